This is an optimization exercise on Yosys and OpenROAD, whose aim is small area, a short achievable clock period and few clock cycles per item, not a production implementation. At most, simulation tests tie the RTL to the original design; equivalence was not proved. The runs stand in the order in which they began. Some may have run side by side, so a run need not build on the results above it, and the first need not be the original design. The series may have gaps, and a smaller design here may also do less where the tests do not look. Only the layout flow was run in runs 2 and 11; the RTL was not checked for function there.

## design/flow/design.v

```verilog
module sp_coder (
    input  wire        clk,
    input  wire        rst,            
    input  wire        in_valid,
    output wire        in_ready,
    input  wire [3:0]  in_slot,
    input  wire [63:0] in_p,           
    input  wire        in_skip,        
    input  wire        in_still,
    input  wire        in_jump,
    input  wire        in_refresh,
    output reg         out_valid,
    input  wire        out_ready,
    output reg  [3:0]  out_slot,
    output reg  [7:0]  out_code,
    output reg         out_esc_valid,
    output reg  [63:0] out_esc
);
    localparam NSLOT = 16;
    localparam [7:0] CODE_JUMP  = 8'h7F;
    localparam [7:0] CODE_TRACK = 8'h81;
    localparam [7:0] CODE_STILL = 8'h80;
    localparam [3:0] HEAD_RST = 4'd14;
    reg [63:0] ring_r [0:NSLOT-1];
    reg [63:0] ring_v [0:NSLOT-1];
    reg [NSLOT-1:1] stale;
    reg [3:0] head;
    reg        a_valid;
    reg        a_match;            
    reg [3:0]  a_slot;
    reg [63:0] a_p;
    reg        a_skip, a_still, a_jump, a_refresh;
    reg        s_valid;
    reg [3:0]  s_slot;
    reg [7:0]  s_code;
    reg        s_esc_valid;
    reg [63:0] s_esc;
    wire go = a_valid && a_match && !s_valid;
    assign in_ready = !a_valid || go;
    wire [63:0] r_cur = ring_r[0];
    wire [63:0] v_cur = ring_v[0];
    wire [63:0] p     = a_p;
    wire [63:0] rv    = r_cur + v_cur;
    wire [63:0] t     = p - r_cur - v_cur + 64'd128;
    wire        hi_eq = (&t[63:15]) || !(|t[63:15]);
    wire        c_ok  = hi_eq && (t[15:8] != 8'h7F) && (t[15:8] != 8'h80) && (t[15:8] != 8'h81);
    wire [8:0]  k     = 9'd128 - {1'b0, t[7:0]};
    wire [63:0] kx    = {{55{k[8]}}, k};
    wire [63:0] r_step = p + kx;
    wire [63:0] v_step = p - r_cur + kx;
    wire [63:0] v_trk  = p - r_cur;
    reg [63:0] r_next;
    reg [63:0] v_next;
    reg [7:0]  code;
    reg        esc;
    always @(*) begin
        r_next = r_cur;
        v_next = v_cur;
        code   = 8'd0;
        esc    = 1'b0;
        if (a_skip) begin
            code   = 8'd0;
            r_next = rv;
        end else if (a_still) begin
            code   = CODE_STILL;
            v_next = 64'd0;
        end else if (a_jump) begin
            code   = CODE_JUMP;
            esc    = 1'b1;
            r_next = p;
        end else if (a_refresh || !c_ok) begin
            code   = CODE_TRACK;
            esc    = 1'b1;
            v_next = v_trk;
            r_next = p;
        end else begin
            code   = t[15:8];
            v_next = v_step;
            r_next = r_step;
        end
    end
    integer j;
    always @(posedge clk) begin
        if (rst || stale[NSLOT-1]) begin
            ring_r[0] <= 64'd0;
            ring_v[0] <= 64'd0;
        end else begin
            ring_r[0] <= ring_r[NSLOT-1];
            ring_v[0] <= ring_v[NSLOT-1];
        end
        if (go) begin
            ring_r[1] <= r_next;
            ring_v[1] <= v_next;
        end else begin
            ring_r[1] <= ring_r[0];
            ring_v[1] <= ring_v[0];
        end
        for (j = 2; j < NSLOT; j = j + 1) begin
            ring_r[j] <= ring_r[j-1];
            ring_v[j] <= ring_v[j-1];
        end
    end
    always @(posedge clk) begin
        if (rst) begin
            stale <= {(NSLOT-1){1'b1}};
            head  <= HEAD_RST;
        end else begin
            stale <= {stale[NSLOT-2:1], 1'b0};
            head  <= head + 4'd1;
        end
    end
    always @(posedge clk) begin
        if (rst) begin
            a_valid <= 1'b0;
        end else if (in_ready) begin
            a_valid <= in_valid;
        end
        if (in_ready) begin
            a_slot    <= in_slot;
            a_p       <= in_p;
            a_skip    <= in_skip;
            a_still   <= in_still;
            a_jump    <= in_jump;
            a_refresh <= in_refresh;
            a_match   <= (in_slot == head + 4'd1);
        end else begin
            a_match   <= (a_slot == head + 4'd1);
        end
    end
    wire out_free = !out_valid || out_ready;
    always @(posedge clk) begin
        if (rst) begin
            out_valid <= 1'b0;
            s_valid   <= 1'b0;
        end else if (out_free) begin
            out_valid <= s_valid || go;
            s_valid   <= s_valid && go;
        end else begin
            s_valid   <= s_valid || go;
        end
    end
    always @(posedge clk) begin
        if (go) begin
            s_slot      <= a_slot;
            s_code      <= code;
            s_esc_valid <= esc;
            s_esc       <= p;
        end
        if (out_free) begin
            if (s_valid) begin
                out_slot      <= s_slot;
                out_code      <= s_code;
                out_esc_valid <= s_esc_valid;
                out_esc       <= s_esc;
            end else begin
                out_slot      <= a_slot;
                out_code      <= code;
                out_esc_valid <= esc;
                out_esc       <= p;
            end
        end
    end
endmodule
```

## design/flow/run.sh

```bash
#!/bin/bash
# synth_recipe.tcl (not shown) runs the flow's synth.tcl, then flattens the netlist and writes it again
# the make line also repeats each setting of config.mk as NAME=value (left out here)
make -C /OpenROAD-flow-scripts/flow DESIGN_CONFIG=/design/flow/config.mk WORK_HOME=/design/flow/orfs CLKGATE_MAP_FILE= SYNTH_SCRIPT=/design/flow/synth_recipe.tcl finish
```

## design/flow/config.mk

```make
export PLATFORM = sky130hd
export DESIGN_NAME = sp_coder
export DESIGN_NICKNAME = sp_coder
export VERILOG_FILES = /design/flow/design.v
export SDC_FILE = /design/flow/constraint.sdc
export NUM_CORES = 4
export LEC_CHECK = 0
export CAP_MARGIN = 20
export CORE_MARGIN = 2
export CORE_UTILIZATION = 40
export SLEW_MARGIN = 20
```

## design/flow/constraint.sdc

```tcl
create_clock -name core_clock -period 14.5 [get_ports {clk}]
set_input_delay 2.9000 -clock core_clock [delete_from_list [all_inputs] [get_ports {clk}]]
set_output_delay 2.9000 -clock core_clock [all_outputs]
set_load 0.01 [all_outputs]
```

==> impl_metrics.toml, run 1 <==
[status]
status = "timing/DRC/antenna clean"

[clock_tree]
htree_levels = 4
hold_buffers = 0
max-clock-path-buffers = 3
clock_sinks = 2297
cts_root_buf = "clkbuf_16"
cts_buffers = 212
clock_latency_ps = 860
cts_setup_buffers = 0
clk_pin_slew_ps = 60
cts_resized = 0
cts_tree = "built"

[sta]
fmax_ghz = 0.0943
period_share_pct = 73.2
worst_slew_pin_slew_ps = 1130
maxSlewViolCount = 0
slew_headroom_pct = 24.5
clock_skew_ps = 39.7
tns_ps = 0
hold_violations = 0
rsz0062_at_grt = "no"
setup_ws_ps = 3890
min_period_ps = 10610
setup_violations = 0

[place]
dpl.hpwl_um = 123000
gp_congestion = 0.932
dp.cells = 8178
numPortBuffers = 154
dp_slack_ps = 4010

[floorplan]
rows = 156
start_util_pct = 40.1
dieWidth_um = 429
ios = 155
die-area_um2 = 184000
core_um2 = 180000
die_h_um = 429

[critical_path]
endpoint_kind = "flop"
r2r_setup_slack_ps = 3890
r2r_start = "a_p[0]"
crit_cells = 32
required_ps = 15080
cp.buffers_inverters = 4
reg2reg_to = "out_code[0]"
cp_slowest_cell = "or4_1"
critPathKind = "reg -> reg"
cp_slowest_stage_delay_ps = 650
crit_path_max_fanout = 35
cp-start-kind = "flop"
crit_arrival_ps = 11190
ff2ff_path_depth = 32
cp_top_family = "compound AO/OA/AOI/OAI gates"
crit_top_cell = "or4_1"

[cells_and_area]
num-fill-cells = 16100
fin_cells = 8579
syn2layout_area_growth_pct = 16.2
final_nets = 6483
drive_above_1_share_pct = 8.67

[routing]
drt-initial-drc-count = 2834
wl_um = 169000
route.vias.total = 42500
drc_errors = 0
via_per_inst = 4.96
routedWlPerCell_um = 19.7
firstDrtPassIters = 6
drtAntennaViolNets = 0

[yosys]
muxShareOfSynthArea_pct = 2.58
synth_compound_area_share_pct = 11.2
synthXorXnorAreaFrac_pct = 3.66
synth-adder-area-share_pct = 6.70
synthesis.area_um2 = 72300
synth_nets = 6246
synth_warnings = 3
yosys.area_share.simple_pct = 7.08
synth_comb_area_leader = "compound AO/OA/AOI/OAI gates"
ys_seq_elements = 2297
synth_edf_count = 226
async_flop_share_pct = 0
ys_types = 90
synth-main-ff-cell = "dfxtp_1"
avgSynthCellArea_um2 = 12.5
syn-instance-count = 5786
synth-seq-area-share_pct = 66.7

[hold_path]
worstHoldStart = "ring_r[14][17]"
hold_depth = 0
hp-class = "reg -> reg"
hold-path-endpoint = "ring_r[15][17]"

[job]
drv_cap = 0

[global_routing]
antenna_found_initial = 4
grt_max_degree = 72
first_global_vias = 42200
grt.overflow.total = 0
grt_pass1_wl_um = 257000
groute.usage.overall_pct = 18.2
-- worst max path at each step --
stage	from	end	slack, ps
floorplan	a_p[0]	ring_r[1][62]	6370
global placement	a_p[0]	out_code[0]	4060
detailed placement	a_p[8]	out_code[0]	4010
CTS	a_p[0]	out_code[0]	3960
global route	a_p[0]	out_code[0]	3330
finish	a_p[0]	out_code[0]	3890
-- cell usage after synthesis, drive strengths merged, types with 18 or more instances --
cell,count,share of area (%)
xor2,99,1.2
buf,47,0.37
and2,143,1.2
edfxtp,226,9.4
o22ai,28,0.24
a22oi,29,0.30
inv,200,1.0
dfxtp,2071,57
nor2,177,0.92
clkbuf,115,0.60
a211oi,37,0.38
mux2i,111,1.5
nor3,47,0.33
o21bai,46,0.48
or2,27,0.23
or3,19,0.16
nand4,76,0.68
a31oi,39,0.35
ha,379,6.6
o21ai,259,1.8
o211ai,37,0.38
a21o,196,2.0
xnor2,203,2.5
a31o,18,0.22
nand2,266,1.4
nor2b,33,0.29
a21boi,19,0.20
o31ai,21,0.23
nand2b,38,0.33
a21oi,377,2.6
mux2,67,1.0
o21a,35,0.36
nor4,19,0.20
and4,18,0.22
and3,34,0.29
nand3,67,0.46
-- routing by layer --
metal  routed length [um]  up-vias  global-route usage, %
met5                   13        -                      0
met4                 4710        2                   6.02
met3                 6640      275                   2.79
met2                78700      927                   29.8
met1                79400    20500                   24.5
li1                     -    20800                      -
-- cell type report --
class	count	area (um^2)	area share [%]
multi-input cells	3126	22700	27.0
repair buffers	185	1770	2.11
well taps	2370	2970	3.53
clock buffers	289	6210	7.39
diodes	3	7.51	0.00894
inverters	201	759	0.904
clock inverters	108	1360	1.62
flip-flops and latches	2297	48300	57.4
-- through the flow --
stage	hold WS, ps	instance area (um^2)	utilization (%)
finish	301	84000	46.6
global route	302	84000	46.6
CTS	290	84000	46.6
detailed placement	312	76400	42.4
global placement	309	76400	42.4
floorplan	310	72300	-
-- cell families after synthesis --
| kind of cell | Yosys count |
|---|---|
| AOI/OAI and AO/OA | 1267 |
| xor gates and xnor gates | 302 |
| muxes | 178 |
| and+or+nand+nor | 995 |
| adders and majority gates | 384 |
| buffers and inverters | 363 |
| DFF | 2297 |
-- cells in the final DEF, fill, tap and decap left out, types with 27 or more instances in the layout --
cell and n:
clkbuf_16 223, mux2i_1 111, xnor2_1 203, ha_1 379
nand3_1 67, nand4_1 73, o22ai_1 28, mux2_2 67
nand2_1 262, buf_4 30, clkbuf_8 38, clkbuf_1 29
inv_1 199, nor2_1 174, clkinv_2 32, or2_2 27
clkdlybuf4s50_1 154, dfxtp_1 2070, o21ai_0 227, nor2b_1 33
nand2b_1 37, a21o_1 196, edfxtp_1 226, a211oi_1 37
a21oi_1 375, o21a_1 35, a31oi_1 38, a22oi_1 29
o21bai_1 46, and3_1 34, o21ai_1 30, o211ai_1 37
and2_1 142, xor2_1 99, nor3_1 47
-- registers in the layout, summed over array words and instances, names as in the netlist, 4 cells and up --
name,count
s_slot,4
stale,15
out_esc,64
s_code,8
ring_v,1024
head,4
a_p,64
ring_r,1024
s_esc,64
a_slot,4
out_slot,4
out_code,8
Testbench counts, summed over its fixed seeds: cycles 6,160, items 6,144.
Power of run 1 is not shown: the default activity estimate is doubtful for this run.
==> inputs of run 2 (changes only) <==
--- a/design/flow/design.v
+++ b/design/flow/design.v
@@ -42,41 +42,42 @@
     wire [63:0] p     = a_p;
-    wire [63:0] rv    = r_cur + v_cur;
-    wire [63:0] t     = p - r_cur - v_cur + 64'd128;
-    wire        hi_eq = (&t[63:15]) || !(|t[63:15]);
-    wire        c_ok  = hi_eq && (t[15:8] != 8'h7F) && (t[15:8] != 8'h80) && (t[15:8] != 8'h81);
-    wire [8:0]  k     = 9'd128 - {1'b0, t[7:0]};
-    wire [63:0] kx    = {{55{k[8]}}, k};
-    wire [63:0] r_step = p + kx;
-    wire [63:0] v_step = p - r_cur + kx;
-    wire [63:0] v_trk  = p - r_cur;
-    reg [63:0] r_next;
-    reg [63:0] v_next;
+    wire [63:0] q     = p - r_cur;
+    wire [63:0] nv    = ~v_cur;
+    wire [15:0] e_lo  = {1'b0, q[14:0]} + {1'b0, nv[14:0]} + 16'd1;
+    wire        c15   = e_lo[15];
+    wire [15:0] e16   = {q[15] ^ nv[15] ^ c15, e_lo[14:0]};
+    wire [48:0] ha    = q[63:15];
+    wire [48:0] hb    = nv[63:15];
+    wire [48:0] hx    = ha ^ hb;
+    wire        all0  = (hx[0] == c15)  && (({ha[47:0] | hb[47:0]}) == hx[48:1]);
+    wire        all1  = (hx[0] == !c15) && (({ha[47:0] & hb[47:0]}) == ~hx[48:1]);
+    wire        lo_ok = all0 ? (e16[15] == 1'b0 && e16[14:0] <= 15'h7E7F)
+                             : (e16[15] == 1'b1 && e16[14:0] >= 15'h0180);
+    wire        c_ok  = (all0 || all1) && lo_ok;
+    wire [15:0] t16   = e16 + 16'd128;
+    wire [8:0]  k     = 9'd128 - {1'b0, t16[7:0]};
+    wire mode_skip  = a_skip;
+    wire mode_still = !a_skip && a_still;
+    wire mode_jump  = !a_skip && !a_still && a_jump;
+    wire mode_esc   = !a_skip && !a_still && (a_jump || a_refresh || !c_ok);
+    wire mode_pq    = !a_skip && !a_still && !a_jump;    
+    wire [63:0] r_part = mode_skip || mode_still ? r_cur : p;
+    wire [63:0] v_part = mode_still ? 64'd0 : mode_pq ? q : v_cur;
     reg [7:0]  code;
-    reg        esc;
     always @(*) begin
-        r_next = r_cur;
-        v_next = v_cur;
-        code   = 8'd0;
-        esc    = 1'b0;
-        if (a_skip) begin
-            code   = 8'd0;
-            r_next = rv;
-        end else if (a_still) begin
-            code   = CODE_STILL;
-            v_next = 64'd0;
-        end else if (a_jump) begin
-            code   = CODE_JUMP;
-            esc    = 1'b1;
-            r_next = p;
-        end else if (a_refresh || !c_ok) begin
-            code   = CODE_TRACK;
-            esc    = 1'b1;
-            v_next = v_trk;
-            r_next = p;
-        end else begin
-            code   = t[15:8];
-            v_next = v_step;
-            r_next = r_step;
-        end
+        if (a_skip)               code = 8'd0;
+        else if (a_still)         code = CODE_STILL;
+        else if (a_jump)          code = CODE_JUMP;
+        else if (a_refresh || !c_ok) code = CODE_TRACK;
+        else                      code = t16[15:8];
     end
+    wire esc = mode_esc;
+    reg        x2_skip;            
+    reg [8:0]  k2;                 
+    always @(posedge clk) begin
+        x2_skip <= go && mode_skip;
+        k2      <= (go && mode_pq && !a_refresh && c_ok) ? k : 9'd0;
+    end
+    wire [63:0] k2x   = {{55{k2[8]}}, k2};
+    wire [63:0] r_fin = ring_r[1] + (x2_skip ? ring_v[1] : k2x);
+    wire [63:0] v_fin = ring_v[1] + k2x;
     integer j;
@@ -91,4 +92,4 @@
         if (go) begin
-            ring_r[1] <= r_next;
-            ring_v[1] <= v_next;
+            ring_r[1] <= r_part;
+            ring_v[1] <= v_part;
         end else begin
@@ -97,3 +98,5 @@
         end
-        for (j = 2; j < NSLOT; j = j + 1) begin
+        ring_r[2] <= r_fin;
+        ring_v[2] <= v_fin;
+        for (j = 3; j < NSLOT; j = j + 1) begin
             ring_r[j] <= ring_r[j-1];
--- a/design/flow/config.mk
+++ b/design/flow/config.mk
@@ -9,3 +9,4 @@
 export CORE_MARGIN = 2
-export CORE_UTILIZATION = 40
+export CORE_UTILIZATION = 60
+export CTS_BUF_LIST = sky130_fd_sc_hd__clkbuf_8
 export SLEW_MARGIN = 20
==> impl_metrics.toml, run 2 <==
[floorplan]
dieWidth_um = 339
core_um2 = 111000
die-area_um2 = 115000
rows = 122
die_h_um = 339
start_util_pct = 60.7
ios = 155

[yosys]
ys_seq_elements = 2307
synth_compound_area_share_pct = 8.02
synthXorXnorAreaFrac_pct = 3.89
async_flop_share_pct = 0
synth_comb_area_leader = "compound AO/OA/AOI/OAI gates"
yosys.area.top_type = "dfxtp_1"
synth-main-ff-cell = "dfxtp_1"
synth_warnings = 3
ys_types = 87
synth-adder-area-share_pct = 5.82
synth-seq-area-share_pct = 71.9
synth_edf_count = 226
avgSynthCellArea_um2 = 13.1
yosys.area.top_type_share_pct = 61.9
yosysMostFrequentCell = "dfxtp_1"
synthesis.area_um2 = 67300
yosys.area_share.simple_pct = 6.99
synth_nets = 5535
synthTopCellsByCount = "dfxtp_1, nand2_1, ha_1"
muxShareOfSynthArea_pct = 1.35
synthTopCellsByArea = "dfxtp_1, edfxtp_1, ha_1"
syn-instance-count = 5149

[sta]
tns_ps = 0
maxSlewViolCount = 0
worst_slew_pin_slew_ps = 1120
clock_skew_ps = 126
hold_violations = 0
fmax_ghz = 0.147
period_share_pct = 47.0
slew_headroom_pct = 25.4
min_period_ps = 6820
rsz0062_at_grt = "no"
setup_violations = 0

[cells_and_area]
final_common_cell = "dfxtp_1"
final_nets = 5930
reg_top3 = "ring_r: 1024 flops, ring_v: 1024 flops"
num-fill-cells = 7512
multiInputGateArea_um2 = 17600
layout_common_cells = "dfxtp_1, clkbuf_8, nand2_1"
syn2layout_area_growth_pct = 14.9
seq_area_um2 = 48500
drive_above_1_share_pct = 10.9
final_util_pct = 69.7

[critical_path]
critPathKind = "reg -> reg"
ff2ff_path_depth = 23
crit_arrival_ps = 7490
crit_path_max_fanout = 11
cp-start-kind = "flop"
required_ps = 15170
endpoint_kind = "flop"

[routing]
drtAntennaViolNets = 0
drt-initial-drc-count = 2710
routedWlPerCell_um = 20.5
route.vias.total = 37400
wl_um = 149000
drc_errors = 0
via_per_inst = 5.13
firstDrtPassIters = 5

[job]
drv_cap = 0

[clock_tree]
cts_setup_buffers = 0
max-clock-path-buffers = 4
hold_buffers = 0
cts_tree = "built"
clock_sinks = 2307
cts_buffers = 345
cts_resized = 0
cts_root_buf = "clkbuf_8"
htree_levels = 5
clock_latency_ps = 970
clk_pin_slew_ps = 70

[global_routing]
antenna_found_initial = 11
groute.usage.overall_pct = 25.8
grt_pass1_wl_um = 223000
grt.overflow.total = 0
first_global_vias = 37100
grt_max_degree = 91

[place]
numPortBuffers = 154
dpl.hpwl_um = 104000
gp_congestion = 0.907

[hold_path]
hp-class = "reg -> reg"
hold_depth = 0

[status]
status = "timing/DRC/antenna clean"
run 2: changes by cell type after synthesis, moves of 35 or more:
cell     previous run  this run
inv_1             200       235
ha_1              379       306
a21oi_1           375       200
mux2i_1           111         5
nand2_1           266       359
a21o_1            196       114
run 2: cell families (layout without fill, tap and decap cells):
family                   after synthesis  after routing
buffers and inverters                358           1003
AND/OR/NAND/NOR                      958            958
AO/OA/AOI/OAI                        835            835
other                                  0              3
adder cells (fa/ha/maj)              311            311
XOR/XNOR                             299            299
flip-flops                          2307           2307
multiplexers                          81             81
run 2: worst max-delay path, cell delays in order (launching register included):
cell and delay (ps):
edfxtp_1 370, inv_1 70, ha_1 230, fa_1 410, nor2b_1 180, o2111ai_1 140, a21boi_0 500, o21ai_0 280
o21ai_0 410, a31oi_1 270, o211a_1 310, nor2_1 210, a311o_1 220, xor2_1 410, ha_1 360, xnor2_1 140
nor4_1 320, nand4_1 120, or4_1 610, a31o_2 260, o32ai_2 100, buf_4 250, a31oi_1 120, mux2_2 280
run 2: layout make-up:
type | instances | area share, %
clock buffers | 417 | 7.42
well taps | 1488 | 2.41
clock inverters | 180 | 1.54
flip-flops and latches | 2307 | 62.6
multi-input cells | 2484 | 22.7
inverters | 235 | 1.14
diodes | 3 | 0.00970
repair buffers | 171 | 2.16
run 2: per-layer routing:
metal,track usage (%),share of wire (%),vias up
met3,6.14,6.7,243
li1,-,-,18200
met5,0,0.0087,-
met2,37.3,42,1105
met1,38.3,49,17800
met4,8.15,2.3,2
run 2: stage by stage:
step	worst slack, ps	instance area, um^2	hold WS [ps]	std cells
floorplan	9060	67300	310	5149
global placement	7800	70500	310	6685
detailed placement	7800	70500	312	6685
CTS	7780	77400	259	7282
global route	7320	77400	267	7283
finish	7680	77400	257	7285
run 2: path summary, 6_finish.rpt:
check	startpoint	end	slack, ps
worst max-delay path	a_p[0]	out_code[7]	7680
worst min-delay path	ring_v[8][53]	ring_v[9][53]	260
worst max register to register	a_p[0]	out_code[7]	7680
worst min register to register	ring_v[8][53]	ring_v[9][53]	260
Power of run 2 is not shown: the default activity estimate is doubtful for this run.
==> inputs of run 3 (changes only) <==
==> design/flow/design.v (replaced) <==
module sp_coder (
    input  wire        clk,
    input  wire        rst,            
    input  wire        in_valid,
    output wire        in_ready,
    input  wire [3:0]  in_slot,
    input  wire [63:0] in_p,           
    input  wire        in_skip,        
    input  wire        in_still,
    input  wire        in_jump,
    input  wire        in_refresh,
    output reg         out_valid,
    input  wire        out_ready,
    output reg  [3:0]  out_slot,
    output reg  [7:0]  out_code,
    output reg         out_esc_valid,
    output reg  [63:0] out_esc
);
    localparam NSLOT = 16;
    localparam [7:0] CODE_JUMP  = 8'h7F;
    localparam [7:0] CODE_TRACK = 8'h81;
    localparam [7:0] CODE_STILL = 8'h80;
    localparam [3:0] HEAD_RST = 4'd14;
    localparam W    = 5;
    localparam NALU = (64 + W - 1) / W;
    reg [63:0] ring_r [0:NSLOT-1];
    reg [63:0] ring_v [0:NSLOT-1];
    reg [NSLOT-1:1] stale;
    reg [3:0] head;
    reg       rst_q;               
    reg        a_valid;
    reg        a_match;            
    reg [3:0]  a_slot;
    reg [63:0] a_p;
    reg        a_skip, a_still, a_jump, a_refresh;
    reg        s_valid;
    reg [3:0]  s_slot;
    reg [7:0]  s_code;
    reg        s_esc_valid;
    wire go = a_valid && a_match && !s_valid;
    wire out_free = !out_valid || out_ready;
    wire s_move   = s_valid && (!s_esc_valid || head == s_slot);
    wire s_valid_n = !rst && (out_free ? (s_valid && !s_move) : (s_valid || go));
    reg  rdy_q;
    assign in_ready = rdy_q;
    wire [63:0] r_cur = ring_r[0];
    wire [63:0] v_cur = ring_v[0];
    wire [63:0] p     = a_p;
    wire [63:0] nr    = ~r_cur;
    wire [63:0] nv    = ~v_cur;
    wire [63:0] su    = p ^ nr ^ nv;
    wire [63:0] cy    = {(p[62:0] & nr[62:0]) | (p[62:0] & nv[62:0]) | (nr[62:0] & nv[62:0]), 1'b1};
    wire [15:0] e_lo  = {1'b0, su[14:0]} + {1'b0, cy[14:0]} + 16'd1;
    wire        c15   = e_lo[15];
    wire [15:0] e16   = {su[15] ^ cy[15] ^ c15, e_lo[14:0]};
    wire [48:0] ha    = su[63:15];
    wire [48:0] hb    = cy[63:15];
    wire [48:0] hx    = ha ^ hb;
    wire        all0  = (hx[0] == c15)  && ((ha[47:0] | hb[47:0]) == hx[48:1]);
    wire        all1  = (hx[0] == !c15) && ((ha[47:0] & hb[47:0]) == ~hx[48:1]);
    wire        lo_ok = all0 ? (e16[15] == 1'b0 && e16[14:0] <= 15'h7E7F)
                             : (e16[15] == 1'b1 && e16[14:0] >= 15'h0180);
    wire        c_ok  = (all0 || all1) && lo_ok;
    wire [15:0] t16   = e16 + 16'd128;
    wire [8:0]  k     = 9'd128 - {1'b0, t16[7:0]};
    wire mode_skip  = a_skip;
    wire mode_still = !a_skip && a_still;
    wire mode_pq    = !a_skip && !a_still && !a_jump;    
    wire mode_p     = !a_skip && !a_still;               
    wire esc        = mode_p && (a_jump || a_refresh || !c_ok);
    reg [7:0]  code;
    always @(*) begin
        if (a_skip)                  code = 8'd0;
        else if (a_still)            code = CODE_STILL;
        else if (a_jump)             code = CODE_JUMP;
        else if (a_refresh || !c_ok) code = CODE_TRACK;
        else                         code = t16[15:8];
    end
    wire [63:0] r1_d = (go && mode_p) ? p : r_cur;
    wire [63:0] r1_q = rst_q ? 64'd0 : r1_d;
    wire [63:0] v1_q = (rst_q || (go && mode_still)) ? 64'd0 :
                       (go && mode_pq) ? ~r_cur : v_cur;
    reg [NALU:1] op_pq;
    reg [NALU:1] op_skip;
    reg [NALU:1] k_neg;
    reg [7:0]    kd [1:NALU];      
    reg [NALU:2] cr;               
    reg [NALU:2] cv;               
    wire [63:0] r_alu [1:NALU];
    wire [63:0] v_alu [1:NALU];
    wire [NALU:1] cr_out, cv_out;
    genvar g, b;
    generate
        for (g = 1; g <= NALU; g = g + 1) begin : alu
            localparam LO = (g - 1) * W;
            localparam HI = (g * W > 64) ? 63 : g * W - 1;
            wire [HI-LO+1:0] crc;
            wire [HI-LO+1:0] cvc;
            if (g == 1) begin : first
                assign crc[0] = 1'b0;
                assign cvc[0] = 1'b1;
            end else begin : next
                assign crc[0] = cr[g];
                assign cvc[0] = cv[g];
            end
            for (b = LO; b <= HI; b = b + 1) begin : bit_
                wire kb  = (b < 8) ? kd[g][(b < 8) ? b : 0] : k_neg[g];
                wire rb  = ring_r[g][b];
                wire vb  = ring_v[g][b];
                wire xb  = op_skip[g] ? vb : kb;
                wire ci  = crc[b-LO];
                wire rn  = rb ^ xb ^ ci;
                wire nvb = vb;
                wire di  = cvc[b-LO];
                assign crc[b-LO+1] = (rb & xb) | (rb & ci) | (xb & ci);
                assign cvc[b-LO+1] = (rn & nvb) | (rn & di) | (nvb & di);
                assign r_alu[g][b] = rn;
                assign v_alu[g][b] = op_pq[g] ? (rn ^ nvb ^ di) : vb;
            end
            if (LO > 0) begin : keep_lo
                assign r_alu[g][LO-1:0] = ring_r[g][LO-1:0];
                assign v_alu[g][LO-1:0] = ring_v[g][LO-1:0];
            end
            if (HI < 63) begin : keep_hi
                assign r_alu[g][63:HI+1] = ring_r[g][63:HI+1];
                assign v_alu[g][63:HI+1] = ring_v[g][63:HI+1];
            end
            assign cr_out[g] = crc[HI-LO+1];
            assign cv_out[g] = cvc[HI-LO+1];
        end
    endgenerate
    always @(posedge clk) begin
        op_pq[1]   <= go && mode_pq;
        op_skip[1] <= go && mode_skip;
        kd[1]      <= (go && mode_pq && !a_refresh && c_ok) ? k[7:0] : 8'd0;
        k_neg[1]   <= go && mode_pq && !a_refresh && c_ok && k[8];
    end
    generate
        for (g = 2; g <= NALU; g = g + 1) begin : alu_regs
            always @(posedge clk) begin
                op_pq[g]   <= op_pq[g-1];
                op_skip[g] <= op_skip[g-1];
                k_neg[g]   <= k_neg[g-1];
                kd[g]      <= kd[g-1];
                cr[g]      <= cr_out[g-1];
                cv[g]      <= cv_out[g-1];
            end
        end
    endgenerate
    integer j;
    always @(posedge clk) begin
        if (stale[NSLOT-1]) begin
            ring_r[0] <= 64'd0;
            ring_v[0] <= 64'd0;
        end else begin
            ring_r[0] <= ring_r[NSLOT-1];
            ring_v[0] <= ring_v[NSLOT-1];
        end
        ring_r[1] <= r1_q;
        ring_v[1] <= v1_q;
        for (j = 2; j <= NALU + 1; j = j + 1) begin
            ring_r[j] <= r_alu[j-1];
            ring_v[j] <= v_alu[j-1];
        end
        for (j = NALU + 2; j < NSLOT; j = j + 1) begin
            ring_r[j] <= ring_r[j-1];
            ring_v[j] <= ring_v[j-1];
        end
    end
    always @(posedge clk) begin
        rst_q <= rst;
        if (rst) begin
            stale <= {(NSLOT-1){1'b1}};
            head  <= HEAD_RST;
        end else begin
            stale <= {stale[NSLOT-2:1], 1'b0};
            head  <= head + 4'd1;
        end
    end
    wire       a_valid_n = !rst && (rdy_q ? in_valid : a_valid);
    wire [3:0] a_slot_n  = rdy_q ? in_slot : a_slot;
    wire       a_match_n = (a_slot_n == head + 4'd1);
    always @(posedge clk) begin
        a_valid <= a_valid_n;
        a_match <= a_match_n;
        rdy_q   <= !a_valid_n || (a_match_n && !s_valid_n);
        if (rdy_q) begin
            a_slot    <= in_slot;
            a_p       <= in_p;
            a_skip    <= in_skip;
            a_still   <= in_still;
            a_jump    <= in_jump;
            a_refresh <= in_refresh;
        end
    end
    always @(posedge clk) begin
        s_valid <= s_valid_n;
        if (rst) begin
            out_valid <= 1'b0;
        end else if (out_free) begin
            out_valid <= s_move || go;
        end
    end
    always @(posedge clk) begin
        if (go) begin
            s_slot      <= a_slot;
            s_code      <= code;
            s_esc_valid <= esc;
        end
        if (out_free) begin
            if (s_valid) begin
                out_slot      <= s_slot;
                out_code      <= s_code;
                out_esc_valid <= s_esc_valid;
            end else begin
                out_slot      <= a_slot;
                out_code      <= code;
                out_esc_valid <= esc;
            end
            out_esc <= r1_d;
        end
    end
endmodule
--- a/design/flow/config.mk
+++ b/design/flow/config.mk
@@ -10,3 +10,4 @@
 export CORE_UTILIZATION = 60
-export CTS_BUF_LIST = sky130_fd_sc_hd__clkbuf_8
+export CTS_CLUSTER_DIAMETER = 120
+export CTS_CLUSTER_SIZE = 24
 export SLEW_MARGIN = 20
==> impl_metrics.toml, run 3 <==
[status]
status = "timing/DRC/antenna clean"

[floorplan]
core_um2 = 101000
rows = 117
dieWidth_um = 323
start_util_pct = 60.3
ios = 155
die_h_um = 323
die-area_um2 = 104000

[routing]
top_layer_used = "met5"
drtAntennaViolNets = 0
wl_met1_um = 51400
routedWlPerCell_um = 17.4
drc_errors = 0
dr_wl_met3_um = 2960
firstDrtPassIters = 5
routed-wl-met2_um = 42500
via_per_inst = 4.55
route.vias.total = 25900
wl_um = 99200
drt-initial-drc-count = 1393

[yosys]
async_flop_share_pct = 0
yosysMostFrequentCell = "dfxtp_1"
yosys.area.top_type = "dfxtp_1"
ys_seq_elements = 2308
synth_edf_count = 158
synth-seq-area-share_pct = 78.1
yosys.area.top_type_share_pct = 70.4
avgSynthCellArea_um2 = 14.9
synthesis.area_um2 = 61100
ys_types = 66
synthTopCellsByCount = "dfxtp_1, inv_1, fa_1"
synth-main-ff-cell = "dfxtp_1"
synthTopCellsByArea = "dfxtp_1, edfxtp_1, fa_1"
synth_warnings = 4
syn-instance-count = 4094
synth_nets = 4476

[cells_and_area]
final_util_pct = 66.2
multiInputGateArea_um2 = 11600
num-fill-cells = 7374
reg_top3 = "ring_r: 1024 flops, ring_v: 1024 flops"
final_common_cell = "dfxtp_1"
layout_common_cells = "dfxtp_1, inv_1, fa_1"
drive_above_1_share_pct = 4.68
seq_area_um2 = 47800
syn2layout_area_growth_pct = 9.83
final_nets = 4671
stdcell_area_um2 = 67200

[sta]
setup_violations = 0
worst_slew_pin_slew_ps = 1060
tns_ps = 0
min_period_ps = 5130
hold_slack_ps = 300
slew_headroom_pct = 29.4
maxSlewViolCount = 0
rsz0062_at_grt = "no"
fmax_ghz = 0.195
hold_violations = 0
period_share_pct = 35.3
clock_skew_ps = 31.2

[critical_path]
cp-start-kind = "flop"
required_ps = 11600
r2r_start = "a_p[1]"
reg2reg_to = "out_code[3]"
crit_chain = "clkdlybuf4s50_1"
critPathKind = "reg -> out"
cp_slowest_stage_delay_ps = 840
crit_arrival_ps = 2230
r2r_setup_slack_ps = 9400
crit_cells = 1
crit_path_max_fanout = 38
cp_slowest_cell = "dfxtp_4"
ff2ff_path_depth = 15
cp_top_family = "flip-flops"
cp.buffers_inverters = 1
endpoint_kind = "primary output"

[clock_tree]
hold_buffers = 0
cts_buffers = 106
htree_levels = 3
clock_latency_ps = 720
clk_pin_slew_ps = 110
cts_tree = "built"
max-clock-path-buffers = 3
cts_resized = 0
clock_sinks = 2308
cts_setup_buffers = 0
cts_root_buf = "clkbuf_16"

[global_routing]
grt.overflow.total = 0
groute.usage.overall_pct = 19.3
grt_pass1_wl_um = 149000
antenna_found_initial = 4
grt_max_degree = 74
first_global_vias = 25100

[place]
numPortBuffers = 154
dpl.hpwl_um = 68000
gp_congestion = 0.897
placed_cell_area_um2 = 64200

[hold_path]
hp-class = "reg -> reg"
hold-path-endpoint = "ring_v[12][17]"
hold_depth = 0
worstHoldStart = "ring_v[11][17]"

[job]
drv_cap = 0
run 3: changes by cell type after synthesis, sizes merged, moves of 92 or more:
cell,delta
a21o,-92
a21oi,-108
fa,+184
ha,-188
inv,+170
nand2,-268
nor2b,+111
o21ai,-164
xor2,-102
run 3: per-stage QoR:
step | setup WS [ps] | instances
after floorplan | 9610 | 4094
after global placement | 9390 | 5549
after detailed placement | 9400 | 5549
after CTS | 9280 | 5702
after global routing | 9100 | 5702
final | 9370 | 5703
run 3: final cells by class:
type	instances	share of cell area, %
clock buffers	148	4.23
well taps	1368	2.55
diodes	1	0.00373
clock inverters	5	0.138
repair buffers	166	2.43
flip-flops and latches	2308	71.2
multi-input cells	1302	17.2
inverters	405	2.27
run 3: kinds of logic (layout without fill, tap and decap cells):
group,after synthesis,in the layout,synth area share [%]
and+or+nand+nor,536,536,4.58
AOI/OAI and AO/OA,281,281,2.99
buffers and inverters,484,724,2.98
xor gates and xnor gates,131,131,1.88
other,0,1,0
DFF,2308,2308,78.1
adders and majority gates,306,306,8.57
muxes,48,48,0.861
run 3: how the worst max path moves through the flow:
| stage | startpoint | end | slack [ps] |
|---|---|---|---|
| floorplan | out_ready | out_code[0] | 9610 |
| detailed placement | out_ready | out_esc[8] | 9400 |
| CTS | rdy_q | in_ready | 9280 |
| finish | rdy_q | in_ready | 9370 |
| global route | a_p[1] | out_code[1] | 9100 |
| global placement | out_ready | out_esc[8] | 9390 |
run 3: layer usage:
layer | GRT usage, % | vias up
li1 | - | 13100
met1 | 29.7 | 12400
met2 | 28.7 | 286
met3 | 2.93 | 125
met4 | 5.26 | 2
met5 | 0 | -
run 3: worst reg2reg max path, cell delays in order, from the launching register on:
cell and delay [ps]:
edfxtp_1 350, inv_1 60, fa_1 480, ha_1 250, fa_1 460, nand2b_1 220
a211oi_4 340, nor2b_2 90, xor2_1 490, ha_1 260, nand3_1 70, o31a_1 230
a41oi_1 340, a31oi_4 140, nor2_2 820, o311ai_1 230
Testbench counts for the RTL of run 3, summed over its fixed seeds: cycles 6,160, items 6,144.
Power of run 3 is not shown: the default activity estimate is doubtful for this run.
==> inputs of run 4 (changes only) <==
--- a/design/flow/config.mk
+++ b/design/flow/config.mk
@@ -9,3 +9,3 @@
 export CORE_MARGIN = 2
-export CORE_UTILIZATION = 60
+export CORE_UTILIZATION = 72
 export CTS_CLUSTER_DIAMETER = 120
==> impl_metrics.toml, run 4 <==
[yosys]
avgSynthCellArea_um2 = 14.9
yosys.area.top_type = "dfxtp_1"
async_flop_share_pct = 0
synth_edf_count = 158
yosys.area.top_type_share_pct = 70.4
syn-instance-count = 4094
synth-main-ff-cell = "dfxtp_1"
ys_types = 66
synth_warnings = 4
synthTopCellsByCount = "dfxtp_1, inv_1, fa_1"
synth_nets = 4476
yosysMostFrequentCell = "dfxtp_1"
synth-seq-area-share_pct = 78.1
synthesis.area_um2 = 61100
ys_seq_elements = 2308
synthTopCellsByArea = "dfxtp_1, edfxtp_1, fa_1"

[routing]
routedWlPerCell_um = 19.7
drc_errors = 0
wl_um = 108000
via_per_inst = 4.92
drtAntennaViolNets = 0
firstDrtPassIters = 5
route.vias.total = 26900
drt-initial-drc-count = 1416

[floorplan]
dieWidth_um = 295
rows = 106
core_um2 = 83800
start_util_pct = 73.0
ios = 155
die_h_um = 295
die-area_um2 = 87300

[critical_path]
crit_chain = "clkdlybuf4s50_1"
required_ps = 11600
cp-start-kind = "flop"
cp_slowest_stage_delay_ps = 840
r2r_setup_slack_ps = 9420
critPathKind = "reg -> out"
ff2ff_path_depth = 15
cp_slowest_cell = "dfxtp_4"
reg2reg_to = "out_code[2]"
crit_path_max_fanout = 39
cp_top_family = "flip-flops"
r2r_start = "a_p[1]"
crit_arrival_ps = 2210
endpoint_kind = "primary output"
cp.buffers_inverters = 1

[hold_path]
hold-path-endpoint = "ring_v[3][18]"
worstHoldStart = "ring_v[2][18]"
hold_depth = 0
hp-class = "reg -> reg"

[clock_tree]
cts_resized = 0
clk_pin_slew_ps = 110
cts_setup_buffers = 0
max-clock-path-buffers = 3
cts_root_buf = "clkbuf_16"
clock_latency_ps = 700
htree_levels = 3
clock_sinks = 2308
cts_tree = "built"
hold_buffers = 0
cts_buffers = 106

[sta]
maxSlewViolCount = 0
setup_violations = 0
tns_ps = 0
setup_ws_ps = 9390
fmax_ghz = 0.196
period_share_pct = 35.3
clock_skew_ps = 26.9
slew_headroom_pct = 28.7
hold_violations = 0
hold_slack_ps = 313
min_period_ps = 5110
rsz0062_at_grt = "no"
worst_slew_pin_slew_ps = 1070

[place]
dpl.hpwl_um = 69300
numPortBuffers = 154
dp.cells = 5315
gp_congestion = 0.913
dp_slack_ps = 9470

[global_routing]
groute.usage.overall_pct = 25.2
grt.overflow.total = 0
grt_pass1_wl_um = 163000
grt_max_degree = 82
antenna_found_initial = 8
first_global_vias = 28000

[job]
drv_cap = 0

[cells_and_area]
syn2layout_area_growth_pct = 9.38
drive_above_1_share_pct = 4.71
layout_common_cells = "dfxtp_1, inv_1, fa_1"
num-fill-cells = 4612
fin_cells = 5469
final_common_cell = "dfxtp_1"
final_nets = 4671
reg_top3 = "ring_r: 1024 flops, ring_v: 1024 flops"

[status]
status = "timing/DRC/antenna clean"
run 4: cell counts after synthesis:
Identical to the previous run, type by type.
run 4: worst max path at each step:
stage	start	end	slack, ps	cells past startpoint
after floorplan	out_ready	out_code[0]	9610	2
after global placement	a_p[1]	out_code[1]	9550	15
after detailed placement	a_p[1]	out_code[1]	9470	15
after CTS	rdy_q	in_ready	9320	1
after global routing	a_p[1]	out_code[2]	9070	15
final	rdy_q	in_ready	9390	1
run 4: kinds of logic (layout without fill, tap and decap cells):
kind of cell,after synthesis,after routing,synth area share (%)
fa+ha+maj,306,306,8.57
compound gates,281,281,2.99
mux,48,48,0.861
buf+inv,484,724,2.98
xor+xnor,131,131,1.88
other cells,0,1,0
simple gates,536,536,4.58
flops,2308,2308,78.1
run 4: final cells by class:
cell class	instances	area [um^2]	area share [%]
antenna	1	2.50	0.00374
clock buffer	148	2870	4.30
timing repair buffer	166	1630	2.44
multi-input combinational	1302	11600	17.3
inverter	405	1530	2.28
sequential	2308	47800	71.5
tap	1134	1420	2.12
clock inverter	5	77.6	0.116
run 4: layer usage:
metal / share of wire (%) / GRT usage, % / up-vias
met5: 0.037 / 0 / -
met4: 2.0 / 6.04 / 6
met3: 3.3 / 3.48 / 138
met2: 49 / 42.2 / 397
met1: 46 / 35.5 / 13300
li1: - / - / 13100
run 4: per-stage QoR:
stage / area, um^2 / utilization, %
after detailed placement: 63900 / 76.3
final: 66900 / 79.8
after global routing: 66900 / 79.8
after floorplan: 61100 / -
after CTS: 66900 / 79.8
after global placement: 63900 / 76.3
run 4: worst register-to-register path, delay by kind of cell (launching register included):
kind,cells,cell delay (ps)
compound gates,5,1290
flops,1,370
fa+ha+maj,4,1460
xor+xnor,1,450
simple gates,4,1170
buf+inv,1,60
Power of run 4 is not shown: the default activity estimate is doubtful for this run.
==> inputs of run 5 (changes only) <==
--- a/design/flow/design.v
+++ b/design/flow/design.v
@@ -41,3 +41,4 @@
     wire out_free = !out_valid || out_ready;
-    wire s_move   = s_valid && (!s_esc_valid || head == s_slot);
+    reg  s_hit;                    
+    wire s_move   = s_valid && (!s_esc_valid || s_hit);
     wire s_valid_n = !rst && (out_free ? (s_valid && !s_move) : (s_valid || go));
@@ -45,2 +46,3 @@
     assign in_ready = rdy_q;
+    wire en_a = !a_valid || go;
     wire [63:0] r_cur = ring_r[0];
@@ -63,3 +65,3 @@
     wire        c_ok  = (all0 || all1) && lo_ok;
-    wire [15:0] t16   = e16 + 16'd128;
+    wire [15:0] t16   = su[15:0] + cy[15:0] + 16'd129;      
     wire [8:0]  k     = 9'd128 - {1'b0, t16[7:0]};
@@ -69,15 +71,17 @@
     wire mode_p     = !a_skip && !a_still;               
-    wire esc        = mode_p && (a_jump || a_refresh || !c_ok);
-    reg [7:0]  code;
+    wire esc        = mode_p && !use_c;
+    reg [7:0]  code_fix;
     always @(*) begin
-        if (a_skip)                  code = 8'd0;
-        else if (a_still)            code = CODE_STILL;
-        else if (a_jump)             code = CODE_JUMP;
-        else if (a_refresh || !c_ok) code = CODE_TRACK;
-        else                         code = t16[15:8];
-    end
-    wire [63:0] r1_d = (go && mode_p) ? p : r_cur;
-    wire [63:0] r1_q = rst_q ? 64'd0 : r1_d;
-    wire [63:0] v1_q = (rst_q || (go && mode_still)) ? 64'd0 :
-                       (go && mode_pq) ? ~r_cur : v_cur;
+        if (a_skip)                  code_fix = 8'd0;
+        else if (a_still)            code_fix = CODE_STILL;
+        else if (a_jump)             code_fix = CODE_JUMP;
+        else                         code_fix = CODE_TRACK;
+    end
+    wire       step_ok = mode_pq && !a_refresh;      
+    wire       use_c   = step_ok && c_ok;
+    wire [7:0] code    = use_c ? t16[15:8] : code_fix;
+    reg sel_p, sel_rk, sel_nr, sel_vk;
+    wire [63:0] r1_d = sel_p ? p : r_cur;
+    wire [63:0] r1_q = ({64{sel_p}} & p) | ({64{sel_rk}} & r_cur);
+    wire [63:0] v1_q = ({64{sel_nr}} & ~r_cur) | ({64{sel_vk}} & v_cur);
     reg [NALU:1] op_pq;
@@ -85,2 +89,3 @@
     reg [NALU:1] k_neg;
+    reg [NALU:1] stp;              
     reg [7:0]    kd [1:NALU];      
@@ -106,3 +111,3 @@
             for (b = LO; b <= HI; b = b + 1) begin : bit_
-                wire kb  = (b < 8) ? kd[g][(b < 8) ? b : 0] : k_neg[g];
+                wire kb  = (b < 8) ? (stp[g] & kd[g][(b < 8) ? b : 0]) : k_neg[g];
                 wire rb  = ring_r[g][b];
@@ -134,4 +139,5 @@
         op_skip[1] <= go && mode_skip;
-        kd[1]      <= (go && mode_pq && !a_refresh && c_ok) ? k[7:0] : 8'd0;
-        k_neg[1]   <= go && mode_pq && !a_refresh && c_ok && k[8];
+        kd[1]      <= k[7:0];
+        stp[1]     <= go && use_c;
+        k_neg[1]   <= go && use_c && k[8];
     end
@@ -144,2 +150,3 @@
                 kd[g]      <= kd[g-1];
+                stp[g]     <= stp[g-1];
                 cr[g]      <= cr_out[g-1];
@@ -179,5 +186,16 @@
     end
-    wire       a_valid_n = !rst && (rdy_q ? in_valid : a_valid);
-    wire [3:0] a_slot_n  = rdy_q ? in_slot : a_slot;
+    wire       a_valid_n = !rst && (en_a ? in_valid : a_valid);
+    wire [3:0] a_slot_n  = en_a ? in_slot : a_slot;
     wire       a_match_n = (a_slot_n == head + 4'd1);
+    wire       go_n      = a_valid_n && a_match_n && !s_valid_n;
+    wire       skip_n    = en_a ? in_skip  : a_skip;
+    wire       still_n   = en_a ? in_still : a_still;
+    wire       jump_n    = en_a ? in_jump  : a_jump;
+    always @(posedge clk) begin
+        sel_p  <= go_n && !skip_n && !still_n;
+        sel_rk <= !rst && !(go_n && !skip_n && !still_n);
+        sel_nr <= go_n && !skip_n && !still_n && !jump_n;
+        sel_vk <= !rst && (!go_n || skip_n || (!still_n && jump_n));
+        s_hit  <= ((go ? a_slot : s_slot) == head + 4'd1);
+    end
     always @(posedge clk) begin
@@ -186,3 +204,3 @@
         rdy_q   <= !a_valid_n || (a_match_n && !s_valid_n);
-        if (rdy_q) begin
+        if (en_a) begin
             a_slot    <= in_slot;
--- a/design/flow/config.mk
+++ b/design/flow/config.mk
@@ -9,3 +9,3 @@
 export CORE_MARGIN = 2
-export CORE_UTILIZATION = 72
+export CORE_UTILIZATION = 60
 export CTS_CLUSTER_DIAMETER = 120
==> impl_metrics.toml, run 5 <==
[yosys]
muxShareOfSynthArea_pct = 0.806
synth_comb_area_leader = "adder cells"
synth-main-ff-cell = "dfxtp_1"
syn-instance-count = 4289
ys_seq_elements = 2315
synthTopCellsByCount = "dfxtp_1, inv_1, nand2_1"
async_flop_share_pct = 0
synth-adder-area-share_pct = 8.98
synthesis.area_um2 = 62100
yosysMostFrequentCell = "dfxtp_1"
synth_compound_area_share_pct = 2.84
synth_edf_count = 151
yosys.area.top_type_share_pct = 69.8
synthXorXnorAreaFrac_pct = 1.86
yosys.area.top_type = "dfxtp_1"
synthTopCellsByArea = "dfxtp_1, edfxtp_1, fa_1"
synth_nets = 4691
synth-seq-area-share_pct = 77.1
ys_types = 71
yosys.area_share.simple_pct = 5.25
avgSynthCellArea_um2 = 14.5
synth_warnings = 4

[cells_and_area]
reg_top3 = "ring_r: 1024 flops, ring_v: 1024 flops"
final_util_pct = 66.7
syn2layout_area_growth_pct = 9.74
drive_above_1_share_pct = 4.39
final_common_cell = "dfxtp_1"
final_nets = 4891
layout_common_cells = "dfxtp_1, inv_1, nand2_1"

[sta]
slew_headroom_pct = 27.4
clock_skew_ps = 30.3
period_share_pct = 32.5
tns_ps = 0
maxSlewViolCount = 0
min_period_ps = 4710
hold_violations = 0
worst_slew_pin_slew_ps = 1080
setup_violations = 0
fmax_ghz = 0.212
rsz0062_at_grt = "no"

[critical_path]
reg2reg_to = "k_neg[1]"
cp-start-kind = "flop"
critPathKind = "reg -> out"
crit_path_max_fanout = 1
crit_cells = 1
cp_slowest_stage_delay_ps = 580
endpoint_kind = "primary output"
crit_chain = "clkdlybuf4s50_1"
endpoint = "out_esc[25]"
cp.buffers_inverters = 1
startpoint = "out_esc[25]"
r2r_start = "a_p[60]"
cp_top_family = "buffers and inverters"
required_ps = 11600
cp_slowest_cell = "clkdlybuf4s50_1"
ff2ff_path_depth = 10
crit_arrival_ps = 1810
r2r_setup_slack_ps = 10180

[routing]
firstDrtPassIters = 5
route.vias.total = 27300
routedWlPerCell_um = 17.4
via_per_inst = 4.63
drtAntennaViolNets = 0
drt-initial-drc-count = 1612
drc_errors = 0
wl_um = 103000

[clock_tree]
clk_pin_slew_ps = 110
hold_buffers = 0
max-clock-path-buffers = 3
cts_setup_buffers = 0
cts_buffers = 106
cts_tree = "built"
cts_resized = 0
clock_sinks = 2315
htree_levels = 3
cts_root_buf = "clkbuf_16"
clock_latency_ps = 730

[global_routing]
grt_pass1_wl_um = 158000
grt.overflow.total = 0
groute.usage.overall_pct = 19.7
antenna_found_initial = 4
grt_max_degree = 78
first_global_vias = 27600

[floorplan]
start_util_pct = 60.7
core_um2 = 102000
rows = 117
ios = 155
die-area_um2 = 106000
die_h_um = 326
dieWidth_um = 326

[hold_path]
hp-class = "reg -> reg"

[place]
numPortBuffers = 154
gp_congestion = 0.887
dpl.hpwl_um = 70500

[status]
status = "timing/DRC/antenna clean"

[job]
drv_cap = 0
-- run 5: cell count changes after synthesis, sizes merged, moves of 14 or more --
cell | before | now
dfxtp | 2150 | 2164
and2 | 71 | 4
xnor2 | 116 | 87
o21ai | 75 | 142
xor2 | 15 | 45
inv | 405 | 441
nand2 | 92 | 291
a211oi | 60 | 4
nor2 | 131 | 70
-- run 5: worst reg2reg max path, stage by stage, from the launching register on --
cell and delay (ps):
edfxtp_1 420, fa_1 530, ha_1 340, xor2_1 390
nand2_1 80, or3b_2 480, nor4b_1 320, nand4bb_1 130
nor4_1 940, o311ai_0 350, a211oi_1 250
-- run 5: kinds of logic after synthesis --
kind of cell	Yosys count
DFF	2315
and+or+nand+nor	655
buffers and inverters	512
adders and majority gates	326
AOI/OAI and AO/OA	305
xor gates and xnor gates	132
muxes	44
-- run 5: how the worst min path moves through the flow --
stage	endpoint	slack (ps)	depth (start not counted)	startpoint
after detailed placement	kd[2][5]	310	0	kd[1][5]
after global placement	ring_v[8][45]	310	0	ring_v[7][45]
after floorplan	k_neg[2]	310	0	k_neg[1]
after global routing	ring_r[10][7]	320	0	ring_r[9][7]
final	ring_v[4][7]	320	0	ring_v[3][7]
after CTS	ring_r[10][7]	310	0	ring_r[9][7]
-- run 5: metal layers --
layer / global-route usage (%) / wire (um) / vias to the layer above
met5: 0 / 23 / -
met4: 5.76 / 3030 / 4
met3: 3.14 / 3380 / 158
met2: 32.4 / 47900 / 369
met1: 27.2 / 48400 / 13100
li1: - / - / 13700
-- run 5: area by class of cell --
type	instances	area, um^2
flip-flops and latches	2315	47900
fillers	7412	34100
multi-input cells	1462	12300
clock buffers	148	2830
well taps	1368	1710
inverters	442	1660
repair buffers	162	1600
clock inverters	8	159
diodes	1	2.50
-- run 5: through the flow --
step / area, um^2 / setup slack, ps / hold slack (ps) / std cells
finish: 68100 / 9790 / 318 / 5906
global placement: 65100 / 9400 / 310 / 5749
global route: 68100 / 9760 / 322 / 5905
CTS: 68100 / 9780 / 314 / 5905
floorplan: 62100 / 9280 / 310 / 4289
detailed placement: 65100 / 9390 / 312 / 5749
Testbench counts for the RTL of run 5, summed over its fixed seeds: cycles 6,160, items 6,144.
Power of run 5 is not shown: the default activity estimate is doubtful for this run.
==> inputs of run 6 (changes only) <==
==> design/flow/flow/run.sh (new file) <==
#!/bin/bash
# The standard layout (standard.sh), with one change: the buffers that
# buffer_ports puts on every input and output port are sky130_fd_sc_hd__buf_2
# instead of the cell buffer_ports picks by default (a clkdlybuf4s50 delay
# cell). The full make output is kept in standard.log.
set -euo pipefail
bash standard.sh "BUFFER_PORTS_ARGS=-buffer_cell sky130_fd_sc_hd__buf_2" finish > standard.log 2>&1
==> design/flow/standard.sh (new file) <==
#!/bin/bash
# synth_recipe.tcl (not shown) runs the flow's synth.tcl, then flattens the netlist and writes it again
# the make line also repeats each setting of config.mk as NAME=value (left out here)
make -C /OpenROAD-flow-scripts/flow DESIGN_CONFIG=/design/flow/config.mk WORK_HOME=/design/flow/orfs CLKGATE_MAP_FILE= SYNTH_SCRIPT=/design/flow/synth_recipe.tcl "${@:-finish}"
removed: design/flow/run.sh
==> impl_metrics.toml, run 6 <==
[floorplan]
die_h_um = 326
core_um2 = 102000
die-area_um2 = 106000
start_util_pct = 60.7
ios = 155
dieWidth_um = 326
rows = 117

[yosys]
syn-instance-count = 4289
synthesis.area_um2 = 62100
avgSynthCellArea_um2 = 14.5
synthXorXnorAreaFrac_pct = 1.86
synthTopCellsByCount = "dfxtp_1, inv_1, nand2_1"
ys_seq_elements = 2315
synth_compound_area_share_pct = 2.84
muxShareOfSynthArea_pct = 0.806
yosysMostFrequentCell = "dfxtp_1"
yosys.area.top_type = "dfxtp_1"
synthTopCellsByArea = "dfxtp_1, edfxtp_1, fa_1"
synth_comb_area_leader = "adder cells"
synth_nets = 4691
synth-adder-area-share_pct = 8.98
ys_types = 71
synth_edf_count = 151
yosys.area.top_type_share_pct = 69.8
yosys.area_share.simple_pct = 5.25
synth-main-ff-cell = "dfxtp_1"
synth_warnings = 4
async_flop_share_pct = 0
synth-seq-area-share_pct = 77.1

[clock_tree]
clock_latency_ps = 720
max-clock-path-buffers = 3
cts_setup_buffers = 0
htree_levels = 3
clk_pin_slew_ps = 100
cts_resized = 0
clock_sinks = 2315
cts_root_buf = "clkbuf_16"
cts_tree = "built"
hold_buffers = 0
cts_buffers = 106

[critical_path]
reg2reg_to = "out_code[7]"
cp_slowest_cell = "or4_1"
crit_arrival_ps = 4890
endpoint_kind = "flop"
endpoint = "out_code[7]"
cp.buffers_inverters = 0
critPathKind = "reg -> reg"
cp-start-kind = "flop"
cp_slowest_stage_delay_ps = 540
crit_top_cell = "or4_1"
required_ps = 14960
crit_path_max_fanout = 6
crit_chain = "fa_1, ha_1, xnor2_1, or4_1, or4_1, nor4_1, nand4_1, mux2i_4, and3_2, a31oi_1"
crit_cells = 10
r2r_setup_slack_ps = 10070
cp_top_family = "simple AND/OR/NAND/NOR gates"
ff2ff_path_depth = 10
r2r_start = "a_p[37]"
startpoint = "a_p[37]"

[sta]
period_share_pct = 30.6
tns_ps = 0
min_period_ps = 4430
maxSlewViolCount = 0
rsz0062_at_grt = "no"
fmax_ghz = 0.226
setup_violations = 0
worst_slew_pin_slew_ps = 1090
slew_headroom_pct = 27.2
hold_violations = 0
clock_skew_ps = 29.1

[cells_and_area]
final_nets = 4890
final_common_cell = "dfxtp_1"
drive_above_1_share_pct = 7.76
layout_common_cells = "dfxtp_1, inv_1, nand2_1"
antenna_cells = 0
reg_top3 = "ring_r: 1024 flops, ring_v: 1024 flops"
syn2layout_area_growth_pct = 8.46
num-fill-cells = 7530

[global_routing]
antenna_found_initial = 3
grt.overflow.total = 0
first_global_vias = 27400
grt_pass1_wl_um = 158000
groute.usage.overall_pct = 19.7
grt_max_degree = 78

[routing]
wl_um = 102000
via_per_inst = 4.63
drtAntennaViolNets = 0
route.vias.total = 27300
drc_errors = 0
drt-initial-drc-count = 1610
firstDrtPassIters = 5
routedWlPerCell_um = 17.3

[place]
numPortBuffers = 154
gp_congestion = 0.883
dpl.hpwl_um = 69700

[job]
drv_cap = 0

[hold_path]
hp-class = "reg -> reg"

[status]
status = "timing/DRC/antenna clean"
==> run 6: cell types whose count changed in the layout (fill, tap and decap cells not counted), sizes merged <==
cell | before | now
buf | 8 | 161
clkdlybuf4s50 | 154 | 0
bufinv | 1 | 0
inv | 444 | 446
diode | 1 | 0
clkbuf | 148 | 153
clkinv | 5 | 1
==> run 6: per-stage QoR <==
stage          util [%]  setup WS, ps  hold WS [ps]  area, um^2  instances
2_1_floorplan         -          9280           310       62100       4289
3_3_place_gp       63.0          9800           309       64300       5748
3_5_place_dp       63.0          9750           312       64300       5748
4_1_cts            65.9         10130           317       67300       5906
5_1_grt            65.9          9850           320       67300       5906
6_report           65.9         10070           318       67300       5906
==> run 6: area by class of cell <==
cell class | instances | area (um^2) | area share, %
clock buffer | 153 | 2900 | 4.31
clock inverter | 5 | 76.3 | 0.113
inverter | 442 | 1660 | 2.47
multi-input combinational | 1462 | 12300 | 18.2
sequential | 2315 | 47900 | 71.1
tap | 1368 | 1710 | 2.54
timing repair buffer | 161 | 823 | 1.22
==> run 6: how the worst min path moves through the flow <==
stage,startpoint,to,slack [ps],cells past startpoint
3_5_place_dp,ring_r[10][42],ring_r[11][42],310,0
6_report,ring_v[14][6],ring_v[15][6],320,0
5_1_grt,ring_v[14][6],ring_v[15][6],320,0
2_1_floorplan,k_neg[1],k_neg[2],310,0
3_3_place_gp,ring_v[9][47],ring_v[10][47],310,0
4_1_cts,ring_v[14][6],ring_v[15][6],320,0
==> run 6: cell families (layout without fill, tap and decap cells) <==
logic type                 count (synthesis)  after routing
AOI/OAI and AO/OA                        305            305
xor gates and xnor gates                 132            132
adders and majority gates                326            326
buffers and inverters                    512            761
DFF                                     2315           2315
muxes                                     44             44
and+or+nand+nor                          655            655
==> run 6: metal layers <==
metal | global-route usage, % | vias to the layer above | routed length [um]
met4 | 5.53 | 4 | 2740
met3 | 3.33 | 154 | 3670
met5 | 0 | - | 21
met1 | 27.3 | 13100 | 48400
met2 | 32.1 | 376 | 47600
li1 | - | 13700 | -
Power of run 6 is not shown: the default activity estimate is doubtful for this run.
==> inputs of run 7 (changes only) <==
--- a/design/flow/design.v
+++ b/design/flow/design.v
@@ -47,7 +47,7 @@
     wire en_a = !a_valid || go;
-    wire [63:0] r_cur = ring_r[0];
-    wire [63:0] v_cur = ring_v[0];
+    wire [63:0] nr    = ring_r[0];
+    wire [63:0] nv    = ring_v[0];
+    wire [63:0] r_cur = ~nr;
+    wire [63:0] v_cur = ~nv;
     wire [63:0] p     = a_p;
-    wire [63:0] nr    = ~r_cur;
-    wire [63:0] nv    = ~v_cur;
     wire [63:0] su    = p ^ nr ^ nv;
@@ -85,3 +85,3 @@
     wire [63:0] r1_q = ({64{sel_p}} & p) | ({64{sel_rk}} & r_cur);
-    wire [63:0] v1_q = ({64{sel_nr}} & ~r_cur) | ({64{sel_vk}} & v_cur);
+    wire [63:0] v1_q = ({64{sel_nr}} & nr) | ({64{sel_vk}} & v_cur);
     reg [NALU:1] op_pq;
@@ -159,7 +159,7 @@
         if (stale[NSLOT-1]) begin
-            ring_r[0] <= 64'd0;
-            ring_v[0] <= 64'd0;
+            ring_r[0] <= ~64'd0;
+            ring_v[0] <= ~64'd0;
         end else begin
-            ring_r[0] <= ring_r[NSLOT-1];
-            ring_v[0] <= ring_v[NSLOT-1];
+            ring_r[0] <= ~ring_r[NSLOT-1];
+            ring_v[0] <= ~ring_v[NSLOT-1];
         end
==> impl_metrics.toml, run 7 <==
[status]
status = "timing/DRC/antenna clean"

[place]
numPortBuffers = 154
gp_congestion = 0.823
dpl.hpwl_um = 69600

[cells_and_area]
num-fill-cells = 7329
final_nets = 4656
reg_top3 = "ring_r: 1024 flops, ring_v: 1024 flops"
syn2layout_area_growth_pct = 8.63
drive_above_1_share_pct = 7.99
final_common_cell = "dfxtp_1"
layout_common_cells = "dfxtp_1, inv_1, o21ai_0"

[critical_path]
cp-start-kind = "flop"
r2r_setup_slack_ps = 9960
crit_arrival_ps = 5000
r2r_start = "a_p[3]"
cp.buffers_inverters = 0
crit_path_max_fanout = 4
required_ps = 14950
reg2reg_to = "out_code[7]"
crit_chain = "fa_1, ha_1, fa_1, and3_1, a211oi_1, o2111ai_1, a41oi_1, xnor2_1, o41ai_1, nor4b_1, o21ai_0"
crit_top_cell = "fa_1"
cp_top_family = "compound AO/OA/AOI/OAI gates"
ff2ff_path_depth = 11
cp_slowest_cell = "o41ai_1"
critPathKind = "reg -> reg"
cp_slowest_stage_delay_ps = 560
endpoint_kind = "flop"

[yosys]
synth_compound_area_share_pct = 3.20
synthXorXnorAreaFrac_pct = 1.88
yosys.area_share.simple_pct = 4.10
avgSynthCellArea_um2 = 15.1
syn-instance-count = 4049
muxShareOfSynthArea_pct = 0.872
synthTopCellsByCount = "dfxtp_1, inv_1, o21ai_0"
synth_warnings = 4
synth_edf_count = 151
synth-adder-area-share_pct = 9.13
synthTopCellsByArea = "dfxtp_1, edfxtp_1, fa_1"
synth_nets = 4451
ys_types = 59
yosys.area.top_type = "dfxtp_1"
synthesis.area_um2 = 61000
ys_seq_elements = 2315
async_flop_share_pct = 0
synth-main-ff-cell = "dfxtp_1"
synth-seq-area-share_pct = 78.4
yosys.area.top_type_share_pct = 71.0
synth_comb_area_leader = "adder cells"
yosysMostFrequentCell = "dfxtp_1"

[clock_tree]
clock_latency_ps = 710
clk_pin_slew_ps = 100
cts_buffers = 106
cts_tree = "built"
htree_levels = 3
cts_setup_buffers = 0
hold_buffers = 0
cts_root_buf = "clkbuf_16"
cts_resized = 0
clock_sinks = 2315
max-clock-path-buffers = 3

[sta]
min_period_ps = 4540
tns_ps = 0
fmax_ghz = 0.220
hold_violations = 0
slew_headroom_pct = 27.1
period_share_pct = 31.3
setup_violations = 0
clock_skew_ps = 30.9
worst_slew_pin_slew_ps = 1090
rsz0062_at_grt = "no"
maxSlewViolCount = 0

[routing]
route.vias.total = 26200
firstDrtPassIters = 5
wl_um = 102000
drtAntennaViolNets = 0
drc_errors = 0
routedWlPerCell_um = 17.9
via_per_inst = 4.62
drt-initial-drc-count = 1528

[job]
drv_cap = 0

[global_routing]
first_global_vias = 25700
groute.usage.overall_pct = 19.9
grt_pass1_wl_um = 153000
grt.overflow.total = 0
antenna_found_initial = 9
grt_max_degree = 97

[floorplan]
die_h_um = 323
start_util_pct = 60.7
rows = 116
core_um2 = 100000
dieWidth_um = 323
die-area_um2 = 104000
ios = 155

[hold_path]
hold-path-endpoint = "ring_v[15][48]"
hold_depth = 0
hp-class = "reg -> reg"
worstHoldStart = "ring_v[14][48]"
[run 7: final cells by class]
cell class / count / area (um^2) / share of cell area [%]
clock inverter: 5 / 87.6 / 0.132
antenna: 2 / 5.00 / 0.00755
clock buffer: 152 / 2870 / 4.33
tap: 1357 / 1700 / 2.56
sequential: 2315 / 47900 / 72.2
multi-input combinational: 1347 / 11700 / 17.7
inverter: 323 / 1220 / 1.84
timing repair buffer: 161 / 823 / 1.24
[run 7: worst max path at each step]
stage	slack [ps]	end	cells after the start	from
3_5_place_dp	9610	out_esc[56]	4	out_ready
6_report	9960	out_code[7]	11	a_p[3]
5_1_grt	9590	out_code[7]	15	ring_r[0][2]
4_1_cts	9980	out_code[0]	11	a_p[61]
3_3_place_gp	9630	out_esc[56]	4	out_ready
2_1_floorplan	9160	sel_rk	9	s_valid
[run 7: kinds of logic after synthesis]
| kind of cell | after synthesis |
|---|---|
| flops | 2315 |
| simple gates | 490 |
| buf+inv | 387 |
| compound gates | 353 |
| fa+ha+maj | 326 |
| xor+xnor | 131 |
| mux | 47 |
[run 7: stage by stage]
stage	worst slack [ps]	utilization, %	std cells	instance area, um^2	hold slack [ps]
floorplan	9160	-	4049	61000	310
global placement	9630	63.0	5503	63300	310
detailed placement	9610	63.0	5503	63300	312
CTS	9980	66.0	5660	66300	305
global route	9590	66.0	5660	66300	313
finish	9960	66.0	5662	66300	309
[run 7: metal layers]
metal	vias to the layer above	track usage [%]	routed length (um)
li1	13100	-	-
met1	12600	30.3	52000
met2	378	29.3	42900
met3	137	3.91	4330
met4	2	5.10	2380
met5	-	0	13
[run 7: worst register-to-register path: stages, from the launching register on]
cell and delay (ps):
edfxtp_1 430, fa_1 520, ha_1 260, fa_1 450, and3_1 200, a211oi_1 520, o2111ai_1 250, a41oi_1 290
xnor2_1 170, o41ai_1 560, nor4b_1 460, o21ai_0 180
Testbench counts for the RTL of run 7, summed over its fixed seeds: cycles 6,160, items 6,144.
Power of run 7 is not shown: the default activity estimate is doubtful for this run.
==> inputs of run 8 (changes only) <==
==> design/flow/flow/run.sh (replaced) <==
#!/bin/bash
# The standard layout (standard.sh) with two changes:
#  - buffer_ports puts sky130_fd_sc_hd__buf_2 on every input and output port
#    instead of the delay cell it picks by default;
#  - timing repair aims for more setup slack than the standard flow does.
# The clock period and all constraints are the design's. The full make
# output is kept in standard.log.
set -euo pipefail
bash standard.sh "BUFFER_PORTS_ARGS=-buffer_cell sky130_fd_sc_hd__buf_2" SETUP_SLACK_MARGIN=10.3 finish > standard.log 2>&1
==> impl_metrics.toml, run 8 <==
[clock_tree]
clk_pin_slew_ps = 100
htree_levels = 3
cts_root_buf = "clkbuf_16"
max-clock-path-buffers = 3
clock_latency_ps = 710
clock_sinks = 2315
cts_tree = "built"
cts_buffers = 106

[sta]
clock_skew_ps = 33.7
fmax_ghz = 0.231
min_period_ps = 4320
period_share_pct = 29.8
tns_ps = 0
hold_violations = 0
setup_violations = 0
maxSlewViolCount = 0
rsz0062_at_grt = "yes"
slew_headroom_pct = 36.4
hold_slack_ps = 315
worst_slew_pin_slew_ps = 949

[job]
drv_cap = 0

[critical_path]
crit_cells = 1
cp-start-kind = "flop"
critPathKind = "reg -> out"
crit_arrival_ps = 1420
endpoint_kind = "primary output"
crit_chain = "buf_6"
cp_slowest_cell = "edfxtp_1"
ff2ff_path_depth = 12
cp.buffers_inverters = 1
cp_top_family = "flip-flops"
crit_path_max_fanout = 1
cp_slowest_stage_delay_ps = 530
r2r_setup_slack_ps = 10430
required_ps = 11600

[yosys]
syn-instance-count = 4049
yosysMostFrequentCell = "dfxtp_1"
ys_types = 59
synth-main-ff-cell = "dfxtp_1"
synth_compound_area_share_pct = 3.20
synth_comb_area_leader = "adder cells"
synthTopCellsByCount = "dfxtp_1, inv_1, o21ai_0"
synth_edf_count = 151
yosys.area.top_type = "dfxtp_1"
ys_seq_elements = 2315
muxShareOfSynthArea_pct = 0.872
yosys.area_share.simple_pct = 4.10
synthesis.area_um2 = 61000
avgSynthCellArea_um2 = 15.1
async_flop_share_pct = 0
synth_nets = 4451
synth-adder-area-share_pct = 9.13
synthTopCellsByArea = "dfxtp_1, edfxtp_1, fa_1"
yosys.area.top_type_share_pct = 71.0
synthXorXnorAreaFrac_pct = 1.88
synth_warnings = 4
synth-seq-area-share_pct = 78.4

[cells_and_area]
syn2layout_area_growth_pct = 9.34
seq_area_um2 = 47900
multiInputGateArea_um2 = 12000
layout_common_cells = "dfxtp_1, inv_1, o21ai_0"
final_nets = 4668
reg_top3 = "ring_r: 1024 flops, ring_v: 1024 flops"
final_common_cell = "dfxtp_1"
final_util_pct = 66.4
fin_cells = 5673
drive_above_1_share_pct = 9.38
num-fill-cells = 7389

[floorplan]
core_um2 = 100000
die-area_um2 = 104000
dieWidth_um = 323
start_util_pct = 60.7
rows = 116
die_h_um = 323
ios = 155

[routing]
wl_um = 100000
routedWlPerCell_um = 17.7
firstDrtPassIters = 5
via_per_inst = 4.59
drtAntennaViolNets = 0
drt-initial-drc-count = 1421
route.vias.total = 26000
drc_errors = 0

[hold_path]
hold_depth = 0
hp-class = "reg -> reg"

[place]
gp_congestion = 0.826
numPortBuffers = 154
dpl.hpwl_um = 68900
dp.cells = 5503

[global_routing]
groute.usage.overall_pct = 19.5
grt_pass1_wl_um = 150000
grt.overflow.total = 0
antenna_found_initial = 9
grt_max_degree = 89
first_global_vias = 25100

[status]
status = "timing/DRC/antenna clean"
-- run 8: cell families (layout without fill, tap and decap cells) --
logic type      Yosys count  count (layout)
flops                  2315            2315
simple gates            490             490
buf+inv                 387             647
compound gates          353             353
fa+ha+maj               326             326
xor+xnor                131             131
mux                      47              47
other cells               0               7
-- run 8: cell type report --
| type | count | area share, % |
|---|---|---|
| flip-flops and latches | 2315 | 71.8 |
| clock inverters | 2 | 0.0375 |
| inverters | 323 | 1.82 |
| multi-input cells | 1347 | 18.0 |
| diodes | 7 | 0.0263 |
| repair buffers | 172 | 1.40 |
| clock buffers | 149 | 4.38 |
| repair inverters | 1 | 0.00750 |
| well taps | 1357 | 2.55 |
-- run 8: metal layers --
layer / global-route usage [%] / share of wire (%)
met2: 27.9 / 41
met3: 3.10 / 4.2
met1: 30.8 / 52
met4: 5.40 / 2.2
met5: 0 / 0
-- run 8: path summary, 6_finish.rpt --
path / to / startpoint
worst max-delay path: out_code[7] / out_code[7]
worst min-delay path: ring_r[6][56] / ring_r[5][56]
worst min register to register: ring_r[6][56] / ring_r[5][56]
worst max register to register: out_code[0] / a_p[6]
-- run 8: through the flow --
stage | worst slack [ps] | instance area, um^2
6_report | 10180 | 66700
5_1_grt | 10080 | 66700
4_1_cts | 10110 | 66400
3_5_place_dp | 9380 | 63300
3_3_place_gp | 9390 | 63300
2_1_floorplan | 9940 | 61000
-- run 8: timing repair --
item	4_1_cts	5_1_grt
endpoints found under the setup margin	89	68
gates cloned	1	0
setup buffers	0	11
resized for setup	25	39
pin swaps	4	33
hold buffers	0	0
Power of run 8 is not shown: the default activity estimate is doubtful for this run.
==> inputs of run 9 (changes only) <==
--- a/design/flow/design.v
+++ b/design/flow/design.v
@@ -105,3 +105,3 @@
                 assign crc[0] = 1'b0;
-                assign cvc[0] = 1'b1;
+                assign cvc[0] = op_pq[g];
             end else begin : next
@@ -117,8 +117,8 @@
                 wire rn  = rb ^ xb ^ ci;
-                wire nvb = vb;
+                wire yb  = op_pq[g] & rn;
                 wire di  = cvc[b-LO];
                 assign crc[b-LO+1] = (rb & xb) | (rb & ci) | (xb & ci);
-                assign cvc[b-LO+1] = (rn & nvb) | (rn & di) | (nvb & di);
+                assign cvc[b-LO+1] = (yb & vb) | (yb & di) | (vb & di);
                 assign r_alu[g][b] = rn;
-                assign v_alu[g][b] = op_pq[g] ? (rn ^ nvb ^ di) : vb;
+                assign v_alu[g][b] = yb ^ vb ^ di;
             end
==> impl_metrics.toml, run 9 <==
[status]
status = "timing/DRC/antenna clean"

[sta]
rsz0062_at_grt = "yes"
hold_violations = 0
min_period_ps = 4340
hold_slack_ps = 315
period_share_pct = 29.9
tns_ps = 0
fmax_ghz = 0.230
clock_skew_ps = 36.1
slew_headroom_pct = 42.5
maxSlewViolCount = 0
worst_slew_pin_slew_ps = 863
setup_violations = 0

[global_routing]
gr-usage-met1_pct = 30.3
groute.usage.overall_pct = 19.8
grt_pass1_wl_um = 151000
antenna_found_initial = 8
grt_use_met2_pct = 29.1
grt.overflow.total = 0
first_global_vias = 25400
gr-max-usage-layer = "met1"
grt_max_degree = 81
met3_usage_pct = 2.89

[floorplan]
ios = 155
die-area_um2 = 104000
core_um2 = 100000
rows = 116
dieWidth_um = 323
start_util_pct = 60.7
die_h_um = 323

[hold_path]
hp-class = "reg -> reg"
hold_depth = 0

[routing]
drtAntennaViolNets = 0
route.vias.total = 26400
firstDrtPassIters = 6
via_per_inst = 4.66
drc_errors = 0
routedWlPerCell_um = 17.9
drt-initial-drc-count = 1575
wl_um = 101000

[critical_path]
crit_arrival_ps = 1440
cp-start-kind = "flop"
cp_slowest_cell = "edfxtp_1"
cp.buffers_inverters = 1
ff2ff_path_depth = 11
endpoint_kind = "primary output"
cp_slowest_stage_delay_ps = 530
cp_top_family = "flip-flops"
crit_cells = 1
critPathKind = "reg -> out"
required_ps = 11600
crit_path_max_fanout = 1
crit_chain = "buf_2"

[clock_tree]
cts_root_buf = "clkbuf_16"
max-clock-path-buffers = 3
cts_buffers = 106
clock_latency_ps = 720
cts_tree = "built"
htree_levels = 3
clock_sinks = 2315
clk_pin_slew_ps = 100
hold_buffers = 0
cts_setup_buffers = 0

[yosys]
yosysMostFrequentCell = "dfxtp_1"
synth_warnings = 4
avgSynthCellArea_um2 = 15.1
synthesis.area_um2 = 61000
ys_types = 72
synth_nets = 4433
synth-main-ff-cell = "dfxtp_1"
yosys.area.top_type = "dfxtp_1"
async_flop_share_pct = 0
synth-seq-area-share_pct = 78.5
synthTopCellsByArea = "dfxtp_1, edfxtp_1, fa_1"
synth_edf_count = 151
yosys.area.top_type_share_pct = 71.0
ys_seq_elements = 2315
syn-instance-count = 4031
synthTopCellsByCount = "dfxtp_1, inv_1, o21ai_0"

[place]
gp_congestion = 0.860
numPortBuffers = 154
dp.cells = 5498
dpl.hpwl_um = 70000

[cells_and_area]
num-fill-cells = 7281
fin_cells = 5656
drive_above_1_share_pct = 7.63
final_util_pct = 66.1
layout_common_cells = "dfxtp_1, inv_1, o21ai_0"
reg_top3 = "ring_r: 1024 flops, ring_v: 1024 flops"
final_nets = 4651
syn2layout_area_growth_pct = 8.84
final_common_cell = "dfxtp_1"

[job]
drv_cap = 0
==> run 9: metal layers <==
metal	wire (um)	share of wire, %
met1	51700	51
met3	3660	3.6
met2	42900	42
met5	0	0
met4	3010	3.0
==> run 9: path summary, 6_finish.rpt <==
path	start	end	slack, ps
max	out_code[7]	out_code[7]	10160
min	ring_v[11][12]	ring_v[12][12]	320
max reg2reg	a_p[13]	out_code[0]	10530
min reg2reg	ring_v[11][12]	ring_v[12][12]	320
==> run 9: cell type report <==
class | instances | area, um^2 | share of cell area [%]
tap | 1357 | 1700 | 2.56
antenna | 2 | 5.00 | 0.00754
inverter | 312 | 1180 | 1.77
clock buffer | 151 | 2860 | 4.32
clock inverter | 5 | 87.6 | 0.132
sequential | 2315 | 47900 | 72.1
multi-input combinational | 1351 | 11800 | 17.8
timing repair buffer | 163 | 883 | 1.33
==> run 9: logic make-up after synthesis <==
family / Yosys count / synth area share (%)
mux: 11 / 0.199
buf+inv: 365 / 2.26
xor+xnor: 131 / 1.88
flops: 2315 / 78.5
fa+ha+maj: 326 / 9.14
simple gates: 547 / 4.79
compound gates: 336 / 3.25
==> run 9: timing repair <==
action	in CTS	in global routing
setup endpoints to repair	42	55
gates resized for setup	3	10
pin swaps	0	1
==> run 9: metrics by stage <==
step / cell area [um^2] / setup slack (ps)
after floorplan: 61000 / 9940
after global placement: 63300 / 9910
after detailed placement: 63400 / 9900
after CTS: 66300 / 10090
after global routing: 66400 / 10060
final: 66400 / 10160
Testbench counts for the RTL of run 9, summed over its fixed seeds: cycles 6,160, items 6,144.
Power of run 9 is not shown: the default activity estimate is doubtful for this run.
==> inputs of run 10 (changes only) <==
--- a/design/flow/config.mk
+++ b/design/flow/config.mk
@@ -9,3 +9,3 @@
 export CORE_MARGIN = 2
-export CORE_UTILIZATION = 60
+export CORE_UTILIZATION = 75
 export CTS_CLUSTER_DIAMETER = 120
==> impl_metrics.toml, run 10 <==
[status]
status = "timing/DRC/antenna clean"

[cells_and_area]
num-fill-cells = 3846
stdcell_area_um2 = 65900
final_util_pct = 81.8
drive_above_1_share_pct = 7.59
final_nets = 4649
reg_top3 = "ring_r: 1024 flops, ring_v: 1024 flops"
layout_common_cells = "dfxtp_1, inv_1, o21ai_0"
syn2layout_area_growth_pct = 8.06
final_common_cell = "dfxtp_1"

[yosys]
syn-instance-count = 4031
synth_edf_count = 151
synth-adder-area-share_pct = 9.14
synthXorXnorAreaFrac_pct = 1.88
ys_seq_elements = 2315
async_flop_share_pct = 0
yosys.area_share.simple_pct = 4.79
synthesis.area_um2 = 61000
synth-seq-area-share_pct = 78.5
synth_compound_area_share_pct = 3.25
yosysMostFrequentCell = "dfxtp_1"
ys_types = 72
yosys.area.top_type = "dfxtp_1"
yosys.area.top_type_share_pct = 71.0
synthTopCellsByArea = "dfxtp_1, edfxtp_1, fa_1"
avgSynthCellArea_um2 = 15.1
muxShareOfSynthArea_pct = 0.199
synth_nets = 4433
synth_warnings = 4
synth_comb_area_leader = "adder cells"
synthTopCellsByCount = "dfxtp_1, inv_1, o21ai_0"
synth-main-ff-cell = "dfxtp_1"

[floorplan]
start_util_pct = 75.7
ios = 155
die-area_um2 = 83600
core_um2 = 80500
die_h_um = 289
rows = 104
dieWidth_um = 289

[routing]
route.vias.total = 28000
top_layer_used = "met5"
wl_um = 118000
drtAntennaViolNets = 0
dr_wl_met3_um = 5480
firstDrtPassIters = 6
routedWlPerCell_um = 22.1
drc_errors = 0
wl_met1_um = 51700
drt-initial-drc-count = 1755
via_per_inst = 5.23
routed-wl-met2_um = 58200

[sta]
min_period_ps = 4310
clock_skew_ps = 20.0
period_share_pct = 29.7
rsz0062_at_grt = "yes"
fmax_ghz = 0.232
setup_violations = 0
maxSlewViolCount = 0
hold_violations = 0
slew_headroom_pct = 27.0
worst_slew_pin_slew_ps = 1090
tns_ps = 0

[critical_path]
crit_path_max_fanout = 1
reg2reg_to = "ring_v[5][19]"
cp.buffers_inverters = 1
crit_chain = "buf_2"
cp_top_family = "flip-flops"
required_ps = 11600
ff2ff_path_depth = 11
endpoint_kind = "primary output"
r2r_setup_slack_ps = 10440
cp_slowest_cell = "edfxtp_1"
endpoint = "out_code[7]"
r2r_start = "op_skip[4]"
crit_arrival_ps = 1410
startpoint = "out_code[7]"
critPathKind = "reg -> out"
crit_cells = 1
cp_slowest_stage_delay_ps = 530
cp-start-kind = "flop"

[clock_tree]
max-clock-path-buffers = 3
clock_latency_ps = 690
clk_pin_slew_ps = 100
cts_buffers = 106
hold_buffers = 0
clock_sinks = 2315
cts_root_buf = "clkbuf_16"
htree_levels = 3
cts_tree = "built"
cts_setup_buffers = 0

[place]
placed_cell_area_um2 = 63000
dpl.hpwl_um = 74000
numPortBuffers = 154
gp_congestion = 0.909

[global_routing]
grt.overflow.total = 0
antenna_found_initial = 15
grt_max_degree = 71
grt_pass1_wl_um = 175000
first_global_vias = 29100
groute.usage.overall_pct = 28.6

[hold_path]
hp-class = "reg -> reg"

[job]
drv_cap = 0
-- run 10: cell count changes in the layout (fill, tap and decap cells not counted), moves of 2 or more --
cell	delta
dfxtp_2	+2
inv_2	+2
buf_2	+3
buf_6	-3
clkbuf_16	-2
clkinv_2	-2
-- run 10: final cells by class --
cell class / count / area (um^2) / share of cell area, %
clock inverters: 6 / 93.8 / 0.142
clock buffers: 149 / 2810 / 4.27
multi-input cells: 1351 / 11800 / 17.9
diodes: 1 / 2.50 / 0.00380
well taps: 1060 / 1330 / 2.01
flip-flops and latches: 2315 / 47900 / 72.6
repair buffers: 161 / 830 / 1.26
inverters: 312 / 1170 / 1.78
-- run 10: worst reg2reg max path, cell delays in order (launching register included) --
cell     delay [ps]
dfxtp_1         400
nor2b_1         400
a21o_1          180
fa_1            470
and2_1          180
fa_1            420
fa_1            450
fa_1            460
fa_1            400
inv_1           120
fa_1            440
inv_1            70
-- run 10: worst min path at each step --
| stage | from | cells past startpoint | end |
|---|---|---|---|
| CTS | ring_v[2][57] | 0 | ring_v[3][57] |
| detailed placement | ring_r[9][0] | 0 | ring_r[10][0] |
| global placement | ring_v[9][4] | 0 | ring_v[10][4] |
| finish | ring_v[12][24] | 0 | ring_v[13][24] |
| floorplan | k_neg[1] | 0 | k_neg[2] |
| global route | ring_v[12][24] | 0 | ring_v[13][24] |
-- run 10: kinds of logic after synthesis --
family                     after synthesis
DFF                                   2315
adders and majority gates              326
xor gates and xnor gates               131
buffers and inverters                  365
AOI/OAI and AO/OA                      336
muxes                                   11
and+or+nand+nor                        547
-- run 10: layer usage --
layer	track usage [%]	vias up
li1	-	13100
met1	39.4	14000
met2	48.4	705
met3	3.81	157
met4	7.78	2
met5	0	-
-- run 10: timing repair --
action,CTS,global route
gates cloned,0,0
resized for setup,3,4
pin swaps,0,1
setup endpoints to repair,31,41
-- run 10: per-stage QoR --
| step | hold slack (ps) | instances | setup slack, ps |
|---|---|---|---|
| after floorplan | 310 | 4031 | 9940 |
| after global placement | 309 | 5199 | 9800 |
| after detailed placement | 312 | 5199 | 9760 |
| after CTS | 317 | 5354 | 10190 |
| after global routing | 322 | 5354 | 10150 |
| final | 322 | 5355 | 10190 |
Power of run 10 is not shown: the default activity estimate is doubtful for this run.
==> inputs of run 11 (changes only) <==
--- a/design/flow/design.v
+++ b/design/flow/design.v
@@ -56,3 +56,3 @@
     wire        c15   = e_lo[15];
-    wire [15:0] e16   = {su[15] ^ cy[15] ^ c15, e_lo[14:0]};
+    wire [15:0] t16   = su[15:0] + cy[15:0] + 16'd129;
     wire [48:0] ha    = su[63:15];
@@ -62,6 +62,5 @@
     wire        all1  = (hx[0] == !c15) && ((ha[47:0] & hb[47:0]) == ~hx[48:1]);
-    wire        lo_ok = all0 ? (e16[15] == 1'b0 && e16[14:0] <= 15'h7E7F)
-                             : (e16[15] == 1'b1 && e16[14:0] >= 15'h0180);
+    wire        lo_ok = all0 ? (t16[15:8] < 8'h7F)
+                             : (t16[15:8] >= 8'h82 || t16[15:7] == 9'd0);
     wire        c_ok  = (all0 || all1) && lo_ok;
-    wire [15:0] t16   = su[15:0] + cy[15:0] + 16'd129;      
     wire [8:0]  k     = 9'd128 - {1'b0, t16[7:0]};
--- a/design/flow/config.mk
+++ b/design/flow/config.mk
@@ -9,5 +9,5 @@
 export CORE_MARGIN = 2
-export CORE_UTILIZATION = 75
-export CTS_CLUSTER_DIAMETER = 120
-export CTS_CLUSTER_SIZE = 24
+export CORE_UTILIZATION = 60
+export CTS_CLUSTER_DIAMETER = 140
+export CTS_CLUSTER_SIZE = 28
 export SLEW_MARGIN = 20
==> impl_metrics.toml, run 11 <==
[sta]
clock_skew_ps = 37.5
fmax_ghz = 0.233
maxSlewViolCount = 0
min_period_ps = 4300
period_share_pct = 29.7
slew_headroom_pct = 34.2
hold_violations = 0
rsz0062_at_grt = "yes"
tns_ps = 0
hold_slack_ps = 312
setup_violations = 0
worst_slew_pin_slew_ps = 987

[yosys]
synth-seq-area-share_pct = 78.8
ys_types = 65
syn-instance-count = 3985
synthTopCellsByCount = "dfxtp_1, inv_1, o21ai_0"
synth_warnings = 4
synthTopCellsByArea = "dfxtp_1, edfxtp_1, fa_1"
synth-main-ff-cell = "dfxtp_1"
synth_edf_count = 151
yosysMostFrequentCell = "dfxtp_1"
ys_seq_elements = 2315
avgSynthCellArea_um2 = 15.2
async_flop_share_pct = 0
synth_nets = 4383
synthesis.area_um2 = 60700
yosys.area.top_type = "dfxtp_1"
yosys.area.top_type_share_pct = 71.4

[global_routing]
first_global_vias = 25400
grt_max_degree = 85
groute.usage.overall_pct = 19.7
antenna_found_initial = 4
grt.overflow.total = 0
grt_pass1_wl_um = 151000

[routing]
routed-wl-met2_um = 41900
wl_met1_um = 51800
route.vias.total = 26000
drc_errors = 0
drt-initial-drc-count = 1504
wl_um = 101000
drtAntennaViolNets = 0
firstDrtPassIters = 5
routedWlPerCell_um = 18.2
top_layer_used = "met4"
dr_wl_met3_um = 3410
via_per_inst = 4.70

[clock_tree]
cts_tree = "built"
clock_sinks = 2315
htree_levels = 3
cts_root_buf = "clkbuf_16"
cts_buffers = 92
clock_latency_ps = 720
max-clock-path-buffers = 3
clk_pin_slew_ps = 100

[critical_path]
required_ps = 11600
critPathKind = "reg -> out"
cp_slowest_cell = "edfxtp_1"
crit_path_max_fanout = 1
endpoint_kind = "primary output"
cp_top_family = "flip-flops"
ff2ff_path_depth = 15
cp.buffers_inverters = 1
cp-start-kind = "flop"
cp_slowest_stage_delay_ps = 510
crit_cells = 1
crit_arrival_ps = 1400
crit_chain = "buf_2"

[cells_and_area]
final_nets = 4600
drive_above_1_share_pct = 8.99
num-fill-cells = 7263
syn2layout_area_growth_pct = 8.77
layout_common_cells = "dfxtp_1, inv_1, o21ai_0"
final_common_cell = "dfxtp_1"
reg_top3 = "ring_r: 1024 flops, ring_v: 1024 flops"

[floorplan]
die-area_um2 = 104000
start_util_pct = 60.6
die_h_um = 322
ios = 155
dieWidth_um = 322
rows = 116
core_um2 = 100000

[hold_path]
hold_depth = 0
hp-class = "reg -> reg"

[place]
numPortBuffers = 154
gp_congestion = 0.868
dpl.hpwl_um = 69200

[status]
status = "timing/DRC/antenna clean"

[job]
drv_cap = 0
[run 11: logic make-up after synthesis]
family                     Yosys count  share of synthesized area [%]
AOI/OAI and AO/OA                  336                           3.17
xor gates and xnor gates           132                           1.93
adders and majority gates          322                           9.04
buffers and inverters              343                           2.13
DFF                               2315                           78.8
muxes                               14                          0.258
and+or+nand+nor                    523                           4.65
[run 11: final timing paths]
kind	from	endpoint	slack [ps]
max	out_esc[22]	out_esc[22]	10200
min	ring_v[13][8]	ring_v[14][8]	310
max reg2reg	a_p[2]	s_code[3]	10260
min reg2reg	ring_v[13][8]	ring_v[14][8]	310
[run 11: cell type report]
| type | instances | area [um^2] | share of cell area (%) |
|---|---|---|---|
| clock buffers | 124 | 2420 | 3.67 |
| multi-input cells | 1327 | 11900 | 18.0 |
| clock inverters | 6 | 73.8 | 0.112 |
| repair buffers | 180 | 1050 | 1.58 |
| flip-flops and latches | 2315 | 47900 | 72.5 |
| repair inverters | 1 | 5.00 | 0.00758 |
| inverters | 285 | 1070 | 1.63 |
| well taps | 1298 | 1620 | 2.46 |
| diodes | 1 | 2.50 | 0.00379 |
[run 11: layer usage]
metal	global-route usage, %	vias to the layer above
li1	-	13000
met3	3.14	167
met1	30.4	12500
met4	6.71	0
met2	28.5	366
met5	0	-
[run 11: stage by stage]
| step | setup slack, ps | std cells | utilization, % | cell area (um^2) |
|---|---|---|---|---|
| floorplan | 9950 | 3985 | - | 60700 |
| finish | 10200 | 5537 | 65.9 | 66000 |
| CTS | 10150 | 5534 | 65.8 | 65900 |
| global route | 9950 | 5536 | 65.9 | 66000 |
| global placement | 9530 | 5388 | 62.9 | 63000 |
| detailed placement | 9490 | 5388 | 62.9 | 63000 |
[run 11: repair_timing]
item,in CTS,in global routing
hold buffers,0,0
pin swaps,20,5
setup buffers,14,2
hold endpoints to repair,0,0
resized for setup,50,22
cloned,2,0
setup endpoints to repair,101,75
Power of run 11 is not shown: the default activity estimate is doubtful for this run.
==> inputs of run 12 (changes only) <==
--- a/design/flow/design.v
+++ b/design/flow/design.v
@@ -27,3 +27,3 @@
     reg [63:0] ring_v [0:NSLOT-1];
-    reg [NSLOT-1:1] stale;
+    reg [3:0] stale_cnt;           
     reg [3:0] head;
@@ -157,3 +157,3 @@
     always @(posedge clk) begin
-        if (stale[NSLOT-1]) begin
+        if (stale_cnt != 4'd0) begin
             ring_r[0] <= ~64'd0;
@@ -178,6 +178,6 @@
         if (rst) begin
-            stale <= {(NSLOT-1){1'b1}};
+            stale_cnt <= 4'd15;
             head  <= HEAD_RST;
         end else begin
-            stale <= {stale[NSLOT-2:1], 1'b0};
+            if (stale_cnt != 4'd0) stale_cnt <= stale_cnt - 4'd1;
             head  <= head + 4'd1;
--- a/design/flow/config.mk
+++ b/design/flow/config.mk
@@ -9,5 +9,5 @@
 export CORE_MARGIN = 2
-export CORE_UTILIZATION = 60
-export CTS_CLUSTER_DIAMETER = 140
-export CTS_CLUSTER_SIZE = 28
+export CORE_UTILIZATION = 75
+export CTS_CLUSTER_DIAMETER = 120
+export CTS_CLUSTER_SIZE = 24
 export SLEW_MARGIN = 20
==> impl_metrics.toml, run 12 <==
[yosys]
synth_nets = 4382
synthXorXnorAreaFrac_pct = 1.93
synth_compound_area_share_pct = 3.18
ys_seq_elements = 2304
synthTopCellsByArea = "dfxtp_1, edfxtp_1, fa_1"
yosysMostFrequentCell = "dfxtp_1"
yosys.area.top_type = "dfxtp_1"
syn-instance-count = 3984
yosys.area.top_type_share_pct = 71.5
muxShareOfSynthArea_pct = 0.374
synthTopCellsByCount = "dfxtp_1, nand2_1, inv_1"
async_flop_share_pct = 0
synth-adder-area-share_pct = 9.10
synth-seq-area-share_pct = 79.0
synth_comb_area_leader = "adder cells"
avgSynthCellArea_um2 = 15.1
ys_types = 73
synth-main-ff-cell = "dfxtp_1"
yosys.area_share.simple_pct = 4.25
synthesis.area_um2 = 60300
synth_edf_count = 151
synth_warnings = 4

[sta]
setup_ws_ps = 10090
period_share_pct = 30.4
rsz0062_at_grt = "yes"
hold_violations = 0
fmax_ghz = 0.227
min_period_ps = 4410
tns_ps = 0
setup_violations = 0
maxSlewViolCount = 0
slew_headroom_pct = 32.0
clock_skew_ps = 36.4
worst_slew_pin_slew_ps = 1020

[place]
dp_slack_ps = 9450
dpl.hpwl_um = 77200
gp_congestion = 0.888
numPortBuffers = 154
dp.cells = 5147

[clock_tree]
cts_buffers = 105
cts_tree = "built"
max-clock-path-buffers = 3
htree_levels = 3
cts_root_buf = "clkbuf_16"
hold_buffers = 0
clock_latency_ps = 710
clock_sinks = 2304
clk_pin_slew_ps = 100

[global_routing]
grt_pass1_wl_um = 192000
grt.overflow.total = 0
antenna_found_initial = 6
grt_max_degree = 79
first_global_vias = 30800
groute.usage.overall_pct = 31.9

[critical_path]
crit_arrival_ps = 4860
required_ps = 14950
crit_path_max_fanout = 3
reg2reg_to = "out_code[0]"
r2r_start = "a_p[2]"
ff2ff_path_depth = 14
r2r_setup_slack_ps = 10090
endpoint_kind = "flop"
cp-start-kind = "flop"
critPathKind = "reg -> reg"

[cells_and_area]
syn2layout_area_growth_pct = 8.80
reg_top3 = "ring_r: 1024 flops, ring_v: 1024 flops"
drive_above_1_share_pct = 8.69
num-fill-cells = 3554
fin_cells = 5320
layout_common_cells = "dfxtp_1, nand2_1, inv_1"
antenna_cells = 0
final_common_cell = "dfxtp_1"
final_nets = 4620

[routing]
drtAntennaViolNets = 0
drc_errors = 0
via_per_inst = 5.41
drt-initial-drc-count = 2198
firstDrtPassIters = 5
routedWlPerCell_um = 24.3
wl_um = 129000
route.vias.total = 28800

[status]
status = "timing/DRC/antenna clean"

[floorplan]
ios = 155
die-area_um2 = 82700
die_h_um = 288
start_util_pct = 76.1
rows = 103
core_um2 = 79300
dieWidth_um = 288

[hold_path]
hold-path-endpoint = "ring_v[15][49]"
hp-class = "reg -> reg"
hold_depth = 0
worstHoldStart = "ring_v[14][49]"

[job]
drv_cap = 0
-- run 12: cell count changes after synthesis, moves of 6 or more --
cell,change
dfxtp_1,-11
inv_1,+7
or2_2,-14
xor2_1,+10
clkbuf_1,-6
o21ai_1,+7
nand2b_1,-124
nor2_1,+9
nor4_1,-10
nand2_1,+125
o21ai_0,-6
xnor2_1,-14
nand4_1,+10
-- run 12: timing repair --
action,4_1_cts,5_1_grt
cloned,1,0
setup buffers,8,9
setup endpoints to repair,88,89
gates resized for setup,30,11
pin swaps,9,3
-- run 12: through the flow --
stage / hold slack, ps / util, % / area (um^2)
after floorplan: 310 / - / 60300
after global placement: 310 / 78.6 / 62300
after detailed placement: 312 / 78.6 / 62300
after CTS: 310 / 82.6 / 65500
after global routing: 319 / 82.8 / 65600
final: 305 / 82.8 / 65600
-- run 12: area by class of cell --
| cell class | instances | area, um^2 | area share, % |
|---|---|---|---|
| Timing Repair inverter | 1 | 7.51 | 0.0114 |
| Clock buffer | 151 | 2860 | 4.37 |
| Tap cell | 1050 | 1310 | 2.00 |
| Clock inverter | 4 | 120 | 0.183 |
| Multi-Input combinational cell | 1336 | 11500 | 17.6 |
| Inverter | 293 | 1110 | 1.69 |
| Timing Repair Buffer | 181 | 996 | 1.52 |
| Sequential cell | 2304 | 47600 | 72.6 |
-- run 12: worst max-delay path by stage --
stage,startpoint,end,cells after the start
finish,a_p[2],out_code[0],14
global route,a_p[2],out_code[0],14
CTS,a_p[2],out_code[0],14
detailed placement,in_slot[0],sel_rk,8
global placement,in_slot[1],sel_rk,8
floorplan,out_ready,out_code[0],2
-- run 12: cell families (layout without fill, tap and decap cells) --
family,Yosys count,count (layout)
compound gates,331,331
xor+xnor,129,129
fa+ha+maj,322,322
buf+inv,344,630
flops,2304,2304
mux,20,20
simple gates,534,534
-- run 12: per-layer routing --
| layer | vias up | track usage (%) | share of wire, % |
|---|---|---|---|
| met3 | 277 | 4.17 | 4.7 |
| met5 | - | 0 | 0.010 |
| li1 | 13000 | - | - |
| met1 | 14500 | 41.5 | 41 |
| met2 | 953 | 54.6 | 51 |
| met4 | 2 | 12.7 | 4.1 |
-- run 12: critical path: stages (launching register included) --
cell and delay, ps:
edfxtp_1 420, fa_1 490, ha_1 300, ha_2 180, inv_2 40, fa_2 340
nand2b_4 170, a2111o_1 410, a211oi_2 220, a211oi_2 80, or2_1 260, or4_4 440
a32oi_4 230, mux2_4 330, mux2_2 260
Testbench counts for the RTL of run 12, summed over its fixed seeds: cycles 6,160, items 6,144.
Power of run 12 is not shown: the default activity estimate is doubtful for this run.
==> inputs of run 13 (changes only) <==
==> design/flow/flow/run.sh (replaced) <==
#!/bin/bash
# The standard layout (standard.sh) with two changes:
#  - buffer_ports puts sky130_fd_sc_hd__buf_1 on every input and output port
#    instead of the delay cell it picks by default;
#  - timing repair aims for more setup slack than the standard flow does.
# The clock period and all constraints are the design's. The full make
# output is kept in standard.log.
set -euo pipefail
bash standard.sh "BUFFER_PORTS_ARGS=-buffer_cell sky130_fd_sc_hd__buf_1" SETUP_SLACK_MARGIN=10.3 finish > standard.log 2>&1
==> impl_metrics.toml, run 13 <==
[critical_path]
critPathKind = "reg -> reg"
cp-start-kind = "flop"
endpoint_kind = "flop"
crit_arrival_ps = 4930
crit_path_max_fanout = 8
required_ps = 14950
ff2ff_path_depth = 12

[yosys]
synth_warnings = 4
yosys.area.top_type_share_pct = 71.5
syn-instance-count = 3984
synth-main-ff-cell = "dfxtp_1"
yosysMostFrequentCell = "dfxtp_1"
synth_edf_count = 151
synth_nets = 4382
synthTopCellsByCount = "dfxtp_1, nand2_1, inv_1"
avgSynthCellArea_um2 = 15.1
synthTopCellsByArea = "dfxtp_1, edfxtp_1, fa_1"
async_flop_share_pct = 0
synthesis.area_um2 = 60300
ys_types = 73
yosys.area.top_type = "dfxtp_1"
ys_seq_elements = 2304
synth-seq-area-share_pct = 79.0

[global_routing]
grt_max_degree = 75
grt.overflow.total = 0
first_global_vias = 30600
groute.usage.overall_pct = 31.4
grt_pass1_wl_um = 190000
antenna_found_initial = 7

[floorplan]
dieWidth_um = 288
rows = 103
start_util_pct = 76.1
ios = 155
core_um2 = 79300
die-area_um2 = 82700
die_h_um = 288

[clock_tree]
clk_pin_slew_ps = 100
clock_latency_ps = 730
cts_tree = "built"
clock_sinks = 2304
max-clock-path-buffers = 3
cts_buffers = 105
cts_root_buf = "clkbuf_16"
htree_levels = 3

[routing]
drtAntennaViolNets = 0
firstDrtPassIters = 5
wl_um = 129000
drt-initial-drc-count = 2240
via_per_inst = 5.42
drc_errors = 0
routedWlPerCell_um = 24.3
route.vias.total = 28800

[sta]
maxSlewViolCount = 0
fmax_ghz = 0.223
hold_violations = 0
worst_slew_pin_slew_ps = 973
clock_skew_ps = 37.6
tns_ps = 0
period_share_pct = 30.9
rsz0062_at_grt = "yes"
setup_violations = 0
min_period_ps = 4480
slew_headroom_pct = 35.1

[place]
dpl.hpwl_um = 78000
numPortBuffers = 154
gp_congestion = 0.877

[cells_and_area]
seq_area_um2 = 47600
reg_top3 = "ring_r: 1024 flops, ring_v: 1024 flops"
final_common_cell = "dfxtp_1"
antenna_cells = 0
num-fill-cells = 3504
multiInputGateArea_um2 = 11600
layout_common_cells = "dfxtp_1, nand2_1, inv_1"
final_nets = 4618
syn2layout_area_growth_pct = 8.44
drive_above_1_share_pct = 5.70

[hold_path]
hold_depth = 0
hp-class = "reg -> reg"

[status]
status = "timing/DRC/antenna clean"

[job]
drv_cap = 0
==> run 13: path summary, 6_finish.rpt <==
check | start | end | slack, ps
worst max-delay path | a_p[11] | out_code[0] | 10020
worst min-delay path | ring_v[1][60] | ring_v[2][60] | 320
worst max register to register | a_p[11] | out_code[0] | 10020
worst min register to register | ring_v[1][60] | ring_v[2][60] | 320
==> run 13: logic make-up (layout without fill, tap and decap cells) <==
| family | count (synthesis) | count (layout) | synth area share, % |
|---|---|---|---|
| AO/OA/AOI/OAI | 331 | 331 | 3.18 |
| flip-flops | 2304 | 2304 | 79.0 |
| AND/OR/NAND/NOR | 534 | 534 | 4.25 |
| XOR/XNOR | 129 | 129 | 1.93 |
| multiplexers | 20 | 20 | 0.374 |
| buffers and inverters | 344 | 620 | 2.14 |
| adder cells (fa/ha/maj) | 322 | 322 | 9.10 |
==> run 13: timing repair <==
item	in CTS	in global routing
setup buffers	12	3
endpoints found under the hold margin	0	0
resized for setup	27	41
setup endpoints to repair	55	51
hold buffers	0	0
pin swaps	8	3
==> run 13: layout make-up <==
cell class	count	share of cell area (%)
Multi-Input combinational cell	1336	17.7
Timing Repair Buffer	180	1.28
Clock inverter	5	0.197
Tap cell	1050	2.01
Inverter	293	1.69
Clock buffer	142	4.26
Sequential cell	2304	72.9
==> run 13: per-stage QoR <==
step | std cells | hold WS (ps) | worst slack (ps) | cell area (um^2) | util, %
6_report | 5310 | 318 | 10020 | 65400 | 82.5
5_1_grt | 5310 | 309 | 9960 | 65400 | 82.5
3_5_place_dp | 5147 | 312 | 9170 | 62100 | 78.4
3_3_place_gp | 5147 | 309 | 9530 | 62100 | 78.4
2_1_floorplan | 3984 | 310 | 9940 | 60300 | -
4_1_cts | 5306 | 308 | 10120 | 65200 | 82.3
==> run 13: critical path: stages, from the launching register on <==
cell and delay, ps:
edfxtp_1 450, fa_1 500, ha_1 250, fa_2 660, and3_1 250, a2111oi_0 90, a311oi_1 310, o311ai_2 180
or2_1 250, or4_4 440, a32oi_4 230, mux2_4 330, mux2_2 260
==> run 13: routing by layer <==
metal | global-route usage, % | part of all wire [%]
met5 | 0 | 0.039
met4 | 10.2 | 3.3
met3 | 3.88 | 5.1
met2 | 54.8 | 51
met1 | 41.4 | 40
Power of run 13 is not shown: the default activity estimate is doubtful for this run.
==> inputs of run 14 (changes only) <==
--- a/design/flow/design.v
+++ b/design/flow/design.v
@@ -35,11 +35,19 @@
     reg        a_skip, a_still, a_jump, a_refresh;
-    reg        s_valid;
-    reg [3:0]  s_slot;
-    reg [7:0]  s_code;
-    reg        s_esc_valid;
-    wire go = a_valid && a_match && !s_valid;
+    reg        x_valid;
+    reg [3:0]  x_slot;
+    reg [7:0]  x_code;
+    reg        x_esc_valid;
+    reg        s0_valid, s1_valid;
+    reg [3:0]  s0_slot,  s1_slot;
+    reg [7:0]  s0_code,  s1_code;
+    reg        s0_esc_valid, s1_esc_valid;
+    wire go = a_valid && a_match && !s0_valid;
     wire out_free = !out_valid || out_ready;
-    reg  s_hit;                    
-    wire s_move   = s_valid && (!s_esc_valid || s_hit);
-    wire s_valid_n = !rst && (out_free ? (s_valid && !s_move) : (s_valid || go));
+    wire s_hit = (s0_slot == head - 4'd1);     
+    wire s_move   = s0_valid && (!s0_esc_valid || s_hit);
+    wire s_pop    = out_free && s_move;
+    wire s_push   = x_valid && (s0_valid || !out_free);
+    wire s0_valid_n = !rst && (out_free ? (s_move ? (s1_valid || x_valid) : s0_valid)
+                                        : (s0_valid || x_valid));
+    wire s1_valid_n = !rst && (s_pop ? (s1_valid && s_push) : (s1_valid || (s0_valid && s_push)));
     reg  rdy_q;
@@ -82,3 +90,2 @@
     reg sel_p, sel_rk, sel_nr, sel_vk;
-    wire [63:0] r1_d = sel_p ? p : r_cur;
     wire [63:0] r1_q = ({64{sel_p}} & p) | ({64{sel_rk}} & r_cur);
@@ -188,3 +195,3 @@
     wire       a_match_n = (a_slot_n == head + 4'd1);
-    wire       go_n      = a_valid_n && a_match_n && !s_valid_n;
+    wire       go_n      = a_valid_n && a_match_n && !s0_valid_n;
     wire       skip_n    = en_a ? in_skip  : a_skip;
@@ -197,3 +204,2 @@
         sel_vk <= !rst && (!go_n || skip_n || (!still_n && jump_n));
-        s_hit  <= ((go ? a_slot : s_slot) == head + 4'd1);
     end
@@ -202,3 +208,3 @@
         a_match <= a_match_n;
-        rdy_q   <= !a_valid_n || (a_match_n && !s_valid_n);
+        rdy_q   <= !a_valid_n || (a_match_n && !s0_valid_n);
         if (en_a) begin
@@ -213,3 +219,18 @@
     always @(posedge clk) begin
-        s_valid <= s_valid_n;
+        x_valid     <= !rst && go;
+        x_slot      <= a_slot;
+        x_code      <= code;
+        x_esc_valid <= esc;
+        s0_valid <= s0_valid_n;
+        s1_valid <= s1_valid_n;
+        if (s_pop || !s0_valid) begin
+            s0_slot      <= s1_valid ? s1_slot      : x_slot;
+            s0_code      <= s1_valid ? s1_code      : x_code;
+            s0_esc_valid <= s1_valid ? s1_esc_valid : x_esc_valid;
+        end
+        if (!s1_valid) begin
+            s1_slot      <= x_slot;
+            s1_code      <= x_code;
+            s1_esc_valid <= x_esc_valid;
+        end
         if (rst) begin
@@ -217,22 +238,9 @@
         end else if (out_free) begin
-            out_valid <= s_move || go;
-        end
-    end
-    always @(posedge clk) begin
-        if (go) begin
-            s_slot      <= a_slot;
-            s_code      <= code;
-            s_esc_valid <= esc;
+            out_valid <= s0_valid ? s_move : x_valid;
         end
         if (out_free) begin
-            if (s_valid) begin
-                out_slot      <= s_slot;
-                out_code      <= s_code;
-                out_esc_valid <= s_esc_valid;
-            end else begin
-                out_slot      <= a_slot;
-                out_code      <= code;
-                out_esc_valid <= esc;
-            end
-            out_esc <= r1_d;
+            out_slot      <= s0_valid ? s0_slot      : x_slot;
+            out_code      <= s0_valid ? s0_code      : x_code;
+            out_esc_valid <= s0_valid ? s0_esc_valid : x_esc_valid;
+            out_esc       <= ring_r[1];
         end
==> design/flow/flow/run.sh (replaced) <==
#!/bin/bash
# The standard layout (standard.sh) with two changes:
#  - buffer_ports puts sky130_fd_sc_hd__buf_2 on every input and output port
#    instead of the delay cell it picks by default;
#  - timing repair aims for more setup slack than the standard flow does.
# The clock period and all constraints are the design's. The full make
# output is kept in standard.log.
set -euo pipefail
bash standard.sh "BUFFER_PORTS_ARGS=-buffer_cell sky130_fd_sc_hd__buf_2" SETUP_SLACK_MARGIN=10.3 finish > standard.log 2>&1
==> impl_metrics.toml, run 14 <==
[status]
status = "timing/DRC/antenna clean"

[critical_path]
endpoint = "out_code[2]"
crit_cells = 1
ff2ff_path_depth = 17
cp-start-kind = "flop"
critPathKind = "reg -> out"
r2r_setup_slack_ps = 10260
cp_top_family = "flip-flops"
crit_chain = "buf_6"
required_ps = 11600
r2r_start = "ring_v[0][2]"
cp_slowest_stage_delay_ps = 530
startpoint = "out_code[2]"
crit_arrival_ps = 1400
endpoint_kind = "primary output"
reg2reg_to = "x_code[0]"
cp_slowest_cell = "edfxtp_1"
cp.buffers_inverters = 1
crit_path_max_fanout = 1

[sta]
maxSlewViolCount = 0
setup_violations = 0
slew_headroom_pct = 25.3
clock_skew_ps = 21.6
period_share_pct = 29.6
fmax_ghz = 0.233
rsz0062_at_grt = "yes"
hold_violations = 0
tns_ps = 0
worst_slew_pin_slew_ps = 1120
min_period_ps = 4300

[floorplan]
dieWidth_um = 287
rows = 103
core_um2 = 79300
die-area_um2 = 82500
start_util_pct = 75.9
ios = 155
die_h_um = 287

[routing]
firstDrtPassIters = 5
via_per_inst = 5.18
drc_errors = 0
wl_um = 115000
drtAntennaViolNets = 0
routedWlPerCell_um = 22.1
route.vias.total = 27100
drt-initial-drc-count = 1709

[cells_and_area]
layout_common_cells = "dfxtp_1, inv_1, nand2_1"
final_common_cell = "dfxtp_1"
syn2layout_area_growth_pct = 8.59
num-fill-cells = 3678
drive_above_1_share_pct = 8.33
fin_cells = 5231
reg_top3 = "ring_r: 1024 flops, ring_v: 1024 flops"
final_nets = 4519

[yosys]
synth_nets = 4289
yosys.area.top_type = "dfxtp_1"
avgSynthCellArea_um2 = 15.5
synthesis.area_um2 = 60200
ys_seq_elements = 2331
synth-main-ff-cell = "dfxtp_1"
async_flop_share_pct = 0
yosys.area.top_type_share_pct = 72.4
synthTopCellsByCount = "dfxtp_1, inv_1, nand2_1"
ys_types = 59
syn-instance-count = 3888
synth_warnings = 4
synthTopCellsByArea = "dfxtp_1, edfxtp_1, fa_1"
yosysMostFrequentCell = "dfxtp_1"
synth_edf_count = 155
synth-seq-area-share_pct = 80.1

[clock_tree]
clock_sinks = 2331
cts_root_buf = "clkbuf_16"
htree_levels = 3
max-clock-path-buffers = 3
cts_tree = "built"
clk_pin_slew_ps = 90
clock_latency_ps = 690
cts_buffers = 107
hold_buffers = 0

[global_routing]
first_global_vias = 29400
grt_pass1_wl_um = 174000
groute.usage.overall_pct = 28.5
met3_usage_pct = 3.90
gr-usage-met1_pct = 38.0
grt_max_degree = 83
grt_use_met2_pct = 49.3
antenna_found_initial = 8
gr-max-usage-layer = "met2"
grt.overflow.total = 0

[place]
dp.cells = 5050
dpl.hpwl_um = 69500
numPortBuffers = 154
gp_congestion = 0.950

[job]
drv_cap = 0

[hold_path]
hp-class = "reg -> reg"
worstHoldStart = "ring_v[5][45]"
## run 14: changes by cell type after synthesis, sizes merged, moves of 7 or more
cell   change
nor4       -8
nand3     -10
o21ai     -63
or2        -7
xnor2     -15
xor2      +23
nand2      -9
mux2      +13
dfxtp     +23
inv        +9
nand4      -8
## run 14: worst min-delay path by stage
| stage | endpoint | slack (ps) | depth (start not counted) |
|---|---|---|---|
| floorplan | k_neg[2] | 310 | 0 |
| global placement | ring_r[13][25] | 310 | 0 |
| detailed placement | ring_v[15][63] | 310 | 0 |
| CTS | ring_v[2][55] | 310 | 0 |
| global route | ring_v[3][44] | 320 | 0 |
| finish | ring_v[6][45] | 320 | 0 |
## run 14: cell type report
| type | instances | area (um^2) | area share, % |
|---|---|---|---|
| Antenna cell | 2 | 5.00 | 0.00766 |
| Sequential cell | 2331 | 48200 | 73.8 |
| Tap cell | 1050 | 1310 | 2.01 |
| Multi-Input combinational cell | 1206 | 10800 | 16.5 |
| Clock inverter | 6 | 100 | 0.153 |
| Timing Repair Buffer | 171 | 921 | 1.41 |
| Inverter | 301 | 1130 | 1.73 |
| Clock buffer | 164 | 2890 | 4.43 |
## run 14: logic make-up (layout without fill, tap and decap cells)
| group | Yosys count | count (layout) | synth area share [%] |
|---|---|---|---|
| compound gates | 260 | 261 | 2.50 |
| xor+xnor | 136 | 136 | 1.98 |
| fa+ha+maj | 325 | 325 | 9.18 |
| buf+inv | 352 | 642 | 2.20 |
| flops | 2331 | 2331 | 80.1 |
| mux | 31 | 31 | 0.578 |
| other cells | 0 | 2 | 0 |
| simple gates | 453 | 453 | 3.43 |
## run 14: routing by layer
metal | wire length, um | part of all wire, %
met3 | 4780 | 4.1
met5 | 0 | 0
met1 | 49300 | 43
met4 | 3040 | 2.6
met2 | 58300 | 50
## run 14: stage by stage
step	area (um^2)	hold slack, ps	util, %	setup WS, ps
4_1_cts	65200	308	82.2	10200
5_1_grt	65300	320	82.4	10140
6_report	65300	318	82.4	10200
2_1_floorplan	60200	310	-	10120
3_5_place_dp	62200	312	78.4	9780
3_3_place_gp	62200	309	78.4	9830
## run 14: timing repair
action / 4_1_cts / 5_1_grt
endpoints found under the setup margin: 22 / 30
cloned: 0 / 1
setup buffers: 0 / 8
gates resized for setup: 3 / 17
pin swaps: 0 / 10
Testbench counts for the RTL of run 14, summed over its fixed seeds: cycles 6,168, items 6,144.
Power of run 14 is not shown: the default activity estimate is doubtful for this run.
==> inputs of run 15 (changes only) <==
==> design/flow/run.sh (new file) <==
#!/bin/bash
# synth_recipe.tcl (not shown) runs the flow's synth.tcl, then flattens the netlist and writes it again
# the make line also repeats each setting of config.mk as NAME=value (left out here)
make -C /OpenROAD-flow-scripts/flow DESIGN_CONFIG=/design/flow/config.mk WORK_HOME=/design/flow/orfs CLKGATE_MAP_FILE= SYNTH_SCRIPT=/design/flow/synth_recipe.tcl finish
removed: design/flow/flow/run.sh
removed: design/flow/standard.sh
==> impl_metrics.toml, run 15 <==
[status]
status = "timing/DRC/antenna clean"

[global_routing]
grt_pass1_wl_um = 175000
groute.usage.overall_pct = 28.7
grt_max_degree = 73
first_global_vias = 29600
grt.overflow.total = 0
antenna_found_initial = 9

[clock_tree]
cts_tree = "built"
clock_latency_ps = 710
max-clock-path-buffers = 3
cts_setup_buffers = 0
cts_buffers = 107
clk_pin_slew_ps = 100
htree_levels = 3
cts_resized = 0
hold_buffers = 0
clock_sinks = 2331
cts_root_buf = "clkbuf_16"

[cells_and_area]
num-fill-cells = 3599
multiInputGateArea_um2 = 10700
fin_cells = 5218
layout_common_cells = "dfxtp_1, inv_1, nand2_1"
drive_above_1_share_pct = 4.10
final_nets = 4511
syn2layout_area_growth_pct = 9.68
antenna_cells = 0
seq_area_um2 = 48200
final_common_cell = "dfxtp_1"
reg_top3 = "ring_r: 1024 flops, ring_v: 1024 flops"

[yosys]
ys_seq_elements = 2331
yosys.area.top_type = "dfxtp_1"
syn-instance-count = 3888
async_flop_share_pct = 0
synth-seq-area-share_pct = 80.1
yosys.area.top_type_share_pct = 72.4
synthTopCellsByCount = "dfxtp_1, inv_1, nand2_1"
synth_edf_count = 155
synth-main-ff-cell = "dfxtp_1"
synth_nets = 4289
yosysMostFrequentCell = "dfxtp_1"
ys_types = 59
synthesis.area_um2 = 60200
avgSynthCellArea_um2 = 15.5
synth_warnings = 4
synthTopCellsByArea = "dfxtp_1, edfxtp_1, fa_1"

[floorplan]
die_h_um = 287
die-area_um2 = 82500
core_um2 = 79300
start_util_pct = 75.9
rows = 103
dieWidth_um = 287
ios = 155

[critical_path]
cp_slowest_cell = "clkdlybuf4s50_1"
crit_cells = 1
ff2ff_path_depth = 16
crit_arrival_ps = 1790
cp_top_family = "buffers and inverters"
crit_path_max_fanout = 3
endpoint_kind = "primary output"
crit_chain = "clkdlybuf4s50_1"
required_ps = 11600
cp.buffers_inverters = 1
cp_slowest_stage_delay_ps = 610
cp-start-kind = "flop"
critPathKind = "reg -> out"

[routing]
routedWlPerCell_um = 22.1
firstDrtPassIters = 5
drt-initial-drc-count = 1662
route.vias.total = 26900
via_per_inst = 5.16
drc_errors = 0
wl_um = 116000
drtAntennaViolNets = 0

[place]
dpl.hpwl_um = 69800
dp_slack_ps = 9350
gp_congestion = 0.939
numPortBuffers = 154
dp.cells = 5051

[sta]
min_period_ps = 4690
setup_violations = 0
maxSlewViolCount = 0
fmax_ghz = 0.213
period_share_pct = 32.3
tns_ps = 0
slew_headroom_pct = 30.1
hold_slack_ps = 311
clock_skew_ps = 32.1
setup_ws_ps = 9810
hold_violations = 0
rsz0062_at_grt = "no"
worst_slew_pin_slew_ps = 1050

[hold_path]
hp-class = "reg -> reg"
hold_depth = 0

[job]
drv_cap = 0
-- run 15: worst paths after layout --
path,startpoint,to,slack (ps)
setup / recovery,out_valid,out_valid,9810
hold / removal,ring_r[13][12],ring_r[14][12],310
setup reg to reg,ring_r[0][2],x_code[2],10250
hold reg to reg,ring_r[13][12],ring_r[14][12],310
-- run 15: final cells by class --
type / count / share of cell area (%)
repair buffers: 164 / 2.45
multi-input cells: 1205 / 16.1
clock buffers: 161 / 4.43
flip-flops and latches: 2331 / 73.1
clock inverters: 6 / 0.205
inverters: 301 / 1.71
well taps: 1050 / 1.99
-- run 15: cells by family (layout without fill, tap and decap cells) --
kind of cell / count (synthesis) / count (layout) / share of synthesized area (%)
adders and majority gates: 325 / 325 / 9.18
xor gates and xnor gates: 136 / 136 / 1.98
AOI/OAI and AO/OA: 260 / 260 / 2.50
and+or+nand+nor: 453 / 453 / 3.43
DFF: 2331 / 2331 / 80.1
buffers and inverters: 352 / 632 / 2.20
muxes: 31 / 31 / 0.578
-- run 15: per-layer routing --
metal / vias up / GRT usage [%] / wire length (um)
met5: - / 0 / 16
met4: 2 / 9.97 / 3750
met3: 185 / 3.53 / 4540
met2: 619 / 49.7 / 58600
met1: 13600 / 37.9 / 48700
li1: 12600 / - / -
-- run 15: stage by stage --
step	util, %	cell area [um^2]
after floorplan	-	60200
after global placement	79.4	62900
after detailed placement	79.4	62900
after CTS	83.3	66000
after global routing	83.3	66000
final	83.3	66000
Power of run 15 is not shown: the default activity estimate is doubtful for this run.
==> inputs of run 16 (changes only) <==
==> design/flow/flow/run.sh (new file) <==
#!/bin/bash
# The standard layout (standard.sh), with one change: the buffers that
# buffer_ports puts on every input and output port are sky130_fd_sc_hd__buf_2
# instead of the cell buffer_ports picks by default (a clkdlybuf4s50 delay
# cell). The full make output is kept in standard.log.
set -euo pipefail
bash standard.sh "BUFFER_PORTS_ARGS=-buffer_cell sky130_fd_sc_hd__buf_2" finish > standard.log 2>&1
==> design/flow/standard.sh (new file) <==
#!/bin/bash
# synth_recipe.tcl (not shown) runs the flow's synth.tcl, then flattens the netlist and writes it again
# the make line also repeats each setting of config.mk as NAME=value (left out here)
make -C /OpenROAD-flow-scripts/flow DESIGN_CONFIG=/design/flow/config.mk WORK_HOME=/design/flow/orfs CLKGATE_MAP_FILE= SYNTH_SCRIPT=/design/flow/synth_recipe.tcl "${@:-finish}"
removed: design/flow/run.sh
==> impl_metrics.toml, run 16 <==
[clock_tree]
max-clock-path-buffers = 3
clock_sinks = 2331
cts_tree = "built"
clk_pin_slew_ps = 100
cts_setup_buffers = 0
cts_buffers = 107
cts_root_buf = "clkbuf_16"
htree_levels = 3
clock_latency_ps = 700
hold_buffers = 0
cts_resized = 0

[critical_path]
required_ps = 15100
ff2ff_path_depth = 12
endpoint_kind = "flop"
reg2reg_to = "x_code[0]"
critPathKind = "reg -> reg"
cp-start-kind = "flop"
crit_path_max_fanout = 10
r2r_setup_slack_ps = 10140
crit_arrival_ps = 4960
r2r_start = "a_p[60]"

[yosys]
synth-main-ff-cell = "dfxtp_1"
ys_seq_elements = 2331
syn-instance-count = 3888
yosysMostFrequentCell = "dfxtp_1"
async_flop_share_pct = 0
avgSynthCellArea_um2 = 15.5
synthTopCellsByArea = "dfxtp_1, edfxtp_1, fa_1"
synth-seq-area-share_pct = 80.1
ys_types = 59
synth_nets = 4289
yosys.area.top_type = "dfxtp_1"
synthTopCellsByCount = "dfxtp_1, inv_1, nand2_1"
synthesis.area_um2 = 60200
synth_edf_count = 155
yosys.area.top_type_share_pct = 72.4
synth_warnings = 4

[hold_path]
hold-path-endpoint = "ring_v[14][16]"
hold_depth = 0
worstHoldStart = "ring_v[13][16]"
hp-class = "reg -> reg"

[cells_and_area]
reg_top3 = "ring_r: 1024 flops, ring_v: 1024 flops"
drive_above_1_share_pct = 7.75
final_common_cell = "dfxtp_1"
syn2layout_area_growth_pct = 8.45
num-fill-cells = 3654
final_nets = 4509
layout_common_cells = "dfxtp_1, inv_1, nand2_1"

[sta]
rsz0062_at_grt = "no"
setup_violations = 0
worst_slew_pin_slew_ps = 1090
clock_skew_ps = 20.6
period_share_pct = 30.1
fmax_ghz = 0.229
tns_ps = 0
maxSlewViolCount = 0
hold_violations = 0
slew_headroom_pct = 27.6
min_period_ps = 4360

[global_routing]
antenna_found_initial = 7
grt_pass1_wl_um = 175000
groute.usage.overall_pct = 28.8
grt_max_degree = 76
grt.overflow.total = 0
first_global_vias = 29400

[floorplan]
rows = 103
ios = 155
core_um2 = 79300
die-area_um2 = 82500
die_h_um = 287
dieWidth_um = 287
start_util_pct = 75.9

[routing]
route.vias.total = 26900
drtAntennaViolNets = 0
routedWlPerCell_um = 22.2
firstDrtPassIters = 5
drt-initial-drc-count = 1680
via_per_inst = 5.15
drc_errors = 0
wl_um = 116000

[place]
gp_congestion = 0.920
dpl.hpwl_um = 70000
numPortBuffers = 154

[job]
drv_cap = 0

[status]
status = "timing/DRC/antenna clean"
==> run 16: worst max-delay path by stage <==
stage / startpoint / endpoint / slack (ps) / cells past startpoint
global placement: out_ready / sel_rk / 9750 / 8
floorplan: out_ready / sel_rk / 8420 / 7
CTS: out_valid / out_valid / 10150 / 1
global route: a_p[5] / x_code[0] / 9950 / 13
detailed placement: out_ready / out_esc[3] / 9670 / 3
finish: a_p[60] / x_code[0] / 10140 / 12
==> run 16: cell type report <==
| class | count | area, um^2 | share of cell area, % |
|---|---|---|---|
| clock buffer | 166 | 2960 | 4.54 |
| antenna | 1 | 2.50 | 0.00383 |
| inverter | 301 | 1130 | 1.73 |
| clock inverter | 5 | 140 | 0.215 |
| tap | 1050 | 1310 | 2.01 |
| sequential | 2331 | 48200 | 73.9 |
| timing repair buffer | 162 | 831 | 1.27 |
| multi-input combinational | 1205 | 10700 | 16.3 |
==> run 16: cell families after synthesis <==
| logic type | synth area share, % |
|---|---|
| flip-flops | 80.1 |
| buffers and inverters | 2.20 |
| XOR/XNOR | 1.98 |
| AND/OR/NAND/NOR | 3.43 |
| multiplexers | 0.578 |
| AO/OA/AOI/OAI | 2.50 |
| adder cells (fa/ha/maj) | 9.18 |
==> run 16: critical path, stage by stage (launching register included) <==
cell	delay [ps]
edfxtp_1	490
fa_1	650
inv_1	60
ha_1	210
xor2_1	330
nand4_1	150
or4_1	590
nor4_1	590
o211ai_1	290
a41oi_1	310
a31oi_1	120
o21a_4	290
a21o_1	180
==> run 16: per-stage QoR <==
stage	hold slack [ps]	cell area (um^2)	instances	worst slack, ps	util [%]
detailed placement	312	62100	5049	9670	78.4
CTS	308	65300	5220	10150	82.3
global route	322	65300	5220	9950	82.3
floorplan	310	60200	3888	8420	-
global placement	310	62100	5049	9750	78.4
finish	321	65300	5221	10140	82.3
==> run 16: routing by layer <==
| metal | global-route usage (%) | wire length, um |
|---|---|---|
| met5 | 0 | 0 |
| met4 | 10.8 | 4430 |
| met3 | 3.25 | 4320 |
| met2 | 49.3 | 58000 |
| met1 | 38.2 | 49100 |
Power of run 16 is not shown: the default activity estimate is doubtful for this run.

port drivers added, routing unchanged:
In the flow no input, the clock included, has a driving cell. The finished layouts below were timed again as built, in two steps. Step 1, drivers: a clkbuf_16 drives clk and a buf_2 each remaining input, both assumed. Step 2, shift: input delay + t, output delay - t, t = (earliest + latest rising clock arrival at the registers) / 2. This alone moves slack from input paths to output paths. Three values: no drivers, after step 1, after step 2; two values: the first two.
run | t, ns | setup slack, ns | hold slack, ns | worst setup path after step 2
run 1 | 0.917 | 3.891 / 3.891 / 3.891 | 0.301 / 0.301 / 0.301 | register to register
run 2 | 0.981 | 7.681 / 7.681 / 7.681 | 0.257 / 0.257 / 0.257 | register to register
run 3 | 0.770 | 9.375 / 9.308 / 9.382 | 0.300 / 0.300 / 0.300 | input to register
run 4 | 0.748 | 9.387 / 9.322 / 9.419 | 0.313 / 0.313 / 0.313 | register to register
run 5 | 0.780 | 9.792 / 9.725 / 9.415 | 0.318 / 0.318 / 0.318 | input to register
run 6 | 0.774 | 10.066 / 10.066 / 9.805 | 0.318 / 0.318 / 0.318 | input to register
run 7 | 0.763 | 9.956 / 9.956 / 9.597 | 0.309 / 0.309 / 0.309 | input to register
run 8 | 0.753 | 10.180 / 10.115 / 9.717 | 0.315 / 0.315 / 0.315 | input to register
run 9 | 0.774 | 10.157 / 10.089 / 9.872 | 0.315 / 0.315 / 0.315 | input to register
run 10 | 0.750 | 10.189 / 10.122 / 9.724 | 0.322 / 0.322 / 0.322 | input to register
run 11 | 0.765 | 10.199 / 10.132 / 9.716 | 0.312 / 0.312 / 0.312 | input to register
run 12 | 0.762 | 10.087 / 10.087 / 9.607 | 0.305 / 0.305 / 0.305 | input to register
run 13 | 0.770 | 10.024 / 10.024 / 9.691 | 0.318 / 0.318 / 0.318 | input to register
run 14 | 0.748 | 10.204 / 10.136 / 9.739 | 0.318 / 0.318 / 0.318 | input to register
run 15 | 0.763 | 9.812 / 9.740 / 9.380 | 0.311 / 0.311 / 0.311 | input to register
run 16 | 0.762 | 10.138 / 10.138 / 9.668 | 0.321 / 0.321 / 0.321 | input to register
After both steps setup and hold are still met in every run listed. The setup slack of run 11, which loses most, moves by -0.067 ns with the drivers and by -0.483 ns with both steps.
